This is an optimization exercise on Yosys and OpenROAD, whose aim is small area, not a production implementation. Where RTL was checked, it was by simulation tests only, not by an equivalence proof against the original. Runs are listed by start time; runs that overlapped did not see each other's results, and the first one shown may already differ from the original design. Some runs may be left out. An edit can pass the tests and still lose a function that they never use. No functional check of the RTL was part of run 1. Power figures rest on the tool's default switching activity, not on a simulated workload.

[run.sh]
#!/bin/bash
# synth_recipe.tcl (not shown) runs the flow's synth.tcl, then flattens the netlist and writes it again
# the make line also repeats each setting of config.mk as NAME=value (left out here)
make -C /OpenROAD-flow-scripts/flow DESIGN_CONFIG=/design/flow/config.mk WORK_HOME=/design/flow/orfs CLKGATE_MAP_FILE= SYNTH_SCRIPT=/design/flow/synth_recipe.tcl finish
[config.mk]
export PLATFORM = sky130hd
export DESIGN_NAME = crucible_vslice
export DESIGN_NICKNAME = crucible_vslice
export VERILOG_FILES = /design/flow/design.v
export SDC_FILE = /design/flow/constraint.sdc
export NUM_CORES = 4
export LEC_CHECK = 0
export CAP_MARGIN = 40
export CORE_MARGIN = 2
export CORE_UTILIZATION = 30
export PLACE_DENSITY = 0.4
export SLEW_MARGIN = 40
[constraint.sdc]
create_clock -name core_clock -period 12.0 [get_ports {clk}]
set_input_delay 2.4000 -clock core_clock [delete_from_list [all_inputs] [get_ports {clk}]]
set_output_delay 2.4000 -clock core_clock [all_outputs]
set_load 0.01 [all_outputs]
[design.v]
module crucible_vlane (
    input  wire        clk,
    input  wire        rst,
    input  wire [15:0] i_a,         
    input  wire [15:0] i_b,         
    input  wire [15:0] i_c,         
    input  wire        i_kc,        
    input  wire [15:0] i_imm16,
    input  wire [1:0]  i_as,        
    input  wire [2:0]  i_l1sel,     
    input  wire        i_az,        
    input  wire [1:0]  i_ad,
    input  wire [3:0]  s1_alu,      
    input  wire [3:0]  s1_imm4,
    input  wire        s1_use_s,    
    input  wire        s1_acc15,    
    input  wire        s1_neg,      
    input  wire        s1_xacc,     
    input  wire        s1_ald,      
    input  wire [1:0]  s1_ad,
    input  wire [31:0] s1_s,        
    input  wire [3:0]  s2_sh,       
    input  wire        s2_mpy,      
    input  wire        s2_mac,      
    input  wire [1:0]  s2_ad,
    output wire [15:0] l1_d,        
    output reg  [15:0] l2_d,        
    output reg         l2_sat,
    output reg         l2_cmp,      
    output reg  [15:0] l2_d1,       
    output reg  [15:0] l2_d2,       
    output reg  [15:0] l3_d,        
    output reg         l3_sat,
    output reg         l3_aov       
);
    localparam A_ADD = 4'd0,  A_SUB = 4'd1,  A_NEG = 4'd2,  A_ABS = 4'd3,
               A_MAX = 4'd4,  A_MIN = 4'd5,  A_SHL = 4'd6,  A_SHR = 4'd7,
               A_AST = 4'd8,  A_CMP = 4'd9;    
    localparam L1_MOV = 3'd0, L1_SPLAT = 3'd1, L1_SEL = 3'd2,
               L1_AND = 3'd3, L1_OR = 3'd4, L1_XOR = 3'd5;
    reg signed [39:0] acc [0:3];
    reg [15:0] l1;
    always @(*) begin
        case (i_l1sel)
            L1_MOV:   l1 = i_a;
            L1_SPLAT: l1 = i_imm16;
            L1_SEL:   l1 = i_kc ? i_a : i_b;
            L1_AND:   l1 = i_a & i_b;
            L1_OR:    l1 = i_a | i_b;
            L1_XOR:   l1 = i_a ^ i_b;
            default:  l1 = i_a;
        endcase
    end
    assign l1_d = l1;
    reg signed [15:0] a1, b1, c1;
    reg signed [39:0] as1;
    always @(posedge clk) begin
        a1  <= i_a;
        b1  <= i_b;
        c1  <= i_c;
        as1 <= acc[i_as];
    end
    wire signed [16:0] sum  = a1 + b1;
    wire signed [16:0] diff = a1 - b1;
    wire signed [16:0] neg  = -a1;
    wire signed [16:0] absv = a1[15] ? -a1 : a1;
    wire signed [31:0] shl  = {{16{a1[15]}}, a1} <<< s1_imm4;
    wire signed [15:0] sval = s1_s[15:0];
    wire signed [15:0] cmpb = s1_imm4[3] ? sval : b1;    
    wire        [15:0] mag_a  = a1[15] ? -a1 : a1;     
    wire        [16:0] half_n = (s1_imm4 == 4'd0) ? 17'd0 : (17'd1 << (s1_imm4 - 4'd1));
    wire        [16:0] shr_m  = ({1'b0, mag_a} + half_n) >> s1_imm4;
    wire signed [16:0] shr    = a1[15] ? -shr_m : shr_m;
    reg signed [31:0] r2;
    always @(*) begin
        case (s1_alu)
            A_ADD: r2 = sum;
            A_SUB: r2 = diff;
            A_NEG: r2 = neg;
            A_ABS: r2 = absv;
            A_MAX: r2 = (a1 > b1) ? a1 : b1;
            A_MIN: r2 = (a1 < b1) ? a1 : b1;
            A_SHL: r2 = shl;
            A_SHR: r2 = shr;
            default: r2 = a1;
        endcase
    end
    reg cmp;
    always @(*) begin
        case (s1_imm4[2:0])
            3'd0: cmp = (a1 == cmpb);
            3'd1: cmp = (a1 != cmpb);
            3'd2: cmp = (a1 <  cmpb);
            3'd3: cmp = (a1 <= cmpb);
            3'd4: cmp = (a1 >  cmpb);
            3'd5: cmp = (a1 >= cmpb);
            default: cmp = 1'b0;
        endcase
    end
    wire r2_hi = (r2 > 32'sd32767);
    wire r2_lo = (r2 < -32'sd32768);
    always @(*) begin
        if (s1_alu == A_AST)
            l2_d = as1[15:0];
        else
            l2_d = r2_hi ? 16'h7FFF : r2_lo ? 16'h8000 : r2[15:0];
        l2_sat = (s1_alu != A_AST) && (r2_hi || r2_lo);
        l2_cmp = cmp;
        l2_d1  = as1[31:16];
        l2_d2  = {{8{as1[39]}}, as1[39:32]};
    end
    wire signed [15:0] mb   = s1_use_s ? s1_s[31:16] : b1;
    wire signed [31:0] prod = a1 * mb;
    wire signed [31:0] term = s1_acc15 ? ({{16{a1[15]}}, a1} <<< 15) : prod;
    wire signed [39:0] x1   = s1_xacc ? as1 :
                              s1_neg  ? -{{8{term[31]}}, term} : {{8{term[31]}}, term};
    wire signed [39:0] ald = {c1[7:0], b1, a1};
    reg signed [39:0] x2;
    always @(posedge clk) x2 <= x1;
    wire [4:0]  sh    = 5'd6 + s2_sh;
    wire [40:0] mag_x = x2[39] ? -{x2[39], x2} : {x2[39], x2};
    wire [40:0] half  = 41'd1 << (sh - 5'd1);
    wire [40:0] rm    = (mag_x + half) >> sh;
    wire signed [41:0] rs = x2[39] ? -{1'b0, rm} : {1'b0, rm};
    wire rs_hi = (rs > 42'sd32767);
    wire rs_lo = (rs < -42'sd32768);
    wire signed [40:0] macsum = acc[s2_ad] + x2;
    wire mac_hi = (macsum > 41'sd549755813887);
    wire mac_lo = (macsum < -41'sd549755813888);
    wire signed [39:0] macsat = mac_hi ? 40'sh7F_FFFF_FFFF :
                                mac_lo ? 40'sh80_0000_0000 : macsum[39:0];
    always @(*) begin
        l3_d   = rs_hi ? 16'h7FFF : rs_lo ? 16'h8000 : rs[15:0];
        l3_sat = rs_hi || rs_lo;
        l3_aov = s2_mac && (mac_hi || mac_lo);
    end
    integer k;
    always @(posedge clk) begin
        if (rst) begin
            for (k = 0; k < 4; k = k + 1) acc[k] <= 40'sd0;
        end else begin
            for (k = 0; k < 4; k = k + 1) begin
                if (s2_mac && s2_ad == k)
                    acc[k] <= macsat;
                else if (s2_mpy && s2_ad == k)
                    acc[k] <= x2;
                else if (s1_ald && s1_ad == k)
                    acc[k] <= ald;
                else if (i_az && i_ad == k)
                    acc[k] <= 40'sd0;
            end
        end
    end
endmodule
module crucible_vslice #(
    parameter LANES = 4
) (
    input  wire                clk,
    input  wire                rst,           
    input  wire                iss_valid,
    input  wire [31:0]         iss_word,      
    input  wire [LANES-1:0]    iss_kmask,     
    input  wire [LANES-1:0]    iss_kc,        
    input  wire [16*LANES-1:0] iss_a,         
    input  wire [16*LANES-1:0] iss_b,         
    input  wire [16*LANES-1:0] iss_c,         
    input  wire [31:0]         iss_s,         
    output reg                 wb_valid,      
    output reg  [4:0]          wb_vd,
    output reg  [LANES-1:0]    wb_lanes,
    output reg                 wb_n3,         
    output reg  [16*LANES-1:0] wb_d0,
    output reg  [16*LANES-1:0] wb_d1,
    output reg  [16*LANES-1:0] wb_d2,
    output reg  [LANES-1:0]    wb_sat,        
    output reg                 kw_valid,      
    output reg  [2:0]          kw_kd,
    output reg  [LANES-1:0]    kw_lanes,
    output reg  [LANES-1:0]    kw_bits,
    output reg  [LANES-1:0]    aov            
);
    localparam OP_VADD  = 6'd1,  OP_VSUB  = 6'd2,  OP_VNEG  = 6'd3,
               OP_VABS  = 6'd4,  OP_VMUL  = 6'd5,  OP_VMULS = 6'd6,
               OP_VMAX  = 6'd7,  OP_VMIN  = 6'd8,  OP_VAND  = 6'd9,
               OP_VOR   = 6'd10, OP_VXOR  = 6'd11, OP_VSHL  = 6'd12,
               OP_VSHR  = 6'd13, OP_VMOV  = 6'd14, OP_VSEL  = 6'd15,
               OP_VCMP  = 6'd16, OP_VSPLAT= 6'd17, OP_VMPY  = 6'd18,
               OP_VMAC  = 6'd19, OP_VMSB  = 6'd20, OP_VMACS = 6'd21,
               OP_VACC  = 6'd22, OP_VAZ   = 6'd23, OP_VAWB  = 6'd24,
               OP_AST   = 6'd25, OP_ALD   = 6'd26;
    localparam A_ADD = 4'd0,  A_SUB = 4'd1,  A_NEG = 4'd2,  A_ABS = 4'd3,
               A_MAX = 4'd4,  A_MIN = 4'd5,  A_SHL = 4'd6,  A_SHR = 4'd7,
               A_AST = 4'd8,  A_CMP = 4'd9;
    localparam L1_MOV = 3'd0, L1_SPLAT = 3'd1, L1_SEL = 3'd2,
               L1_AND = 3'd3, L1_OR = 3'd4, L1_XOR = 3'd5;
    wire [5:0] op    = iss_word[31:26];
    wire [4:0] vd    = iss_word[25:21];
    wire [1:0] ad    = iss_word[22:21];
    wire [1:0] as_   = iss_word[17:16];
    wire [3:0] imm4  = iss_word[3:0];
    wire [15:0] imm16 = iss_word[15:0];
    reg        d_l1, d_l2, d_cmp, d_ald, d_l3, d_mpy, d_mac, d_az;
    reg [2:0]  d_l1sel;
    reg [3:0]  d_alu;
    reg        d_use_s, d_acc15, d_neg, d_xacc;
    reg [3:0]  d_sh;
    always @(*) begin
        d_l1 = 1'b0; d_l2 = 1'b0; d_cmp = 1'b0; d_ald = 1'b0;
        d_l3 = 1'b0; d_mpy = 1'b0; d_mac = 1'b0; d_az = 1'b0;
        d_l1sel = L1_MOV; d_alu = A_ADD;
        d_use_s = 1'b0; d_acc15 = 1'b0; d_neg = 1'b0; d_xacc = 1'b0;
        d_sh = 4'd9;
        case (op)
            OP_VMOV:   begin d_l1 = 1'b1; d_l1sel = L1_MOV;   end
            OP_VSPLAT: begin d_l1 = 1'b1; d_l1sel = L1_SPLAT; end
            OP_VSEL:   begin d_l1 = 1'b1; d_l1sel = L1_SEL;   end
            OP_VAND:   begin d_l1 = 1'b1; d_l1sel = L1_AND;   end
            OP_VOR:    begin d_l1 = 1'b1; d_l1sel = L1_OR;    end
            OP_VXOR:   begin d_l1 = 1'b1; d_l1sel = L1_XOR;   end
            OP_VAZ:    d_az = 1'b1;
            OP_VADD:   begin d_l2 = 1'b1; d_alu = A_ADD; end
            OP_VSUB:   begin d_l2 = 1'b1; d_alu = A_SUB; end
            OP_VNEG:   begin d_l2 = 1'b1; d_alu = A_NEG; end
            OP_VABS:   begin d_l2 = 1'b1; d_alu = A_ABS; end
            OP_VMAX:   begin d_l2 = 1'b1; d_alu = A_MAX; end
            OP_VMIN:   begin d_l2 = 1'b1; d_alu = A_MIN; end
            OP_VSHL:   begin d_l2 = 1'b1; d_alu = A_SHL; end
            OP_VSHR:   begin d_l2 = 1'b1; d_alu = A_SHR; end
            OP_AST:    begin d_l2 = 1'b1; d_alu = A_AST; end
            OP_VCMP:   begin d_cmp = 1'b1; d_alu = A_CMP; end
            OP_ALD:    d_ald = 1'b1;
            OP_VMUL:   d_l3 = 1'b1;
            OP_VMULS:  begin d_l3 = 1'b1; d_use_s = 1'b1; end
            OP_VAWB:   begin d_l3 = 1'b1; d_xacc = 1'b1; d_sh = 4'd9 - imm4; end
            OP_VMPY:   d_mpy = 1'b1;
            OP_VMAC:   d_mac = 1'b1;
            OP_VMSB:   begin d_mac = 1'b1; d_neg = 1'b1; end
            OP_VMACS:  begin d_mac = 1'b1; d_use_s = 1'b1; end
            OP_VACC:   begin d_mac = 1'b1; d_acc15 = 1'b1; end
            default:   ;    
        endcase
    end
    wire [LANES-1:0] sel = iss_valid ? iss_kmask : {LANES{1'b0}};
    reg             v1_l2, v1_cmp, v1_ald, v1_l3, v1_mpy, v1_mac;
    reg [3:0]       alu1, imm4_1, sh1;
    reg             use_s1, acc15_1, neg1, xacc1;
    reg [4:0]       vd1;
    reg [1:0]       ad1;
    reg [LANES-1:0] m1;
    reg [31:0]      s1;
    reg             v2_l3, v2_mpy, v2_mac;
    reg [3:0]       sh2;
    reg [4:0]       vd2;
    reg [1:0]       ad2;
    reg [LANES-1:0] m2;
    always @(posedge clk) begin
        if (rst) begin
            v1_l2 <= 1'b0; v1_cmp <= 1'b0; v1_ald <= 1'b0;
            v1_l3 <= 1'b0; v1_mpy <= 1'b0; v1_mac <= 1'b0;
            v2_l3 <= 1'b0; v2_mpy <= 1'b0; v2_mac <= 1'b0;
        end else begin
            v1_l2  <= iss_valid && d_l2;
            v1_cmp <= iss_valid && d_cmp;
            v1_ald <= iss_valid && d_ald;
            v1_l3  <= iss_valid && d_l3;
            v1_mpy <= iss_valid && d_mpy;
            v1_mac <= iss_valid && d_mac;
            v2_l3  <= v1_l3;
            v2_mpy <= v1_mpy;
            v2_mac <= v1_mac;
        end
        alu1    <= d_alu;
        imm4_1  <= imm4;
        sh1     <= d_sh;
        use_s1  <= d_use_s;
        acc15_1 <= d_acc15;
        neg1    <= d_neg;
        xacc1   <= d_xacc;
        vd1     <= vd;
        ad1     <= ad;
        m1      <= sel;
        s1      <= iss_s;
        sh2     <= sh1;
        vd2     <= vd1;
        ad2     <= ad1;
        m2      <= m1;
    end
    wire [16*LANES-1:0] l1_d, l2_d, l2_d1, l2_d2, l3_d;
    wire [LANES-1:0]    l2_sat, l2_cmp, l3_sat, l3_aov;
    genvar g;
    generate
        for (g = 0; g < LANES; g = g + 1) begin : lane
            crucible_vlane u_lane (
                .clk      (clk),
                .rst      (rst),
                .i_a      (iss_a[16*g +: 16]),
                .i_b      (iss_b[16*g +: 16]),
                .i_c      (iss_c[16*g +: 16]),
                .i_kc     (iss_kc[g]),
                .i_imm16  (imm16),
                .i_as     (as_),
                .i_l1sel  (d_l1sel),
                .i_az     (sel[g] && d_az),
                .i_ad     (ad),
                .s1_alu   (alu1),
                .s1_imm4  (imm4_1),
                .s1_use_s (use_s1),
                .s1_acc15 (acc15_1),
                .s1_neg   (neg1),
                .s1_xacc  (xacc1),
                .s1_ald   (v1_ald && m1[g]),
                .s1_ad    (ad1),
                .s1_s     (s1),
                .s2_sh    (sh2),
                .s2_mpy   (v2_mpy && m2[g]),
                .s2_mac   (v2_mac && m2[g]),
                .s2_ad    (ad2),
                .l1_d     (l1_d[16*g +: 16]),
                .l2_d     (l2_d[16*g +: 16]),
                .l2_sat   (l2_sat[g]),
                .l2_cmp   (l2_cmp[g]),
                .l2_d1    (l2_d1[16*g +: 16]),
                .l2_d2    (l2_d2[16*g +: 16]),
                .l3_d     (l3_d[16*g +: 16]),
                .l3_sat   (l3_sat[g]),
                .l3_aov   (l3_aov[g])
            );
        end
    endgenerate
    always @(posedge clk) begin
        if (rst) begin
            wb_valid <= 1'b0;
            wb_sat   <= {LANES{1'b0}};
            kw_valid <= 1'b0;
            aov      <= {LANES{1'b0}};
        end else begin
            if (v2_l3) begin
                wb_valid <= 1'b1;
                wb_vd    <= vd2;
                wb_lanes <= m2;
                wb_n3    <= 1'b0;
                wb_d0    <= l3_d;
                wb_sat   <= l3_sat & m2;
            end else if (v1_l2) begin
                wb_valid <= 1'b1;
                wb_vd    <= vd1;
                wb_lanes <= m1;
                wb_n3    <= (alu1 == A_AST);
                wb_d0    <= l2_d;
                wb_sat   <= l2_sat & m1;
            end else if (iss_valid && d_l1) begin
                wb_valid <= 1'b1;
                wb_vd    <= vd;
                wb_lanes <= sel;
                wb_n3    <= 1'b0;
                wb_d0    <= l1_d;
                wb_sat   <= {LANES{1'b0}};
            end else begin
                wb_valid <= 1'b0;
                wb_sat   <= {LANES{1'b0}};
            end
            kw_valid <= v1_cmp;
            kw_kd    <= vd1[2:0];
            kw_lanes <= m1;
            kw_bits  <= l2_cmp & m1;
            aov      <= l3_aov;
        end
        wb_d1 <= l2_d1;
        wb_d2 <= l2_d2;
    end
endmodule
==> results of run 1 <==
-- area by class of cell --
cell class                 instances  share of cell area (%)
antenna                           79                   0.104
sequential                      1390                    15.2
multi-input combinational      16200                    67.7
clock inverter                    81                   0.497
clock buffer                     258                    2.76
tap                             7452                    4.92
timing repair buffer            1219                    5.58
inverter                        1647                    3.27
-- placed cells by master, fill, tap and decap left out, types with 216 or more instances in the layout --
master,count
a21oi_1,1355
dfxtp_1,1199
a211oi_1,216
inv_1,1620
xnor2_1,538
nor2b_1,316
and2_1,250
o22ai_1,328
o31ai_1,217
xor2_1,271
a21o_1,275
mux2i_1,389
ha_1,986
nand2_1,2177
a221oi_1,280
nor2_1,1304
fa_1,1060
nor3_1,386
nand3_1,421
clkdlybuf4s50_1,442
o21ai_0,1124
buf_4,724
mux4_2,369
-- path summary, 6_finish.rpt --
check	to	slack, ns	cells after the start
setup / recovery	wb_d0[3]$_DFFE_PP_	1.38	25
hold / removal	sh2[0]$_DFF_P_	0.32	0
setup reg to reg	wb_d0[3]$_DFFE_PP_	1.38	25
hold reg to reg	sh2[0]$_DFF_P_	0.32	0
-- metal layers --
layer | track usage [%] | share of wire [%] | vias to the layer above
met5 | 0 | 0.047 | -
met4 | 17.6 | 6.3 | 68
met3 | 8.94 | 11 | 1724
met2 | 47.6 | 40 | 9398
met1 | 45.8 | 43 | 88900
li1 | - | - | 75300
-- metrics by stage --
| stage | cells | cell area, µm² |
|---|---|---|
| 2_1_floorplan | 20900 | 168000 |
| 3_3_place_gp | 27900 | 182000 |
| 3_5_place_dp | 27900 | 183000 |
| 4_1_cts | 28300 | 189000 |
| 5_1_grt | 28300 | 190000 |
| 6_report | 28400 | 190000 |
-- cells by family (layout without fill, tap and decap cells) --
logic type,count (synthesis),after routing
fa+ha+maj,2069,2069
buf+inv,3297,3205
simple gates,6231,6231
other cells,1,131
mux,865,865
compound gates,6191,6191
flops,1390,1390
xor+xnor,831,831
-- registers in the layout (all words and copies together), names as in the netlist, 5 cells and up --
| register | flops |
|---|---|
| lane.u_lane.a1 | 64 |
| wb_d0 | 64 |
| lane.u_lane.acc | 640 |
| wb_vd | 5 |
| wb_d1 | 64 |
| s1 | 32 |
| wb_d2 | 32 |
| lane.u_lane.x2 | 160 |
| lane.u_lane.b1 | 64 |
| lane.u_lane.c1 | 32 |
| lane.u_lane.as1 | 160 |
==> flow_summary.ini, run 1 <==
[sta]
setup_repair_after_global_routing_missed_its_margin = no
fmaxAchievable_mhz = 94.2
timing_max_transition_violations_final = 0
final_critical_path_setup_slack_ns = 1.38
final-hold-violation-count = 0
slew-limit-headroom_pct = 23.7
fin_hold_ws_ns = 0.317
max_slew.worst_pin.slew_ns = 1.14
timing.setup.tns_ns = 0
fin_crit_sh_pct = 88.5
final-setup-viol-count = 0
post-route-min-period_ns = 10.62
skew_ns = 0.108

[floorplanning]
core_region_area_um2 = 557000
die-height_um = 752
io-pin-count = 490
die_w_um = 752
die_area_um2 = 566000
initial_utilization_pct = 30.1
placement_rows = 274

[setup_path]
critical_path_buf_inv_count = 0
worstPathMaxFanout = 14
cp-end-kind = flip-flop
r2r_start = lane[0].u_lane.x2[4]$_DFF_P_
arrival_ns = 11.37
cpMostUsedCell = or4_1
critical_path_class = flip-flop to flip-flop
start_kind = flip-flop
slowest_delay_ns = 0.71
crit_path_top_delay_cell = or4_1
cp_data_required_time_ns = 12.75
crit_family = simple AND/OR/NAND/NOR gates
startpoint = lane[0].u_lane.x2[4]$_DFF_P_

[clock_tree]
hold_buffers = 0
cts.repair.resized = 0
cts_tree = built
insertion_delay_ns = 1.01
cts.clk_slew.worst_paths_ns = 0.06
ctsHtreeMaxLevel = 4
postCtsSetupRepairBufs = 0
clk_path_buf_depth = 4
cts_made_buffers = 186
cts-root-buf = clkbuf_16
cts.sinks = 1390

[routing]
vias = 175000
drtIter0Drc = 22000
wirelength_um = 990000
detail-route-antenna-nets = 0
post-route-drc-count = 0
detailedRoute.firstPassIterationCount = 10
routedWlPerCell_um = 34.9
detail_route.vias_per_cell = 6.18

[hold_path]
hold_path.startpoint = sh1[0]$_SDFF_PN1_
worstHoldPathType = flip-flop to flip-flop

[synthesis]
yosysUniqueCellTypes = 113
synth_area_um2 = 168000
postSynthAreaPerCell_um2 = 8.05
synth_comb_area_leader = compound AO/OA/AOI/OAI gates
synth_edf_count = 85
post_synth_xor_area_fraction_pct = 4.36
async_set_or_reset_flop_fraction_in_the_synthesized_netlist_pct = 0
post-synth-top-count-cell = nand2_1
dominantRegCellSynth = dfxtp_1
area_fraction_in_compound_gates_after_synthesis_pct = 25.3
post-synth-top-area-cell = dfxtp_1
synthTopCellsByArea = dfxtp_1 (16%), fa_1 (13%), ha_1 (7.4%)
synth-seq-area-share_pct = 17.1
mux_share_of_post_synthesis_cell_area_pct = 7.98
ys_ff_latch = 1390
simple_gate_area_share_of_the_yosys_netlist_pct = 17.7
ys_top_cells_by_count = nand2_1 (2,201), inv_1 (1,628), clkbuf_1 (1,406), nor2_1 (1,375), a21oi_1 (1,365)
synth-warning-count = 3
yosys.area.top_type_share_pct = 15.6
synth_adder_area_share_pct = 20.1
postSynthCellCount = 20900

[global_routing]
grt_usage_pct = 33.4
vias_in_the_first_global_route = 165000
grt_antenna_before_repair = 149
grt_max_degree = 99
globalRoute.totalOverflow = 0
grt_pass1_wl_um = 1360000

[status]
status = timing/DRC/antenna clean

[cells_and_area]
synthToLayoutAreaGrowth_pct = 12.9
seq_area_um2 = 28900
finish.net_count = 23000
fillerInstances = 59100
multi_input_comb_area_um2 = 128000
finish.utilization_pct = 34.0
layout-drive-gt1-share_pct = 10.5

[place]
dp.final_hpwl_um = 744000
placement.setup.worst_slack_ns = 1.63
port_buffers = 454
gp_congestion = 0.997

[flow_run]
drv.max_cap_violation_count = 0
Power of run 1 is not shown: the default activity estimate is doubtful for this run.
==> run 2, diff against run 1 <==
==> design.v (replaced) <==
module crucible_vlane (
    input  wire        clk,
    input  wire        rst,
    input  wire [15:0] i_a,         
    input  wire [15:0] i_b,         
    input  wire [7:0]  i_c,         
    input  wire [15:0] i_s,         
    input  wire        i_kc,        
    input  wire [15:0] i_imm16,
    input  wire [1:0]  i_as,        
    input  wire        i_rdacc,     
    input  wire        i_bs,        
    input  wire        i_ba,        
    input  wire        i_b8000,     
    input  wire        i_b0001,     
    input  wire [3:0]  i_l1tt,      
    input  wire        i_splat,     
    input  wire        i_sel,       
    input  wire        i_az,        
    input  wire [1:0]  i_ad,
    input  wire        s1_inv,      
    input  wire        s1_absv,     
    input  wire        s1_min,      
    input  wire        s1_ast,      
    input  wire        s1_xacc,     
    input  wire        s1_xshl,     
    input  wire [3:0]  s1_sh,       
    input  wire [14:0] s1_mst,      
    input  wire [22:0] s1_mov,      
    input  wire [1:0]  s1_r2sel,    
    input  wire [1:0]  s1_x2sel,    
    input  wire [3:0]  s1_cc,       
    input  wire        s1_ald,      
    input  wire [1:0]  s1_ad,
    input  wire        s1_wl2,      
    input  wire        s2_neg,      
    input  wire        s2_mpy,      
    input  wire        s2_mac,      
    input  wire [1:0]  s2_ad,
    input  wire        s2_wl3,      
    output reg  [15:0] wb_d,        
    output reg         wb_sat,      
    output wire [15:0] wb_d1,       
    output wire [15:0] wb_d2,       
    output wire        s1_cmp,      
    output wire        s2_aov       
);
    reg [39:0] acc0, acc1, acc2, acc3;
    wire [15:0] l1_tt = ({16{i_l1tt[0]}} & ~i_a & ~i_b) |
                        ({16{i_l1tt[1]}} & ~i_a &  i_b) |
                        ({16{i_l1tt[2]}} &  i_a & ~i_b) |
                        ({16{i_l1tt[3]}} &  i_a &  i_b);
    wire [15:0] l1 = i_splat ? i_imm16 : i_sel ? (i_kc ? i_a : i_b) : l1_tt;
    reg [39:0] accr;
    always @(*) begin
        case (i_as)
            2'd0: accr = acc0;
            2'd1: accr = acc1;
            2'd2: accr = acc2;
            default: accr = acc3;
        endcase
    end
    wire [15:0] bop = i_bs ? i_s : i_ba ? i_a : i_b8000 ? 16'h8000 :
                      i_b0001 ? 16'h0001 : i_b;
    reg [39:0] p1;
    always @(posedge clk)
        p1 <= i_rdacc ? accr : {i_c, bop, i_ba ? 16'h0000 : i_a};
    wire signed [15:0] a1 = p1[15:0];
    wire signed [15:0] b1 = p1[31:16];
    wire        inv = s1_inv | (s1_absv & b1[15]);
    wire [16:0] r   = {a1[15], a1} + ({b1[15], b1} ^ {17{inv}}) + {16'd0, inv};
    wire        r_ov = r[16] ^ r[15];
    wire [15:0] r_s  = r_ov ? {r[16], {15{~r[16]}}} : r[15:0];
    wire        lt = r[16];
    wire        eq = (r == 17'd0);
    assign s1_cmp = s1_cc[3] ^ ((s1_cc[0] & eq) | (s1_cc[1] & lt) | (s1_cc[2] & ~lt & ~eq));
    wire [15:0] mm = (s1_ast | (lt ^ ~s1_min)) ? a1 : b1;
    wire signed [31:0] prod = a1 * b1;
    wire [39:0] x = s1_xacc ? p1 :
                    s1_xshl ? {{9{a1[15]}}, a1, 15'd0} : {{8{prod[31]}}, prod};
    wire        xs = x[39];
    wire [32:0] xe  = {x[31:0], 1'b0};
    wire [24:0] t8  = s1_sh[3] ? xe[32:8]  : xe[24:0];
    wire [20:0] t4  = s1_sh[2] ? t8[24:4]  : t8[20:0];
    wire [18:0] t2  = s1_sh[1] ? t4[20:2]  : t4[18:0];
    wire [17:0] t1  = s1_sh[0] ? t2[18:1]  : t2[17:0];
    wire [16:0] q   = t1[17:1];
    wire        rb  = t1[0];
    wire        stk = |(x[14:0] & s1_mst);
    wire        rov = |((x[38:16] ^ {23{xs}}) & s1_mov);
    wire        inc = rb & (~xs | stk);
    wire [17:0] z   = {q[16], q} + {17'd0, inc};
    wire        zov = rov | (z[17] != z[15]) | (z[16] != z[15]);
    wire [15:0] rnd = zov ? {xs, {15{~xs}}} : z[15:0];
    reg [15:0] r2;
    reg        r2sat;
    always @(*) begin
        case (s1_r2sel)
            2'd0:    begin r2 = r_s; r2sat = r_ov; end
            2'd1:    begin r2 = mm;  r2sat = 1'b0; end
            default: begin r2 = rnd; r2sat = zov;  end
        endcase
    end
    reg [31:0] x2;
    always @(posedge clk) begin
        case (s1_x2sel)
            2'd0:    x2 <= prod;
            2'd1:    x2 <= {15'd0, zov, rnd};
            default: x2 <= {8'd0, p1[39:16]};
        endcase
    end
    assign wb_d1 = x2[15:0];
    assign wb_d2 = {{8{x2[23]}}, x2[23:16]};
    reg [39:0] acco;
    always @(*) begin
        case (s2_ad)
            2'd0: acco = acc0;
            2'd1: acco = acc1;
            2'd2: acco = acc2;
            default: acco = acc3;
        endcase
        if (s2_mpy) acco = 40'd0;
    end
    wire [40:0] ms  = {acco[39], acco} + {{9{x2[31] ^ s2_neg}}, x2 ^ {32{s2_neg}}} + {40'd0, s2_neg};
    wire        mov = ms[40] ^ ms[39];
    wire [39:0] msat = mov ? {ms[40], {39{~ms[40]}}} : ms[39:0];
    assign s2_aov = s2_mac & mov;
    wire we2 = s2_mac | s2_mpy;
    always @(posedge clk) begin
        if (rst) acc0 <= 40'd0;
        else if (we2 & s2_ad == 2'd0) acc0 <= msat;
        else if (s1_ald & s1_ad == 2'd0) acc0 <= p1;
        else if (i_az & i_ad == 2'd0) acc0 <= 40'd0;
        if (rst) acc1 <= 40'd0;
        else if (we2 & s2_ad == 2'd1) acc1 <= msat;
        else if (s1_ald & s1_ad == 2'd1) acc1 <= p1;
        else if (i_az & i_ad == 2'd1) acc1 <= 40'd0;
        if (rst) acc2 <= 40'd0;
        else if (we2 & s2_ad == 2'd2) acc2 <= msat;
        else if (s1_ald & s1_ad == 2'd2) acc2 <= p1;
        else if (i_az & i_ad == 2'd2) acc2 <= 40'd0;
        if (rst) acc3 <= 40'd0;
        else if (we2 & s2_ad == 2'd3) acc3 <= msat;
        else if (s1_ald & s1_ad == 2'd3) acc3 <= p1;
        else if (i_az & i_ad == 2'd3) acc3 <= 40'd0;
    end
    always @(posedge clk) begin
        if (s2_wl3) begin
            wb_d   <= x2[15:0];
            wb_sat <= x2[16];
        end else if (s1_wl2) begin
            wb_d   <= r2;
            wb_sat <= r2sat;
        end else begin
            wb_d   <= l1;
            wb_sat <= 1'b0;
        end
    end
endmodule
module crucible_vslice #(
    parameter LANES = 4
) (
    input  wire                clk,
    input  wire                rst,           
    input  wire                iss_valid,
    input  wire [31:0]         iss_word,      
    input  wire [LANES-1:0]    iss_kmask,     
    input  wire [LANES-1:0]    iss_kc,        
    input  wire [16*LANES-1:0] iss_a,         
    input  wire [16*LANES-1:0] iss_b,         
    input  wire [16*LANES-1:0] iss_c,         
    input  wire [31:0]         iss_s,         
    output reg                 wb_valid,      
    output reg  [4:0]          wb_vd,
    output reg  [LANES-1:0]    wb_lanes,
    output reg                 wb_n3,         
    output wire [16*LANES-1:0] wb_d0,
    output wire [16*LANES-1:0] wb_d1,
    output wire [16*LANES-1:0] wb_d2,
    output wire [LANES-1:0]    wb_sat,        
    output reg                 kw_valid,      
    output wire [2:0]          kw_kd,
    output wire [LANES-1:0]    kw_lanes,
    output reg  [LANES-1:0]    kw_bits,
    output reg  [LANES-1:0]    aov            
);
    localparam OP_VADD  = 6'd1,  OP_VSUB  = 6'd2,  OP_VNEG  = 6'd3,
               OP_VABS  = 6'd4,  OP_VMUL  = 6'd5,  OP_VMULS = 6'd6,
               OP_VMAX  = 6'd7,  OP_VMIN  = 6'd8,  OP_VAND  = 6'd9,
               OP_VOR   = 6'd10, OP_VXOR  = 6'd11, OP_VSHL  = 6'd12,
               OP_VSHR  = 6'd13, OP_VMOV  = 6'd14, OP_VSEL  = 6'd15,
               OP_VCMP  = 6'd16, OP_VSPLAT= 6'd17, OP_VMPY  = 6'd18,
               OP_VMAC  = 6'd19, OP_VMSB  = 6'd20, OP_VMACS = 6'd21,
               OP_VACC  = 6'd22, OP_VAZ   = 6'd23, OP_VAWB  = 6'd24,
               OP_AST   = 6'd25, OP_ALD   = 6'd26;
    wire [5:0] op    = iss_word[31:26];
    wire [4:0] vd    = iss_word[25:21];
    wire [1:0] ad    = iss_word[22:21];
    wire [1:0] as_   = iss_word[17:16];
    wire [3:0] imm4  = iss_word[3:0];
    wire [15:0] imm16 = iss_word[15:0];
    wire o_vadd = op == OP_VADD,  o_vsub = op == OP_VSUB,  o_vneg = op == OP_VNEG,
         o_vabs = op == OP_VABS,  o_vmul = op == OP_VMUL,  o_vmuls = op == OP_VMULS,
         o_vmax = op == OP_VMAX,  o_vmin = op == OP_VMIN,  o_vand = op == OP_VAND,
         o_vor  = op == OP_VOR,   o_vxor = op == OP_VXOR,  o_vshl = op == OP_VSHL,
         o_vshr = op == OP_VSHR,  o_vmov = op == OP_VMOV,  o_vsel = op == OP_VSEL,
         o_vcmp = op == OP_VCMP,  o_vsplat = op == OP_VSPLAT, o_vmpy = op == OP_VMPY,
         o_vmac = op == OP_VMAC,  o_vmsb = op == OP_VMSB,  o_vmacs = op == OP_VMACS,
         o_vacc = op == OP_VACC,  o_vaz  = op == OP_VAZ,   o_vawb = op == OP_VAWB,
         o_ast  = op == OP_AST,   o_ald  = op == OP_ALD;
    wire d_l1  = o_vmov | o_vsplat | o_vsel | o_vand | o_vor | o_vxor;
    wire d_l2  = o_vadd | o_vsub | o_vneg | o_vabs | o_vmax | o_vmin |
                 o_vshl | o_vshr | o_ast;
    wire d_l3  = o_vmul | o_vmuls | o_vawb;
    wire d_mac = o_vmac | o_vmsb | o_vmacs | o_vacc;
    wire d_uses = o_vmuls | o_vmacs;
    wire [3:0] l1tt = o_vand ? 4'b1000 : o_vor ? 4'b1110 :
                      o_vxor ? 4'b0110 : 4'b1100;
    wire [LANES-1:0] sel = iss_valid ? iss_kmask : {LANES{1'b0}};
    wire [15:0] s_op = d_uses ? iss_s[31:16] : iss_s[15:0];
    wire [3:0] d_sh = o_vshr ? imm4 : (o_vmul | o_vmuls) ? 4'd15 : ~imm4;
    reg [3:0] d_cc;
    always @(*) begin
        case (imm4[2:0])
            3'd0: d_cc = 4'b0001;    
            3'd1: d_cc = 4'b1001;    
            3'd2: d_cc = 4'b0010;    
            3'd3: d_cc = 4'b1100;    
            3'd4: d_cc = 4'b0100;    
            3'd5: d_cc = 4'b1010;    
            default: d_cc = 4'b0000;    
        endcase
    end
    reg             v1_l2, v1_cmp, v1_ald, v1_l3, v1_mac, v1_mpy;
    reg             inv1, absv1, min1, ast1, xacc1, xshl1, neg1;
    reg [3:0]       sh1, cc1;
    reg [1:0]       r2sel1, x2sel1;
    reg [4:0]       vd1;
    reg [LANES-1:0] m1;
    reg             v2_l3, v2_mac, v2_mpy, v2_cmp, neg2;
    reg [4:0]       vd2;
    reg [LANES-1:0] m2;
    always @(posedge clk) begin
        if (rst) begin
            v1_l2 <= 1'b0; v1_cmp <= 1'b0; v1_ald <= 1'b0;
            v1_l3 <= 1'b0; v1_mac <= 1'b0; v1_mpy <= 1'b0;
            v2_l3 <= 1'b0; v2_mac <= 1'b0; v2_mpy <= 1'b0; v2_cmp <= 1'b0;
        end else begin
            v1_l2  <= iss_valid & d_l2;
            v1_cmp <= iss_valid & o_vcmp;
            v1_ald <= iss_valid & o_ald;
            v1_l3  <= iss_valid & d_l3;
            v1_mac <= iss_valid & d_mac;
            v1_mpy <= iss_valid & o_vmpy;
            v2_l3  <= v1_l3;
            v2_mac <= v1_mac;
            v2_mpy <= v1_mpy;
            v2_cmp <= v1_cmp;
        end
        inv1   <= o_vsub | o_vneg | o_vmax | o_vmin | o_vcmp;
        absv1  <= o_vabs;
        min1   <= o_vmin;
        ast1   <= o_ast;
        xacc1  <= o_vawb;
        xshl1  <= o_vshl;
        neg1   <= o_vmsb | o_vacc;
        sh1    <= d_sh;
        cc1    <= d_cc;
        r2sel1 <= (o_vshl | o_vshr) ? 2'd2 : (o_vmax | o_vmin | o_ast) ? 2'd1 : 2'd0;
        x2sel1 <= o_ast ? 2'd2 : d_l3 ? 2'd1 : 2'd0;
        vd1    <= vd;
        m1     <= sel;
        neg2   <= neg1;
        vd2    <= vd1;
        m2     <= m1;
    end
    wire [14:0] mst;
    wire [22:0] mov;
    genvar j;
    generate
        for (j = 0; j < 15; j = j + 1) begin : g_mst
            assign mst[j] = (j + 2 <= sh1);
        end
        for (j = 0; j < 23; j = j + 1) begin : g_mov
            assign mov[j] = (j >= sh1);
        end
    endgenerate
    wire [LANES-1:0] l_sat, l_cmp, l_aov;
    genvar g;
    generate
        for (g = 0; g < LANES; g = g + 1) begin : lane
            crucible_vlane u_lane (
                .clk      (clk),
                .rst      (rst),
                .i_a      (iss_a[16*g +: 16]),
                .i_b      (iss_b[16*g +: 16]),
                .i_c      (iss_c[16*g +: 8]),
                .i_s      (s_op),
                .i_kc     (iss_kc[g]),
                .i_imm16  (imm16),
                .i_as     (as_),
                .i_rdacc  (o_vawb | o_ast),
                .i_bs     (d_uses | (o_vcmp & imm4[3])),
                .i_ba     (o_vneg | o_vabs),
                .i_b8000  (o_vacc),
                .i_b0001  (o_vshr),
                .i_l1tt   (l1tt),
                .i_splat  (o_vsplat),
                .i_sel    (o_vsel),
                .i_az     (sel[g] & o_vaz),
                .i_ad     (ad),
                .s1_inv   (inv1),
                .s1_absv  (absv1),
                .s1_min   (min1),
                .s1_ast   (ast1),
                .s1_xacc  (xacc1),
                .s1_xshl  (xshl1),
                .s1_sh    (sh1),
                .s1_mst   (mst),
                .s1_mov   (mov),
                .s1_r2sel (r2sel1),
                .s1_x2sel (x2sel1),
                .s1_cc    (cc1),
                .s1_ald   (v1_ald & m1[g]),
                .s1_ad    (vd1[1:0]),
                .s1_wl2   (v1_l2),
                .s2_neg   (neg2),
                .s2_mpy   (v2_mpy & m2[g]),
                .s2_mac   (v2_mac & m2[g]),
                .s2_ad    (vd2[1:0]),
                .s2_wl3   (v2_l3),
                .wb_d     (wb_d0[16*g +: 16]),
                .wb_sat   (l_sat[g]),
                .wb_d1    (wb_d1[16*g +: 16]),
                .wb_d2    (wb_d2[16*g +: 16]),
                .s1_cmp   (l_cmp[g]),
                .s2_aov   (l_aov[g])
            );
        end
    endgenerate
    always @(posedge clk) begin
        if (rst) begin
            wb_valid <= 1'b0;
            kw_valid <= 1'b0;
            aov      <= {LANES{1'b0}};
        end else begin
            wb_valid <= v2_l3 | v1_l2 | (iss_valid & d_l1);
            kw_valid <= v1_cmp;
            aov      <= l_aov;
        end
        if (v2_l3) begin
            wb_vd    <= vd2;
            wb_lanes <= m2;
            wb_n3    <= 1'b0;
        end else if (v1_l2) begin
            wb_vd    <= vd1;
            wb_lanes <= m1;
            wb_n3    <= ast1;
        end else begin
            wb_vd    <= vd;
            wb_lanes <= sel;
            wb_n3    <= 1'b0;
        end
        kw_bits <= l_cmp & m1;
    end
    assign wb_sat   = l_sat & wb_lanes;
    assign kw_kd    = vd2[2:0];
    assign kw_lanes = m2;
endmodule
==> run 2 against run 1 <==
Compared with the run above:
- critical path type unchanged
- final cell count fell by 30%
- critical endpoint is now lane[1].u_lane.wb_d[8]$_DFF_P_
- cell area fell by 26%
- sequential share of layout area rose by 0.055 points
- largest cell class unchanged
- wire length fell by 30%
==> flow_summary.ini, run 2 <==
[synthesis]
synth-warning-count = 2
postSynthCellCount = 14400
dominantRegCellSynth = dfxtp_1
yosys.area.top_type_share_pct = 17.3
ys_top_cells_by_count = inv_1 (1,288), nand2_1 (1,210), dfxtp_1 (1,063), fa_1 (1,056), clkbuf_1 (909)
synth_edf_count = 0
post-synth-top-area-cell = dfxtp_1
async_set_or_reset_flop_fraction_in_the_synthesized_netlist_pct = 0
post-synth-top-count-cell = inv_1
synthTopCellsByArea = dfxtp_1 (17%), fa_1 (17%), mux4_2 (5.9%)
synth_area_um2 = 123000
postSynthAreaPerCell_um2 = 8.52
synth-seq-area-share_pct = 17.3
ys_ff_latch = 1063
yosysUniqueCellTypes = 124

[status]
status = timing/DRC/antenna clean

[routing]
routedWlPerCell_um = 34.7
post-route-drc-count = 0
wirelength_um = 693000
detail_route.vias_per_cell = 6.06
drtIter0Drc = 14200
detailedRoute.firstPassIterationCount = 9
detail-route-antenna-nets = 0
vias = 121000

[sta]
skew_ns = 0.0771
fmaxAchievable_mhz = 87.7
fin_crit_sh_pct = 95.0
final-hold-violation-count = 0
timing_max_transition_violations_final = 0
final-setup-viol-count = 0
timing.setup.tns_ns = 0
setup_repair_after_global_routing_missed_its_margin = no
slew-limit-headroom_pct = 28.0
fin_hold_ws_ns = 0.327
post-route-min-period_ns = 11.40
max_slew.worst_pin.slew_ns = 1.08

[clock_tree]
cts_made_buffers = 153
postCtsSetupRepairBufs = 0
insertion_delay_ns = 0.94
ctsHtreeMaxLevel = 4
cts_tree = built
cts.sinks = 1063
hold_buffers = 0
cts-root-buf = clkbuf_16
cts.clk_slew.worst_paths_ns = 0.06
cts.repair.resized = 0
clk_path_buf_depth = 4

[place]
dp.final_hpwl_um = 512000
port_buffers = 454
gp_congestion = 0.981
placedCellCount = 19600

[setup_path]
r2r_start = lane[1].u_lane.p1[24]$_DFF_P_
cp_data_required_time_ns = 12.70
cp-end-kind = flip-flop
worstPathMaxFanout = 16
crit_end = lane[1].u_lane.wb_d[8]$_DFF_P_
reg2reg_depth = 34
slowest_delay_ns = 0.83
arrival_ns = 12.09
critical_path_class = flip-flop to flip-flop
crit_path_top_delay_cell = dfxtp_1
startpoint = lane[1].u_lane.p1[24]$_DFF_P_
start_kind = flip-flop
crit-reg2reg-capture = lane[1].u_lane.wb_d[8]$_DFF_P_
ff2ff_setup_slack_ns = 0.60

[global_routing]
globalRoute.totalOverflow = 0
grt_pass1_wl_um = 958000
grt_antenna_before_repair = 104
grt_usage_pct = 32.3
vias_in_the_first_global_route = 117000
grt_max_degree = 157

[cells_and_area]
finish.net_count = 16200
finalNonFillerCells = 19900
layout_common_cells = inv_1 (1,283), nand2_1 (1,184), fa_1 (1,056)
layout.cells.most_common = inv_1
synthToLayoutAreaGrowth_pct = 13.7
layout-drive-gt1-share_pct = 11.2

[floorplanning]
die_area_um2 = 415000
die-height_um = 644
io-pin-count = 490
initial_utilization_pct = 30.1
core_region_area_um2 = 409000
die_w_um = 644
placement_rows = 235

[hold_path]
worstHoldPathType = flip-flop to flip-flop

[flow_run]
drv.max_cap_violation_count = 0
run 2: cell types whose count changed after synthesis, sizes merged, moves of 242 or more:
cell,previous run,this run
nand2,2202,1212
xnor2,549,291
a22oi,211,792
and2,264,712
a21oi,1365,582
nor2,1375,905
inv,1632,1290
o21ai,1195,543
dfxtp,1305,1063
ha,990,556
nand3,429,142
clkbuf,1411,909
run 2: how the worst min path moves through the flow:
stage	start	to	slack, ns	depth (start not counted)
final	neg1$_DFF_P_	neg2$_DFF_P_	0.33	0
after global routing	neg1$_DFF_P_	neg2$_DFF_P_	0.34	0
after CTS	neg1$_DFF_P_	neg2$_DFF_P_	0.33	0
after detailed placement	neg1$_DFF_P_	neg2$_DFF_P_	0.32	0
after global placement	neg1$_DFF_P_	neg2$_DFF_P_	0.31	0
after floorplan	neg1$_DFF_P_	neg2$_DFF_P_	0.31	0
run 2: cell families (layout without fill, tap and decap cells):
logic type / Yosys count / count (layout) / share of synthesized area, %
AO/OA/AOI/OAI: 4154 / 4154 / 23.8
XOR/XNOR: 541 / 541 / 3.86
adder cells (fa/ha/maj): 1634 / 1634 / 23.0
buffers and inverters: 2564 / 2543 / 8.42
flip-flops: 1063 / 1063 / 17.3
multiplexers: 609 / 609 / 8.35
other: 0 / 88 / 0
AND/OR/NAND/NOR: 3863 / 3863 / 15.2
run 2: through the flow:
stage	utilization, %	setup slack (ns)	area, µm²
4_1_cts	34.1	0.679	139000
3_5_place_dp	32.8	0.741	134000
3_3_place_gp	32.6	0.695	134000
2_1_floorplan	-	2.15	123000
6_report	34.2	0.604	140000
5_1_grt	34.2	0.120	140000
run 2: final cells by class:
| cell class | instances | area, µm² |
|---|---|---|
| Tap cell | 5451 | 6820 |
| Timing Repair Buffer | 980 | 8770 |
| Inverter | 1292 | 4850 |
| Clock inverter | 67 | 1000 |
| Sequential cell | 1063 | 21400 |
| Antenna cell | 88 | 220 |
| Fill cell | 43200 | 269000 |
| Clock buffer | 204 | 4290 |
| Multi-Input combinational cell | 10800 | 92500 |
run 2: routing by layer:
| metal | wire length [µm] | up-vias | part of all wire [%] | global-route usage, % |
|---|---|---|---|---|
| met5 | 226 | - | 0.033 | 0 |
| met4 | 45500 | 38 | 6.6 | 18.8 |
| met3 | 59500 | 1381 | 8.6 | 6.69 |
| met2 | 299000 | 6195 | 43 | 49.0 |
| met1 | 288000 | 61900 | 42 | 42.5 |
| li1 | - | 51300 | - | - |
run 2: critical path: cells and delay by family, from the launching register on:
kind | cells | cell delay, ns
adder cells (fa/ha/maj) | 9 | 4.05
AND/OR/NAND/NOR | 8 | 2.02
buffers and inverters | 6 | 0.36
AO/OA/AOI/OAI | 11 | 3.89
flip-flops | 1 | 0.83
Power of run 2 is not shown: default switching activity piles up to over one toggle a cycle in this logic, so the estimate is an artifact.
==> run 3, diff against run 2 <==
--- a/design.v
+++ b/design.v
@@ -12,7 +12,6 @@
     input  wire        i_bs,        
     input  wire        i_ba,        
     input  wire        i_b8000,     
-    input  wire        i_b0001,     
     input  wire [3:0]  i_l1tt,      
     input  wire        i_splat,     
     input  wire        i_sel,       
@@ -38,6 +37,7 @@
     input  wire        s2_mac,      
     input  wire [1:0]  s2_ad,
     input  wire        s2_wl3,      
+    input  wire        s2_pmul,     
     output reg  [15:0] wb_d,        
     output reg         wb_sat,      
     output wire [15:0] wb_d1,       
@@ -60,8 +60,7 @@
             default: accr = acc3;
         endcase
     end
-    wire [15:0] bop = i_bs ? i_s : i_ba ? i_a : i_b8000 ? 16'h8000 :
-                      i_b0001 ? 16'h0001 : i_b;
+    wire [15:0] bop = i_bs ? i_s : i_ba ? i_a : i_b8000 ? 16'h8000 : i_b;
     reg [39:0] p1;
     always @(posedge clk)
         p1 <= i_rdacc ? accr : {i_c, bop, i_ba ? 16'h0000 : i_a};
@@ -75,9 +74,10 @@
     wire        eq = (r == 17'd0);
     assign s1_cmp = s1_cc[3] ^ ((s1_cc[0] & eq) | (s1_cc[1] & lt) | (s1_cc[2] & ~lt & ~eq));
     wire [15:0] mm = (s1_ast | (lt ^ ~s1_min)) ? a1 : b1;
-    wire signed [31:0] prod = a1 * b1;
+    wire [31:0] prod;
+    crucible_mul16 u_mul (.a(a1), .b(b1), .p(prod));
     wire [39:0] x = s1_xacc ? p1 :
-                    s1_xshl ? {{9{a1[15]}}, a1, 15'd0} : {{8{prod[31]}}, prod};
+                    s1_xshl ? {{9{a1[15]}}, a1, 15'd0} : {{24{a1[15]}}, a1};
     wire        xs = x[39];
     wire [32:0] xe  = {x[31:0], 1'b0};
     wire [24:0] t8  = s1_sh[3] ? xe[32:8]  : xe[24:0];
@@ -144,10 +144,15 @@
         else if (s1_ald & s1_ad == 2'd3) acc3 <= p1;
         else if (i_az & i_ad == 2'd3) acc3 <= 40'd0;
     end
+    wire        ps   = x2[31];
+    wire        pinc = x2[14] & (~ps | (|x2[13:0]));
+    wire [17:0] pz   = {ps, x2[31:15]} + {17'd0, pinc};
+    wire        pov  = (pz[17] != pz[15]) | (pz[16] != pz[15]);
+    wire [15:0] pr   = pov ? {ps, {15{~ps}}} : pz[15:0];
     always @(posedge clk) begin
         if (s2_wl3) begin
-            wb_d   <= x2[15:0];
-            wb_sat <= x2[16];
+            wb_d   <= s2_pmul ? pr  : x2[15:0];
+            wb_sat <= s2_pmul ? pov : x2[16];
         end else if (s1_wl2) begin
             wb_d   <= r2;
             wb_sat <= r2sat;
@@ -157,6 +162,691 @@
         end
     end
 endmodule
+module crucible_mul16 (
+    input  wire [15:0] a,
+    input  wire [15:0] b,
+    output wire [31:0] p
+);
+    wire pp0_0 = a[0] & b[0];
+    wire pp0_1 = a[0] & b[1];
+    wire pp0_2 = a[0] & b[2];
+    wire pp0_3 = a[0] & b[3];
+    wire pp0_4 = a[0] & b[4];
+    wire pp0_5 = a[0] & b[5];
+    wire pp0_6 = a[0] & b[6];
+    wire pp0_7 = a[0] & b[7];
+    wire pp0_8 = a[0] & b[8];
+    wire pp0_9 = a[0] & b[9];
+    wire pp0_10 = a[0] & b[10];
+    wire pp0_11 = a[0] & b[11];
+    wire pp0_12 = a[0] & b[12];
+    wire pp0_13 = a[0] & b[13];
+    wire pp0_14 = a[0] & b[14];
+    wire pp0_15 = ~(a[0] & b[15]);
+    wire pp1_0 = a[1] & b[0];
+    wire pp1_1 = a[1] & b[1];
+    wire pp1_2 = a[1] & b[2];
+    wire pp1_3 = a[1] & b[3];
+    wire pp1_4 = a[1] & b[4];
+    wire pp1_5 = a[1] & b[5];
+    wire pp1_6 = a[1] & b[6];
+    wire pp1_7 = a[1] & b[7];
+    wire pp1_8 = a[1] & b[8];
+    wire pp1_9 = a[1] & b[9];
+    wire pp1_10 = a[1] & b[10];
+    wire pp1_11 = a[1] & b[11];
+    wire pp1_12 = a[1] & b[12];
+    wire pp1_13 = a[1] & b[13];
+    wire pp1_14 = a[1] & b[14];
+    wire pp1_15 = ~(a[1] & b[15]);
+    wire pp2_0 = a[2] & b[0];
+    wire pp2_1 = a[2] & b[1];
+    wire pp2_2 = a[2] & b[2];
+    wire pp2_3 = a[2] & b[3];
+    wire pp2_4 = a[2] & b[4];
+    wire pp2_5 = a[2] & b[5];
+    wire pp2_6 = a[2] & b[6];
+    wire pp2_7 = a[2] & b[7];
+    wire pp2_8 = a[2] & b[8];
+    wire pp2_9 = a[2] & b[9];
+    wire pp2_10 = a[2] & b[10];
+    wire pp2_11 = a[2] & b[11];
+    wire pp2_12 = a[2] & b[12];
+    wire pp2_13 = a[2] & b[13];
+    wire pp2_14 = a[2] & b[14];
+    wire pp2_15 = ~(a[2] & b[15]);
+    wire pp3_0 = a[3] & b[0];
+    wire pp3_1 = a[3] & b[1];
+    wire pp3_2 = a[3] & b[2];
+    wire pp3_3 = a[3] & b[3];
+    wire pp3_4 = a[3] & b[4];
+    wire pp3_5 = a[3] & b[5];
+    wire pp3_6 = a[3] & b[6];
+    wire pp3_7 = a[3] & b[7];
+    wire pp3_8 = a[3] & b[8];
+    wire pp3_9 = a[3] & b[9];
+    wire pp3_10 = a[3] & b[10];
+    wire pp3_11 = a[3] & b[11];
+    wire pp3_12 = a[3] & b[12];
+    wire pp3_13 = a[3] & b[13];
+    wire pp3_14 = a[3] & b[14];
+    wire pp3_15 = ~(a[3] & b[15]);
+    wire pp4_0 = a[4] & b[0];
+    wire pp4_1 = a[4] & b[1];
+    wire pp4_2 = a[4] & b[2];
+    wire pp4_3 = a[4] & b[3];
+    wire pp4_4 = a[4] & b[4];
+    wire pp4_5 = a[4] & b[5];
+    wire pp4_6 = a[4] & b[6];
+    wire pp4_7 = a[4] & b[7];
+    wire pp4_8 = a[4] & b[8];
+    wire pp4_9 = a[4] & b[9];
+    wire pp4_10 = a[4] & b[10];
+    wire pp4_11 = a[4] & b[11];
+    wire pp4_12 = a[4] & b[12];
+    wire pp4_13 = a[4] & b[13];
+    wire pp4_14 = a[4] & b[14];
+    wire pp4_15 = ~(a[4] & b[15]);
+    wire pp5_0 = a[5] & b[0];
+    wire pp5_1 = a[5] & b[1];
+    wire pp5_2 = a[5] & b[2];
+    wire pp5_3 = a[5] & b[3];
+    wire pp5_4 = a[5] & b[4];
+    wire pp5_5 = a[5] & b[5];
+    wire pp5_6 = a[5] & b[6];
+    wire pp5_7 = a[5] & b[7];
+    wire pp5_8 = a[5] & b[8];
+    wire pp5_9 = a[5] & b[9];
+    wire pp5_10 = a[5] & b[10];
+    wire pp5_11 = a[5] & b[11];
+    wire pp5_12 = a[5] & b[12];
+    wire pp5_13 = a[5] & b[13];
+    wire pp5_14 = a[5] & b[14];
+    wire pp5_15 = ~(a[5] & b[15]);
+    wire pp6_0 = a[6] & b[0];
+    wire pp6_1 = a[6] & b[1];
+    wire pp6_2 = a[6] & b[2];
+    wire pp6_3 = a[6] & b[3];
+    wire pp6_4 = a[6] & b[4];
+    wire pp6_5 = a[6] & b[5];
+    wire pp6_6 = a[6] & b[6];
+    wire pp6_7 = a[6] & b[7];
+    wire pp6_8 = a[6] & b[8];
+    wire pp6_9 = a[6] & b[9];
+    wire pp6_10 = a[6] & b[10];
+    wire pp6_11 = a[6] & b[11];
+    wire pp6_12 = a[6] & b[12];
+    wire pp6_13 = a[6] & b[13];
+    wire pp6_14 = a[6] & b[14];
+    wire pp6_15 = ~(a[6] & b[15]);
+    wire pp7_0 = a[7] & b[0];
+    wire pp7_1 = a[7] & b[1];
+    wire pp7_2 = a[7] & b[2];
+    wire pp7_3 = a[7] & b[3];
+    wire pp7_4 = a[7] & b[4];
+    wire pp7_5 = a[7] & b[5];
+    wire pp7_6 = a[7] & b[6];
+    wire pp7_7 = a[7] & b[7];
+    wire pp7_8 = a[7] & b[8];
+    wire pp7_9 = a[7] & b[9];
+    wire pp7_10 = a[7] & b[10];
+    wire pp7_11 = a[7] & b[11];
+    wire pp7_12 = a[7] & b[12];
+    wire pp7_13 = a[7] & b[13];
+    wire pp7_14 = a[7] & b[14];
+    wire pp7_15 = ~(a[7] & b[15]);
+    wire pp8_0 = a[8] & b[0];
+    wire pp8_1 = a[8] & b[1];
+    wire pp8_2 = a[8] & b[2];
+    wire pp8_3 = a[8] & b[3];
+    wire pp8_4 = a[8] & b[4];
+    wire pp8_5 = a[8] & b[5];
+    wire pp8_6 = a[8] & b[6];
+    wire pp8_7 = a[8] & b[7];
+    wire pp8_8 = a[8] & b[8];
+    wire pp8_9 = a[8] & b[9];
+    wire pp8_10 = a[8] & b[10];
+    wire pp8_11 = a[8] & b[11];
+    wire pp8_12 = a[8] & b[12];
+    wire pp8_13 = a[8] & b[13];
+    wire pp8_14 = a[8] & b[14];
+    wire pp8_15 = ~(a[8] & b[15]);
+    wire pp9_0 = a[9] & b[0];
+    wire pp9_1 = a[9] & b[1];
+    wire pp9_2 = a[9] & b[2];
+    wire pp9_3 = a[9] & b[3];
+    wire pp9_4 = a[9] & b[4];
+    wire pp9_5 = a[9] & b[5];
+    wire pp9_6 = a[9] & b[6];
+    wire pp9_7 = a[9] & b[7];
+    wire pp9_8 = a[9] & b[8];
+    wire pp9_9 = a[9] & b[9];
+    wire pp9_10 = a[9] & b[10];
+    wire pp9_11 = a[9] & b[11];
+    wire pp9_12 = a[9] & b[12];
+    wire pp9_13 = a[9] & b[13];
+    wire pp9_14 = a[9] & b[14];
+    wire pp9_15 = ~(a[9] & b[15]);
+    wire pp10_0 = a[10] & b[0];
+    wire pp10_1 = a[10] & b[1];
+    wire pp10_2 = a[10] & b[2];
+    wire pp10_3 = a[10] & b[3];
+    wire pp10_4 = a[10] & b[4];
+    wire pp10_5 = a[10] & b[5];
+    wire pp10_6 = a[10] & b[6];
+    wire pp10_7 = a[10] & b[7];
+    wire pp10_8 = a[10] & b[8];
+    wire pp10_9 = a[10] & b[9];
+    wire pp10_10 = a[10] & b[10];
+    wire pp10_11 = a[10] & b[11];
+    wire pp10_12 = a[10] & b[12];
+    wire pp10_13 = a[10] & b[13];
+    wire pp10_14 = a[10] & b[14];
+    wire pp10_15 = ~(a[10] & b[15]);
+    wire pp11_0 = a[11] & b[0];
+    wire pp11_1 = a[11] & b[1];
+    wire pp11_2 = a[11] & b[2];
+    wire pp11_3 = a[11] & b[3];
+    wire pp11_4 = a[11] & b[4];
+    wire pp11_5 = a[11] & b[5];
+    wire pp11_6 = a[11] & b[6];
+    wire pp11_7 = a[11] & b[7];
+    wire pp11_8 = a[11] & b[8];
+    wire pp11_9 = a[11] & b[9];
+    wire pp11_10 = a[11] & b[10];
+    wire pp11_11 = a[11] & b[11];
+    wire pp11_12 = a[11] & b[12];
+    wire pp11_13 = a[11] & b[13];
+    wire pp11_14 = a[11] & b[14];
+    wire pp11_15 = ~(a[11] & b[15]);
+    wire pp12_0 = a[12] & b[0];
+    wire pp12_1 = a[12] & b[1];
+    wire pp12_2 = a[12] & b[2];
+    wire pp12_3 = a[12] & b[3];
+    wire pp12_4 = a[12] & b[4];
+    wire pp12_5 = a[12] & b[5];
+    wire pp12_6 = a[12] & b[6];
+    wire pp12_7 = a[12] & b[7];
+    wire pp12_8 = a[12] & b[8];
+    wire pp12_9 = a[12] & b[9];
+    wire pp12_10 = a[12] & b[10];
+    wire pp12_11 = a[12] & b[11];
+    wire pp12_12 = a[12] & b[12];
+    wire pp12_13 = a[12] & b[13];
+    wire pp12_14 = a[12] & b[14];
+    wire pp12_15 = ~(a[12] & b[15]);
+    wire pp13_0 = a[13] & b[0];
+    wire pp13_1 = a[13] & b[1];
+    wire pp13_2 = a[13] & b[2];
+    wire pp13_3 = a[13] & b[3];
+    wire pp13_4 = a[13] & b[4];
+    wire pp13_5 = a[13] & b[5];
+    wire pp13_6 = a[13] & b[6];
+    wire pp13_7 = a[13] & b[7];
+    wire pp13_8 = a[13] & b[8];
+    wire pp13_9 = a[13] & b[9];
+    wire pp13_10 = a[13] & b[10];
+    wire pp13_11 = a[13] & b[11];
+    wire pp13_12 = a[13] & b[12];
+    wire pp13_13 = a[13] & b[13];
+    wire pp13_14 = a[13] & b[14];
+    wire pp13_15 = ~(a[13] & b[15]);
+    wire pp14_0 = a[14] & b[0];
+    wire pp14_1 = a[14] & b[1];
+    wire pp14_2 = a[14] & b[2];
+    wire pp14_3 = a[14] & b[3];
+    wire pp14_4 = a[14] & b[4];
+    wire pp14_5 = a[14] & b[5];
+    wire pp14_6 = a[14] & b[6];
+    wire pp14_7 = a[14] & b[7];
+    wire pp14_8 = a[14] & b[8];
+    wire pp14_9 = a[14] & b[9];
+    wire pp14_10 = a[14] & b[10];
+    wire pp14_11 = a[14] & b[11];
+    wire pp14_12 = a[14] & b[12];
+    wire pp14_13 = a[14] & b[13];
+    wire pp14_14 = a[14] & b[14];
+    wire pp14_15 = ~(a[14] & b[15]);
+    wire pp15_0 = ~(a[15] & b[0]);
+    wire pp15_1 = ~(a[15] & b[1]);
+    wire pp15_2 = ~(a[15] & b[2]);
+    wire pp15_3 = ~(a[15] & b[3]);
+    wire pp15_4 = ~(a[15] & b[4]);
+    wire pp15_5 = ~(a[15] & b[5]);
+    wire pp15_6 = ~(a[15] & b[6]);
+    wire pp15_7 = ~(a[15] & b[7]);
+    wire pp15_8 = ~(a[15] & b[8]);
+    wire pp15_9 = ~(a[15] & b[9]);
+    wire pp15_10 = ~(a[15] & b[10]);
+    wire pp15_11 = ~(a[15] & b[11]);
+    wire pp15_12 = ~(a[15] & b[12]);
+    wire pp15_13 = ~(a[15] & b[13]);
+    wire pp15_14 = ~(a[15] & b[14]);
+    wire pp15_15 = a[15] & b[15];
+    wire s1 = pp0_13 ^ pp1_12;
+    wire c2 = pp0_13 & pp1_12;
+    wire s3 = pp0_14 ^ pp1_13 ^ pp2_12;
+    wire c4 = (pp0_14 & pp1_13) | (pp0_14 & pp2_12) | (pp1_13 & pp2_12);
+    wire s5 = pp3_11 ^ pp4_10;
+    wire c6 = pp3_11 & pp4_10;
+    wire s7 = pp0_15 ^ pp1_14 ^ pp2_13;
+    wire c8 = (pp0_15 & pp1_14) | (pp0_15 & pp2_13) | (pp1_14 & pp2_13);
+    wire s9 = pp3_12 ^ pp4_11 ^ pp5_10;
+    wire c10 = (pp3_12 & pp4_11) | (pp3_12 & pp5_10) | (pp4_11 & pp5_10);
+    wire s11 = pp6_9 ^ pp7_8;
+    wire c12 = pp6_9 & pp7_8;
+    wire s13 = pp1_15 ^ pp2_14 ^ pp3_13;
+    wire c14 = (pp1_15 & pp2_14) | (pp1_15 & pp3_13) | (pp2_14 & pp3_13);
+    wire s15 = pp4_12 ^ pp5_11 ^ pp6_10;
+    wire c16 = (pp4_12 & pp5_11) | (pp4_12 & pp6_10) | (pp5_11 & pp6_10);
+    wire s17 = pp7_9 ^ pp8_8 ^ pp9_7;
+    wire c18 = (pp7_9 & pp8_8) | (pp7_9 & pp9_7) | (pp8_8 & pp9_7);
+    wire s19 = pp2_15 ^ pp3_14 ^ pp4_13;
+    wire c20 = (pp2_15 & pp3_14) | (pp2_15 & pp4_13) | (pp3_14 & pp4_13);
+    wire s21 = pp5_12 ^ pp6_11 ^ pp7_10;
+    wire c22 = (pp5_12 & pp6_11) | (pp5_12 & pp7_10) | (pp6_11 & pp7_10);
+    wire s23 = pp3_15 ^ pp4_14 ^ pp5_13;
+    wire c24 = (pp3_15 & pp4_14) | (pp3_15 & pp5_13) | (pp4_14 & pp5_13);
+    wire s25 = pp0_9 ^ pp1_8;
+    wire c26 = pp0_9 & pp1_8;
+    wire s27 = pp0_10 ^ pp1_9 ^ pp2_8;
+    wire c28 = (pp0_10 & pp1_9) | (pp0_10 & pp2_8) | (pp1_9 & pp2_8);
+    wire s29 = pp3_7 ^ pp4_6;
+    wire c30 = pp3_7 & pp4_6;
+    wire s31 = pp0_11 ^ pp1_10 ^ pp2_9;
+    wire c32 = (pp0_11 & pp1_10) | (pp0_11 & pp2_9) | (pp1_10 & pp2_9);
+    wire s33 = pp3_8 ^ pp4_7 ^ pp5_6;
+    wire c34 = (pp3_8 & pp4_7) | (pp3_8 & pp5_6) | (pp4_7 & pp5_6);
+    wire s35 = pp6_5 ^ pp7_4;
+    wire c36 = pp6_5 & pp7_4;
+    wire s37 = pp0_12 ^ pp1_11 ^ pp2_10;
+    wire c38 = (pp0_12 & pp1_11) | (pp0_12 & pp2_10) | (pp1_11 & pp2_10);
+    wire s39 = pp3_9 ^ pp4_8 ^ pp5_7;
+    wire c40 = (pp3_9 & pp4_8) | (pp3_9 & pp5_7) | (pp4_8 & pp5_7);
+    wire s41 = pp6_6 ^ pp7_5 ^ pp8_4;
+    wire c42 = (pp6_6 & pp7_5) | (pp6_6 & pp8_4) | (pp7_5 & pp8_4);
+    wire s43 = pp9_3 ^ pp10_2;
+    wire c44 = pp9_3 & pp10_2;
+    wire s45 = pp2_11 ^ pp3_10 ^ pp4_9;
+    wire c46 = (pp2_11 & pp3_10) | (pp2_11 & pp4_9) | (pp3_10 & pp4_9);
+    wire s47 = pp5_8 ^ pp6_7 ^ pp7_6;
+    wire c48 = (pp5_8 & pp6_7) | (pp5_8 & pp7_6) | (pp6_7 & pp7_6);
+    wire s49 = pp8_5 ^ pp9_4 ^ pp10_3;
+    wire c50 = (pp8_5 & pp9_4) | (pp8_5 & pp10_3) | (pp9_4 & pp10_3);
+    wire s51 = pp11_2 ^ pp12_1 ^ pp13_0;
+    wire c52 = (pp11_2 & pp12_1) | (pp11_2 & pp13_0) | (pp12_1 & pp13_0);
+    wire s53 = pp5_9 ^ pp6_8 ^ pp7_7;
+    wire c54 = (pp5_9 & pp6_8) | (pp5_9 & pp7_7) | (pp6_8 & pp7_7);
+    wire s55 = pp8_6 ^ pp9_5 ^ pp10_4;
+    wire c56 = (pp8_6 & pp9_5) | (pp8_6 & pp10_4) | (pp9_5 & pp10_4);
+    wire s57 = pp11_3 ^ pp12_2 ^ pp13_1;
+    wire c58 = (pp11_3 & pp12_2) | (pp11_3 & pp13_1) | (pp12_2 & pp13_1);
+    wire s59 = pp14_0 ^ s3 ^ s5;
+    wire c60 = (pp14_0 & s3) | (pp14_0 & s5) | (s3 & s5);
+    wire s61 = pp8_7 ^ pp9_6 ^ pp10_5;
+    wire c62 = (pp8_7 & pp9_6) | (pp8_7 & pp10_5) | (pp9_6 & pp10_5);
+    wire s63 = pp11_4 ^ pp12_3 ^ pp13_2;
+    wire c64 = (pp11_4 & pp12_3) | (pp11_4 & pp13_2) | (pp12_3 & pp13_2);
+    wire s65 = pp14_1 ^ pp15_0 ^ s7;
+    wire c66 = (pp14_1 & pp15_0) | (pp14_1 & s7) | (pp15_0 & s7);
+    wire s67 = s9 ^ s11 ^ c4;
+    wire c68 = (s9 & s11) | (s9 & c4) | (s11 & c4);
+    wire s69 = pp10_6 ^ pp11_5 ^ pp12_4;
+    wire c70 = (pp10_6 & pp11_5) | (pp10_6 & pp12_4) | (pp11_5 & pp12_4);
+    wire s71 = pp13_3 ^ pp14_2 ^ pp15_1;
+    wire c72 = (pp13_3 & pp14_2) | (pp13_3 & pp15_1) | (pp14_2 & pp15_1);
+    wire s73 = 1'b1 ^ s13 ^ s15;
+    wire c74 = (1'b1 & s13) | (1'b1 & s15) | (s13 & s15);
+    wire s75 = s17 ^ c8 ^ c10;
+    wire c76 = (s17 & c8) | (s17 & c10) | (c8 & c10);
+    wire s77 = pp8_9 ^ pp9_8 ^ pp10_7;
+    wire c78 = (pp8_9 & pp9_8) | (pp8_9 & pp10_7) | (pp9_8 & pp10_7);
+    wire s79 = pp11_6 ^ pp12_5 ^ pp13_4;
+    wire c80 = (pp11_6 & pp12_5) | (pp11_6 & pp13_4) | (pp12_5 & pp13_4);
+    wire s81 = pp14_3 ^ pp15_2 ^ s19;
+    wire c82 = (pp14_3 & pp15_2) | (pp14_3 & s19) | (pp15_2 & s19);
+    wire s83 = s21 ^ c14 ^ c16;
+    wire c84 = (s21 & c14) | (s21 & c16) | (c14 & c16);
+    wire s85 = pp6_12 ^ pp7_11 ^ pp8_10;
+    wire c86 = (pp6_12 & pp7_11) | (pp6_12 & pp8_10) | (pp7_11 & pp8_10);
+    wire s87 = pp9_9 ^ pp10_8 ^ pp11_7;
+    wire c88 = (pp9_9 & pp10_8) | (pp9_9 & pp11_7) | (pp10_8 & pp11_7);
+    wire s89 = pp12_6 ^ pp13_5 ^ pp14_4;
+    wire c90 = (pp12_6 & pp13_5) | (pp12_6 & pp14_4) | (pp13_5 & pp14_4);
+    wire s91 = pp15_3 ^ s23 ^ c20;
+    wire c92 = (pp15_3 & s23) | (pp15_3 & c20) | (s23 & c20);
+    wire s93 = pp4_15 ^ pp5_14 ^ pp6_13;
+    wire c94 = (pp4_15 & pp5_14) | (pp4_15 & pp6_13) | (pp5_14 & pp6_13);
+    wire s95 = pp7_12 ^ pp8_11 ^ pp9_10;
+    wire c96 = (pp7_12 & pp8_11) | (pp7_12 & pp9_10) | (pp8_11 & pp9_10);
+    wire s97 = pp10_9 ^ pp11_8 ^ pp12_7;
+    wire c98 = (pp10_9 & pp11_8) | (pp10_9 & pp12_7) | (pp11_8 & pp12_7);
+    wire s99 = pp13_6 ^ pp14_5 ^ pp15_4;
+    wire c100 = (pp13_6 & pp14_5) | (pp13_6 & pp15_4) | (pp14_5 & pp15_4);
+    wire s101 = pp5_15 ^ pp6_14 ^ pp7_13;
+    wire c102 = (pp5_15 & pp6_14) | (pp5_15 & pp7_13) | (pp6_14 & pp7_13);
+    wire s103 = pp8_12 ^ pp9_11 ^ pp10_10;
+    wire c104 = (pp8_12 & pp9_11) | (pp8_12 & pp10_10) | (pp9_11 & pp10_10);
+    wire s105 = pp11_9 ^ pp12_8 ^ pp13_7;
+    wire c106 = (pp11_9 & pp12_8) | (pp11_9 & pp13_7) | (pp12_8 & pp13_7);
+    wire s107 = pp6_15 ^ pp7_14 ^ pp8_13;
+    wire c108 = (pp6_15 & pp7_14) | (pp6_15 & pp8_13) | (pp7_14 & pp8_13);
+    wire s109 = pp9_12 ^ pp10_11 ^ pp11_10;
+    wire c110 = (pp9_12 & pp10_11) | (pp9_12 & pp11_10) | (pp10_11 & pp11_10);
+    wire s111 = pp7_15 ^ pp8_14 ^ pp9_13;
+    wire c112 = (pp7_15 & pp8_14) | (pp7_15 & pp9_13) | (pp8_14 & pp9_13);
+    wire s113 = pp0_6 ^ pp1_5;
+    wire c114 = pp0_6 & pp1_5;
+    wire s115 = pp0_7 ^ pp1_6 ^ pp2_5;
+    wire c116 = (pp0_7 & pp1_6) | (pp0_7 & pp2_5) | (pp1_6 & pp2_5);
+    wire s117 = pp3_4 ^ pp4_3;
+    wire c118 = pp3_4 & pp4_3;
+    wire s119 = pp0_8 ^ pp1_7 ^ pp2_6;
+    wire c120 = (pp0_8 & pp1_7) | (pp0_8 & pp2_6) | (pp1_7 & pp2_6);
+    wire s121 = pp3_5 ^ pp4_4 ^ pp5_3;
+    wire c122 = (pp3_5 & pp4_4) | (pp3_5 & pp5_3) | (pp4_4 & pp5_3);
+    wire s123 = pp6_2 ^ pp7_1;
+    wire c124 = pp6_2 & pp7_1;
+    wire s125 = pp2_7 ^ pp3_6 ^ pp4_5;
+    wire c126 = (pp2_7 & pp3_6) | (pp2_7 & pp4_5) | (pp3_6 & pp4_5);
+    wire s127 = pp5_4 ^ pp6_3 ^ pp7_2;
+    wire c128 = (pp5_4 & pp6_3) | (pp5_4 & pp7_2) | (pp6_3 & pp7_2);
+    wire s129 = pp8_1 ^ pp9_0 ^ s25;
+    wire c130 = (pp8_1 & pp9_0) | (pp8_1 & s25) | (pp9_0 & s25);
+    wire s131 = pp5_5 ^ pp6_4 ^ pp7_3;
+    wire c132 = (pp5_5 & pp6_4) | (pp5_5 & pp7_3) | (pp6_4 & pp7_3);
+    wire s133 = pp8_2 ^ pp9_1 ^ pp10_0;
+    wire c134 = (pp8_2 & pp9_1) | (pp8_2 & pp10_0) | (pp9_1 & pp10_0);
+    wire s135 = s27 ^ s29 ^ c26;
+    wire c136 = (s27 & s29) | (s27 & c26) | (s29 & c26);
+    wire s137 = pp8_3 ^ pp9_2 ^ pp10_1;
+    wire c138 = (pp8_3 & pp9_2) | (pp8_3 & pp10_1) | (pp9_2 & pp10_1);
+    wire s139 = pp11_0 ^ s31 ^ s33;
+    wire c140 = (pp11_0 & s31) | (pp11_0 & s33) | (s31 & s33);
+    wire s141 = s35 ^ c28 ^ c30;
+    wire c142 = (s35 & c28) | (s35 & c30) | (c28 & c30);
+    wire s143 = pp11_1 ^ pp12_0 ^ s37;
+    wire c144 = (pp11_1 & pp12_0) | (pp11_1 & s37) | (pp12_0 & s37);
+    wire s145 = s39 ^ s41 ^ s43;
+    wire c146 = (s39 & s41) | (s39 & s43) | (s41 & s43);
+    wire s147 = c32 ^ c34 ^ c36;
+    wire c148 = (c32 & c34) | (c32 & c36) | (c34 & c36);
+    wire s149 = s1 ^ s45 ^ s47;
+    wire c150 = (s1 & s45) | (s1 & s47) | (s45 & s47);
+    wire s151 = s49 ^ s51 ^ c38;
+    wire c152 = (s49 & s51) | (s49 & c38) | (s51 & c38);
+    wire s153 = c40 ^ c42 ^ c44;
+    wire c154 = (c40 & c42) | (c40 & c44) | (c42 & c44);
+    wire s155 = c2 ^ s53 ^ s55;
+    wire c156 = (c2 & s53) | (c2 & s55) | (s53 & s55);
+    wire s157 = s57 ^ s59 ^ c46;
+    wire c158 = (s57 & s59) | (s57 & c46) | (s59 & c46);
+    wire s159 = c48 ^ c50 ^ c52;
+    wire c160 = (c48 & c50) | (c48 & c52) | (c50 & c52);
+    wire s161 = c6 ^ s61 ^ s63;
+    wire c162 = (c6 & s61) | (c6 & s63) | (s61 & s63);
+    wire s163 = s65 ^ s67 ^ c54;
+    wire c164 = (s65 & s67) | (s65 & c54) | (s67 & c54);
+    wire s165 = c56 ^ c58 ^ c60;
+    wire c166 = (c56 & c58) | (c56 & c60) | (c58 & c60);
+    wire s167 = c12 ^ s69 ^ s71;
+    wire c168 = (c12 & s69) | (c12 & s71) | (s69 & s71);
+    wire s169 = s73 ^ s75 ^ c62;
+    wire c170 = (s73 & s75) | (s73 & c62) | (s75 & c62);
+    wire s171 = c64 ^ c66 ^ c68;
+    wire c172 = (c64 & c66) | (c64 & c68) | (c66 & c68);
+    wire s173 = c18 ^ s77 ^ s79;
+    wire c174 = (c18 & s77) | (c18 & s79) | (s77 & s79);
+    wire s175 = s81 ^ s83 ^ c70;
+    wire c176 = (s81 & s83) | (s81 & c70) | (s83 & c70);
+    wire s177 = c72 ^ c74 ^ c76;
+    wire c178 = (c72 & c74) | (c72 & c76) | (c74 & c76);
+    wire s179 = c22 ^ s85 ^ s87;
+    wire c180 = (c22 & s85) | (c22 & s87) | (s85 & s87);
+    wire s181 = s89 ^ s91 ^ c78;
+    wire c182 = (s89 & s91) | (s89 & c78) | (s91 & c78);
+    wire s183 = c80 ^ c82 ^ c84;
+    wire c184 = (c80 & c82) | (c80 & c84) | (c82 & c84);
+    wire s185 = c24 ^ s93 ^ s95;
+    wire c186 = (c24 & s93) | (c24 & s95) | (s93 & s95);
+    wire s187 = s97 ^ s99 ^ c86;
+    wire c188 = (s97 & s99) | (s97 & c86) | (s99 & c86);
+    wire s189 = c88 ^ c90 ^ c92;
+    wire c190 = (c88 & c90) | (c88 & c92) | (c90 & c92);
+    wire s191 = pp14_6 ^ pp15_5 ^ s101;
+    wire c192 = (pp14_6 & pp15_5) | (pp14_6 & s101) | (pp15_5 & s101);
+    wire s193 = s103 ^ s105 ^ c94;
+    wire c194 = (s103 & s105) | (s103 & c94) | (s105 & c94);
+    wire s195 = c96 ^ c98 ^ c100;
+    wire c196 = (c96 & c98) | (c96 & c100) | (c98 & c100);
+    wire s197 = pp12_9 ^ pp13_8 ^ pp14_7;
+    wire c198 = (pp12_9 & pp13_8) | (pp12_9 & pp14_7) | (pp13_8 & pp14_7);
+    wire s199 = pp15_6 ^ s107 ^ s109;
+    wire c200 = (pp15_6 & s107) | (pp15_6 & s109) | (s107 & s109);
+    wire s201 = c102 ^ c104 ^ c106;
+    wire c202 = (c102 & c104) | (c102 & c106) | (c104 & c106);
+    wire s203 = pp10_12 ^ pp11_11 ^ pp12_10;
+    wire c204 = (pp10_12 & pp11_11) | (pp10_12 & pp12_10) | (pp11_11 & pp12_10);
+    wire s205 = pp13_9 ^ pp14_8 ^ pp15_7;
+    wire c206 = (pp13_9 & pp14_8) | (pp13_9 & pp15_7) | (pp14_8 & pp15_7);
+    wire s207 = s111 ^ c108 ^ c110;
+    wire c208 = (s111 & c108) | (s111 & c110) | (c108 & c110);
+    wire s209 = pp8_15 ^ pp9_14 ^ pp10_13;
+    wire c210 = (pp8_15 & pp9_14) | (pp8_15 & pp10_13) | (pp9_14 & pp10_13);
+    wire s211 = pp11_12 ^ pp12_11 ^ pp13_10;
+    wire c212 = (pp11_12 & pp12_11) | (pp11_12 & pp13_10) | (pp12_11 & pp13_10);
+    wire s213 = pp14_9 ^ pp15_8 ^ c112;
+    wire c214 = (pp14_9 & pp15_8) | (pp14_9 & c112) | (pp15_8 & c112);
+    wire s215 = pp9_15 ^ pp10_14 ^ pp11_13;
+    wire c216 = (pp9_15 & pp10_14) | (pp9_15 & pp11_13) | (pp10_14 & pp11_13);
+    wire s217 = pp12_12 ^ pp13_11 ^ pp14_10;
+    wire c218 = (pp12_12 & pp13_11) | (pp12_12 & pp14_10) | (pp13_11 & pp14_10);
+    wire s219 = pp10_15 ^ pp11_14 ^ pp12_13;
+    wire c220 = (pp10_15 & pp11_14) | (pp10_15 & pp12_13) | (pp11_14 & pp12_13);
+    wire s221 = pp0_4 ^ pp1_3;
+    wire c222 = pp0_4 & pp1_3;
+    wire s223 = pp0_5 ^ pp1_4 ^ pp2_3;
+    wire c224 = (pp0_5 & pp1_4) | (pp0_5 & pp2_3) | (pp1_4 & pp2_3);
+    wire s225 = pp3_2 ^ pp4_1;
+    wire c226 = pp3_2 & pp4_1;
+    wire s227 = pp2_4 ^ pp3_3 ^ pp4_2;
+    wire c228 = (pp2_4 & pp3_3) | (pp2_4 & pp4_2) | (pp3_3 & pp4_2);
+    wire s229 = pp5_1 ^ pp6_0 ^ s113;
+    wire c230 = (pp5_1 & pp6_0) | (pp5_1 & s113) | (pp6_0 & s113);
+    wire s231 = pp5_2 ^ pp6_1 ^ pp7_0;
+    wire c232 = (pp5_2 & pp6_1) | (pp5_2 & pp7_0) | (pp6_1 & pp7_0);
+    wire s233 = s115 ^ s117 ^ c114;
+    wire c234 = (s115 & s117) | (s115 & c114) | (s117 & c114);
+    wire s235 = pp8_0 ^ s119 ^ s121;
+    wire c236 = (pp8_0 & s119) | (pp8_0 & s121) | (s119 & s121);
+    wire s237 = s123 ^ c116 ^ c118;
+    wire c238 = (s123 & c116) | (s123 & c118) | (c116 & c118);
+    wire s239 = s125 ^ s127 ^ s129;
+    wire c240 = (s125 & s127) | (s125 & s129) | (s127 & s129);
+    wire s241 = c120 ^ c122 ^ c124;
+    wire c242 = (c120 & c122) | (c120 & c124) | (c122 & c124);
+    wire s243 = s131 ^ s133 ^ s135;
+    wire c244 = (s131 & s133) | (s131 & s135) | (s133 & s135);
+    wire s245 = c126 ^ c128 ^ c130;
+    wire c246 = (c126 & c128) | (c126 & c130) | (c128 & c130);
+    wire s247 = s137 ^ s139 ^ s141;
+    wire c248 = (s137 & s139) | (s137 & s141) | (s139 & s141);
+    wire s249 = c132 ^ c134 ^ c136;
+    wire c250 = (c132 & c134) | (c132 & c136) | (c134 & c136);
+    wire s251 = s143 ^ s145 ^ s147;
+    wire c252 = (s143 & s145) | (s143 & s147) | (s145 & s147);
+    wire s253 = c138 ^ c140 ^ c142;
+    wire c254 = (c138 & c140) | (c138 & c142) | (c140 & c142);
+    wire s255 = s149 ^ s151 ^ s153;
+    wire c256 = (s149 & s151) | (s149 & s153) | (s151 & s153);
+    wire s257 = c144 ^ c146 ^ c148;
+    wire c258 = (c144 & c146) | (c144 & c148) | (c146 & c148);
+    wire s259 = s155 ^ s157 ^ s159;
+    wire c260 = (s155 & s157) | (s155 & s159) | (s157 & s159);
+    wire s261 = c150 ^ c152 ^ c154;
+    wire c262 = (c150 & c152) | (c150 & c154) | (c152 & c154);
+    wire s263 = s161 ^ s163 ^ s165;
+    wire c264 = (s161 & s163) | (s161 & s165) | (s163 & s165);
+    wire s265 = c156 ^ c158 ^ c160;
+    wire c266 = (c156 & c158) | (c156 & c160) | (c158 & c160);
+    wire s267 = s167 ^ s169 ^ s171;
+    wire c268 = (s167 & s169) | (s167 & s171) | (s169 & s171);
+    wire s269 = c162 ^ c164 ^ c166;
+    wire c270 = (c162 & c164) | (c162 & c166) | (c164 & c166);
+    wire s271 = s173 ^ s175 ^ s177;
+    wire c272 = (s173 & s175) | (s173 & s177) | (s175 & s177);
+    wire s273 = c168 ^ c170 ^ c172;
+    wire c274 = (c168 & c170) | (c168 & c172) | (c170 & c172);
+    wire s275 = s179 ^ s181 ^ s183;
+    wire c276 = (s179 & s181) | (s179 & s183) | (s181 & s183);
+    wire s277 = c174 ^ c176 ^ c178;
+    wire c278 = (c174 & c176) | (c174 & c178) | (c176 & c178);
+    wire s279 = s185 ^ s187 ^ s189;
+    wire c280 = (s185 & s187) | (s185 & s189) | (s187 & s189);
+    wire s281 = c180 ^ c182 ^ c184;
+    wire c282 = (c180 & c182) | (c180 & c184) | (c182 & c184);
+    wire s283 = s191 ^ s193 ^ s195;
+    wire c284 = (s191 & s193) | (s191 & s195) | (s193 & s195);
+    wire s285 = c186 ^ c188 ^ c190;
+    wire c286 = (c186 & c188) | (c186 & c190) | (c188 & c190);
+    wire s287 = s197 ^ s199 ^ s201;
+    wire c288 = (s197 & s199) | (s197 & s201) | (s199 & s201);
+    wire s289 = c192 ^ c194 ^ c196;
+    wire c290 = (c192 & c194) | (c192 & c196) | (c194 & c196);
+    wire s291 = s203 ^ s205 ^ s207;
+    wire c292 = (s203 & s205) | (s203 & s207) | (s205 & s207);
+    wire s293 = c198 ^ c200 ^ c202;
+    wire c294 = (c198 & c200) | (c198 & c202) | (c200 & c202);
+    wire s295 = s209 ^ s211 ^ s213;
+    wire c296 = (s209 & s211) | (s209 & s213) | (s211 & s213);
+    wire s297 = c204 ^ c206 ^ c208;
+    wire c298 = (c204 & c206) | (c204 & c208) | (c206 & c208);
+    wire s299 = pp15_9 ^ s215 ^ s217;
+    wire c300 = (pp15_9 & s215) | (pp15_9 & s217) | (s215 & s217);
+    wire s301 = c210 ^ c212 ^ c214;
+    wire c302 = (c210 & c212) | (c210 & c214) | (c212 & c214);
+    wire s303 = pp13_12 ^ pp14_11 ^ pp15_10;
+    wire c304 = (pp13_12 & pp14_11) | (pp13_12 & pp15_10) | (pp14_11 & pp15_10);
+    wire s305 = s219 ^ c216 ^ c218;
+    wire c306 = (s219 & c216) | (s219 & c218) | (c216 & c218);
+    wire s307 = pp11_15 ^ pp12_14 ^ pp13_13;
+    wire c308 = (pp11_15 & pp12_14) | (pp11_15 & pp13_13) | (pp12_14 & pp13_13);
+    wire s309 = pp14_12 ^ pp15_11 ^ c220;
+    wire c310 = (pp14_12 & pp15_11) | (pp14_12 & c220) | (pp15_11 & c220);
+    wire s311 = pp12_15 ^ pp13_14 ^ pp14_13;
+    wire c312 = (pp12_15 & pp13_14) | (pp12_15 & pp14_13) | (pp13_14 & pp14_13);
+    wire s313 = pp0_3 ^ pp1_2;
+    wire c314 = pp0_3 & pp1_2;
+    wire s315 = pp2_2 ^ pp3_1 ^ pp4_0;
+    wire c316 = (pp2_2 & pp3_1) | (pp2_2 & pp4_0) | (pp3_1 & pp4_0);
+    wire s317 = pp5_0 ^ s223 ^ s225;
+    wire c318 = (pp5_0 & s223) | (pp5_0 & s225) | (s223 & s225);
+    wire s319 = s227 ^ s229 ^ c224;
+    wire c320 = (s227 & s229) | (s227 & c224) | (s229 & c224);
+    wire s321 = s231 ^ s233 ^ c228;
+    wire c322 = (s231 & s233) | (s231 & c228) | (s233 & c228);
+    wire s323 = s235 ^ s237 ^ c232;
+    wire c324 = (s235 & s237) | (s235 & c232) | (s237 & c232);
+    wire s325 = s239 ^ s241 ^ c236;
+    wire c326 = (s239 & s241) | (s239 & c236) | (s241 & c236);
+    wire s327 = s243 ^ s245 ^ c240;
+    wire c328 = (s243 & s245) | (s243 & c240) | (s245 & c240);
+    wire s329 = s247 ^ s249 ^ c244;
+    wire c330 = (s247 & s249) | (s247 & c244) | (s249 & c244);
+    wire s331 = s251 ^ s253 ^ c248;
+    wire c332 = (s251 & s253) | (s251 & c248) | (s253 & c248);
+    wire s333 = s255 ^ s257 ^ c252;
+    wire c334 = (s255 & s257) | (s255 & c252) | (s257 & c252);
+    wire s335 = s259 ^ s261 ^ c256;
+    wire c336 = (s259 & s261) | (s259 & c256) | (s261 & c256);
+    wire s337 = s263 ^ s265 ^ c260;
+    wire c338 = (s263 & s265) | (s263 & c260) | (s265 & c260);
+    wire s339 = s267 ^ s269 ^ c264;
+    wire c340 = (s267 & s269) | (s267 & c264) | (s269 & c264);
+    wire s341 = s271 ^ s273 ^ c268;
+    wire c342 = (s271 & s273) | (s271 & c268) | (s273 & c268);
+    wire s343 = s275 ^ s277 ^ c272;
+    wire c344 = (s275 & s277) | (s275 & c272) | (s277 & c272);
+    wire s345 = s279 ^ s281 ^ c276;
+    wire c346 = (s279 & s281) | (s279 & c276) | (s281 & c276);
+    wire s347 = s283 ^ s285 ^ c280;
+    wire c348 = (s283 & s285) | (s283 & c280) | (s285 & c280);
+    wire s349 = s287 ^ s289 ^ c284;
+    wire c350 = (s287 & s289) | (s287 & c284) | (s289 & c284);
+    wire s351 = s291 ^ s293 ^ c288;
+    wire c352 = (s291 & s293) | (s291 & c288) | (s293 & c288);
+    wire s353 = s295 ^ s297 ^ c292;
+    wire c354 = (s295 & s297) | (s295 & c292) | (s297 & c292);
+    wire s355 = s299 ^ s301 ^ c296;
+    wire c356 = (s299 & s301) | (s299 & c296) | (s301 & c296);
+    wire s357 = s303 ^ s305 ^ c300;
+    wire c358 = (s303 & s305) | (s303 & c300) | (s305 & c300);
+    wire s359 = s307 ^ s309 ^ c304;
+    wire c360 = (s307 & s309) | (s307 & c304) | (s309 & c304);
+    wire s361 = pp15_12 ^ s311 ^ c308;
+    wire c362 = (pp15_12 & s311) | (pp15_12 & c308) | (s311 & c308);
+    wire s363 = pp13_15 ^ pp14_14 ^ pp15_13;
+    wire c364 = (pp13_15 & pp14_14) | (pp13_15 & pp15_13) | (pp14_14 & pp15_13);
+    wire s365 = pp0_2 ^ pp1_1;
+    wire c366 = pp0_2 & pp1_1;
+    wire s367 = pp2_1 ^ pp3_0 ^ s313;
+    wire c368 = (pp2_1 & pp3_0) | (pp2_1 & s313) | (pp3_0 & s313);
+    wire s369 = s221 ^ s315 ^ c314;
+    wire c370 = (s221 & s315) | (s221 & c314) | (s315 & c314);
+    wire s371 = c222 ^ s317 ^ c316;
+    wire c372 = (c222 & s317) | (c222 & c316) | (s317 & c316);
+    wire s373 = c226 ^ s319 ^ c318;
+    wire c374 = (c226 & s319) | (c226 & c318) | (s319 & c318);
+    wire s375 = c230 ^ s321 ^ c320;
+    wire c376 = (c230 & s321) | (c230 & c320) | (s321 & c320);
+    wire s377 = c234 ^ s323 ^ c322;
+    wire c378 = (c234 & s323) | (c234 & c322) | (s323 & c322);
+    wire s379 = c238 ^ s325 ^ c324;
+    wire c380 = (c238 & s325) | (c238 & c324) | (s325 & c324);
+    wire s381 = c242 ^ s327 ^ c326;
+    wire c382 = (c242 & s327) | (c242 & c326) | (s327 & c326);
+    wire s383 = c246 ^ s329 ^ c328;
+    wire c384 = (c246 & s329) | (c246 & c328) | (s329 & c328);
+    wire s385 = c250 ^ s331 ^ c330;
+    wire c386 = (c250 & s331) | (c250 & c330) | (s331 & c330);
+    wire s387 = c254 ^ s333 ^ c332;
+    wire c388 = (c254 & s333) | (c254 & c332) | (s333 & c332);
+    wire s389 = c258 ^ s335 ^ c334;
+    wire c390 = (c258 & s335) | (c258 & c334) | (s335 & c334);
+    wire s391 = c262 ^ s337 ^ c336;
+    wire c392 = (c262 & s337) | (c262 & c336) | (s337 & c336);
+    wire s393 = c266 ^ s339 ^ c338;
+    wire c394 = (c266 & s339) | (c266 & c338) | (s339 & c338);
+    wire s395 = c270 ^ s341 ^ c340;
+    wire c396 = (c270 & s341) | (c270 & c340) | (s341 & c340);
+    wire s397 = c274 ^ s343 ^ c342;
+    wire c398 = (c274 & s343) | (c274 & c342) | (s343 & c342);
+    wire s399 = c278 ^ s345 ^ c344;
+    wire c400 = (c278 & s345) | (c278 & c344) | (s345 & c344);
+    wire s401 = c282 ^ s347 ^ c346;
+    wire c402 = (c282 & s347) | (c282 & c346) | (s347 & c346);
+    wire s403 = c286 ^ s349 ^ c348;
+    wire c404 = (c286 & s349) | (c286 & c348) | (s349 & c348);
+    wire s405 = c290 ^ s351 ^ c350;
+    wire c406 = (c290 & s351) | (c290 & c350) | (s351 & c350);
+    wire s407 = c294 ^ s353 ^ c352;
+    wire c408 = (c294 & s353) | (c294 & c352) | (s353 & c352);
+    wire s409 = c298 ^ s355 ^ c354;
+    wire c410 = (c298 & s355) | (c298 & c354) | (s355 & c354);
+    wire s411 = c302 ^ s357 ^ c356;
+    wire c412 = (c302 & s357) | (c302 & c356) | (s357 & c356);
+    wire s413 = c306 ^ s359 ^ c358;
+    wire c414 = (c306 & s359) | (c306 & c358) | (s359 & c358);
+    wire s415 = c310 ^ s361 ^ c360;
+    wire c416 = (c310 & s361) | (c310 & c360) | (s361 & c360);
+    wire s417 = c312 ^ s363 ^ c362;
+    wire c418 = (c312 & s363) | (c312 & c362) | (s363 & c362);
+    wire s419 = pp14_15 ^ pp15_14 ^ c364;
+    wire c420 = (pp14_15 & pp15_14) | (pp14_15 & c364) | (pp15_14 & c364);
+    wire [31:0] r0 = {1'b1, pp15_15, s419, s417, s415, s413, s411, s409, s407, s405, s403, s401, s399, s397, s395, s393, s391, s389, s387, s385, s383, s381, s379, s377, s375, s373, s371, s369, s367, pp2_0, pp0_1, pp0_0};
+    wire [31:0] r1 = {1'b0, c420, c418, c416, c414, c412, c410, c408, c406, c404, c402, c400, c398, c396, c394, c392, c390, c388, c386, c384, c382, c380, c378, c376, c374, c372, c370, c368, c366, s365, pp1_0, 1'b0};
+    assign p = r0 + r1;
+endmodule
 module crucible_vslice #(
     parameter LANES = 4
 ) (
@@ -218,7 +908,7 @@
                       o_vxor ? 4'b0110 : 4'b1100;
     wire [LANES-1:0] sel = iss_valid ? iss_kmask : {LANES{1'b0}};
     wire [15:0] s_op = d_uses ? iss_s[31:16] : iss_s[15:0];
-    wire [3:0] d_sh = o_vshr ? imm4 : (o_vmul | o_vmuls) ? 4'd15 : ~imm4;
+    wire [3:0] d_sh = o_vshr ? imm4 : ~imm4;
     reg [3:0] d_cc;
     always @(*) begin
         case (imm4[2:0])
@@ -237,7 +927,8 @@
     reg [1:0]       r2sel1, x2sel1;
     reg [4:0]       vd1;
     reg [LANES-1:0] m1;
-    reg             v2_l3, v2_mac, v2_mpy, v2_cmp, neg2;
+    reg             v2_l3, v2_mac, v2_mpy, v2_cmp, neg2, pmul2;
+    reg             pmul1;
     reg [4:0]       vd2;
     reg [LANES-1:0] m2;
     always @(posedge clk) begin
@@ -267,10 +958,12 @@
         sh1    <= d_sh;
         cc1    <= d_cc;
         r2sel1 <= (o_vshl | o_vshr) ? 2'd2 : (o_vmax | o_vmin | o_ast) ? 2'd1 : 2'd0;
-        x2sel1 <= o_ast ? 2'd2 : d_l3 ? 2'd1 : 2'd0;
+        x2sel1 <= o_ast ? 2'd2 : o_vawb ? 2'd1 : 2'd0;
         vd1    <= vd;
         m1     <= sel;
         neg2   <= neg1;
+        pmul1  <= o_vmul | o_vmuls;
+        pmul2  <= pmul1;
         vd2    <= vd1;
         m2     <= m1;
     end
@@ -303,7 +996,6 @@
                 .i_bs     (d_uses | (o_vcmp & imm4[3])),
                 .i_ba     (o_vneg | o_vabs),
                 .i_b8000  (o_vacc),
-                .i_b0001  (o_vshr),
                 .i_l1tt   (l1tt),
                 .i_splat  (o_vsplat),
                 .i_sel    (o_vsel),
@@ -329,6 +1021,7 @@
                 .s2_mac   (v2_mac & m2[g]),
                 .s2_ad    (vd2[1:0]),
                 .s2_wl3   (v2_l3),
+                .s2_pmul  (pmul2),
                 .wb_d     (wb_d0[16*g +: 16]),
                 .wb_sat   (l_sat[g]),
                 .wb_d1    (wb_d1[16*g +: 16]),
==> config.mk (replaced) <==
export PLATFORM = sky130hd
export DESIGN_NAME = crucible_vslice
export DESIGN_NICKNAME = crucible_vslice
export VERILOG_FILES = /design/flow/design.v
export SDC_FILE = /design/flow/constraint.sdc
export NUM_CORES = 4
export LEC_CHECK = 0
export CAP_MARGIN = 25
export CORE_MARGIN = 2
export CORE_UTILIZATION = 55
export PLACE_DENSITY = 0.65
export SLEW_MARGIN = 25
==> run 3 against run 2 <==
Compared with the run above:
- synthesized area down 8.4%
- sequential share of layout area grew 2.2 points
- cell area is 12% lower
- register-to-register slack improved by 3.4 ns
- worst setup slack better by 3.4 ns
- final cell count down 21%
- clock-buffer cell count down 41
- die area down 50%
- critical path depth decreased by 16
- via count decreased by 6.3%
- largest cell class unchanged
==> flow_summary.ini, run 3 <==
[status]
status = timing/DRC/antenna clean

[clock_tree]
cts.clk_slew.worst_paths_ns = 0.07
insertion_delay_ns = 0.85
cts.repair.resized = 0
hold_buffers = 0
cts-root-buf = clkbuf_16
postCtsSetupRepairBufs = 0
cts.sinks = 1065
cts_made_buffers = 119
clk_path_buf_depth = 3
cts_tree = built
ctsHtreeMaxLevel = 3

[place]
port_buffers = 454
dp.final_hpwl_um = 368000
gp_congestion = 1.05

[hold_path]
hold_path_depth = 0
hold_path.startpoint = pmul1$_DFF_P_
min_delay_worst_endpoint = pmul2$_DFF_P_
worstHoldPathType = flip-flop to flip-flop

[global_routing]
globalRoute.totalOverflow = 0
grt_max_degree = 160
grt_usage_pct = 49.7
grt_pass1_wl_um = 762000
grt_antenna_before_repair = 68
vias_in_the_first_global_route = 109000

[routing]
detail_route.vias_per_cell = 7.23
routedWlPerCell_um = 34.1
drtIter0Drc = 16900
wirelength_um = 534000
vias = 113000
detailedRoute.firstPassIterationCount = 14
post-route-drc-count = 0
detail-route-antenna-nets = 0

[sta]
timing.setup.tns_ns = 0
fin_crit_sh_pct = 66.4
final-hold-violation-count = 0
fin_hold_ws_ns = 0.313
post-route-min-period_ns = 7.97
slew-limit-headroom_pct = 13.1
fmaxAchievable_mhz = 126
final-setup-viol-count = 0
max_slew.worst_pin.slew_ns = 1.29
skew_ns = 0.0375
timing_max_transition_violations_final = 0
setup_repair_after_global_routing_missed_its_margin = no

[synthesis]
post-synth-top-area-cell = dfxtp_1
post-synth-top-count-cell = nand2_1
dominantRegCellSynth = dfxtp_1
synthTopCellsByArea = dfxtp_1 (19%), fa_1 (14%), mux4_2 (7.2%)
synth_area_um2 = 113000
async_set_or_reset_flop_fraction_in_the_synthesized_netlist_pct = 0
synth-seq-area-share_pct = 18.9
yosysUniqueCellTypes = 110
ys_ff_latch = 1065
postSynthAreaPerCell_um2 = 8.55
ys_top_cells_by_count = nand2_1 (1,168), dfxtp_1 (1,065), clkbuf_1 (903), inv_1 (890), and2_1 (820)
postSynthCellCount = 13200
synth-warning-count = 2
synth_edf_count = 0
yosys.area.top_type_share_pct = 18.9

[power]
highest_ir_drop_seen_on_vdd_v = 0.000432
power.density_nw_per_um2 = 243
leakage_nw = 51.0

[setup_path]
crit-reg2reg-capture = lane[0].u_lane.acc1[13]$_SDFFE_PP0P_
arrival_ns = 8.64
ff2ff_setup_slack_ns = 4.03
worstPathMaxFanout = 28
cp_data_required_time_ns = 12.67
start_kind = flip-flop
cp-end-kind = flip-flop
critical_path_class = flip-flop to flip-flop
r2r_start = vd2[0]$_DFF_P_
reg2reg_depth = 18

[cells_and_area]
fillerInstances = 18000
seq_area_um2 = 21400
finish.net_count = 14300
synthToLayoutAreaGrowth_pct = 8.82
multi_input_comb_area_um2 = 83100
layout-drive-gt1-share_pct = 10.1
layout.cells.most_common = nand2_1
layout_common_cells = nand2_1 (1,153), dfxtp_1 (1,027), inv_1 (888)

[floorplanning]
die_area_um2 = 208000
core_region_area_um2 = 204000
placement_rows = 166
die_w_um = 456
die-height_um = 456
io-pin-count = 490
initial_utilization_pct = 55.2

[flow_run]
drv.max_cap_violation_count = 0
[run 3: logic make-up (layout without fill, tap and decap cells)]
family	Yosys count	in the layout	share of synthesized area, %
muxes	757	757	10.9
xor gates and xnor gates	582	582	4.53
DFF	1065	1065	18.9
adders and majority gates	1217	1217	18.8
buffers and inverters	2142	1892	7.85
other	0	55	0
and+or+nand+nor	3712	3712	16.4
AOI/OAI and AO/OA	3694	3694	22.5
[run 3: per-layer routing]
layer,up-vias,global-route usage [%],share of wire [%]
met5,-,0.850,0.10
met4,46,42.7,10
met3,2470,18.2,15
met2,9352,69.6,40
met1,54900,60.0,35
li1,46500,-,-
[run 3: report_power, final]
| part | total (mW) | switching, mW | internal (mW) |
|---|---|---|---|
| Combinational | 20.9 | 12.6 | 8.32 |
| Sequential | 4.93 | 0.850 | 4.08 |
| Clock | 3.94 | 1.74 | 2.20 |
| Total | 29.7 | 15.1 | 14.6 |
[run 3: how the worst max path moves through the flow]
stage | start | endpoint | slack, ns | depth (start not counted)
2_1_floorplan | lane[2].u_lane.p1[2]$_DFF_P_ | lane[2].u_lane.x2[29]$_DFF_P_ | 5.56 | 21
3_3_place_gp | vd2[0]$_DFF_P_ | lane[0].u_lane.acc1[32]$_SDFFE_PP0P_ | 4.34 | 18
3_5_place_dp | vd2[0]$_DFF_P_ | lane[0].u_lane.acc1[13]$_SDFFE_PP0P_ | 4.29 | 18
4_1_cts | vd2[0]$_DFF_P_ | lane[0].u_lane.acc1[13]$_SDFFE_PP0P_ | 4.26 | 18
5_1_grt | vd2[0]$_DFF_P_ | lane[0].u_lane.acc1[23]$_SDFFE_PP0P_ | 3.65 | 18
6_report | vd2[0]$_DFF_P_ | lane[0].u_lane.acc1[13]$_SDFFE_PP0P_ | 4.03 | 18
[run 3: stage by stage]
step	utilization, %	worst slack [ns]	power [mW]	instances	cell area (µm²)
finish	60.1	4.03	29.7	15700	123000
global route	60.0	3.65	31.7	15600	122000
CTS	60.0	4.26	29.2	15600	122000
detailed placement	58.0	4.29	25.2	15400	118000
global placement	57.9	4.34	24.8	15400	118000
floorplan	-	5.56	19.0	13200	113000
[run 3: area by class of cell]
| class | instances | area share, % |
|---|---|---|
| multi-input cells | 9962 | 67.8 |
| flip-flops and latches | 1065 | 17.5 |
| repair buffers | 782 | 5.81 |
| clock buffers | 163 | 2.77 |
| well taps | 2688 | 2.74 |
| inverters | 895 | 2.74 |
| clock inverters | 52 | 0.523 |
| diodes | 55 | 0.112 |
[run 3: worst max-delay path: stages, from the launching register on]
cell      delay (ns)
dfxtp_4         0.58
buf_4           0.72
buf_4           0.63
mux4_2          0.62
nor2b_1         0.16
ha_1            0.38
and3_1          0.18
and4b_1         0.19
a211oi_1        0.42
a211oi_1        0.21
o21bai_1        0.32
a31o_2          0.22
a21oi_1         0.10
a311oi_1        0.35
xor2_1          0.74
nand2_1         0.41
nand2b_1        0.85
buf_4           0.44
o22ai_1         0.14
==> run 4, diff against run 3 <==
--- a/design.v
+++ b/design.v
@@ -7,11 +7,13 @@
     input  wire [15:0] i_s,         
     input  wire        i_kc,        
     input  wire [15:0] i_imm16,
-    input  wire [1:0]  i_as,        
+    input  wire [3:0]  i_rs,        
     input  wire        i_rdacc,     
     input  wire        i_bs,        
     input  wire        i_ba,        
-    input  wire        i_b8000,     
+    input  wire        i_bk,        
+    input  wire [15:0] i_k,         
+    input  wire        i_sx,        
     input  wire [3:0]  i_l1tt,      
     input  wire        i_splat,     
     input  wire        i_sel,       
@@ -21,8 +23,6 @@
     input  wire        s1_absv,     
     input  wire        s1_min,      
     input  wire        s1_ast,      
-    input  wire        s1_xacc,     
-    input  wire        s1_xshl,     
     input  wire [3:0]  s1_sh,       
     input  wire [14:0] s1_mst,      
     input  wire [22:0] s1_mov,      
@@ -36,6 +36,7 @@
     input  wire        s2_mpy,      
     input  wire        s2_mac,      
     input  wire [1:0]  s2_ad,
+    input  wire [3:0]  s2_rd,       
     input  wire        s2_wl3,      
     input  wire        s2_pmul,     
     output reg  [15:0] wb_d,        
@@ -51,33 +52,50 @@
                         ({16{i_l1tt[2]}} &  i_a & ~i_b) |
                         ({16{i_l1tt[3]}} &  i_a &  i_b);
     wire [15:0] l1 = i_splat ? i_imm16 : i_sel ? (i_kc ? i_a : i_b) : l1_tt;
-    reg [39:0] accr;
-    always @(*) begin
-        case (i_as)
-            2'd0: accr = acc0;
-            2'd1: accr = acc1;
-            2'd2: accr = acc2;
-            default: accr = acc3;
-        endcase
-    end
-    wire [15:0] bop = i_bs ? i_s : i_ba ? i_a : i_b8000 ? 16'h8000 : i_b;
+    wire [15:0] bop = i_bs ? i_s : i_ba ? i_a : i_bk ? i_k :
+                      i_sx ? {16{i_a[15]}} : i_b;
+    wire [7:0]  cop = i_sx ? {8{i_a[15]}} : i_c;
+    wire [39:0] opnd = {cop, bop, i_ba ? 16'h0000 : i_a};
     reg [39:0] p1;
     always @(posedge clk)
-        p1 <= i_rdacc ? accr : {i_c, bop, i_ba ? 16'h0000 : i_a};
+        p1 <= ({40{i_rs[0]}} & acc0) | ({40{i_rs[1]}} & acc1) |
+              ({40{i_rs[2]}} & acc2) | ({40{i_rs[3]}} & acc3) |
+              ({40{~i_rdacc}} & opnd);
     wire signed [15:0] a1 = p1[15:0];
     wire signed [15:0] b1 = p1[31:16];
     wire        inv = s1_inv | (s1_absv & b1[15]);
-    wire [16:0] r   = {a1[15], a1} + ({b1[15], b1} ^ {17{inv}}) + {16'd0, inv};
+    wire [16:0] ra  = {a1[15], a1};
+    wire [16:0] rbo = {b1[15], b1} ^ {17{inv}};
+    wire [9:0]  rc;
+    wire [8:0]  rl;
+    wire [8:0]  rc0, rc1;
+    wire [7:0]  rh0, rh1;
+    assign rc[0] = inv;
+    assign rc0[0] = 1'b0;
+    assign rc1[0] = 1'b1;
+    genvar k;
+    generate
+        for (k = 0; k < 9; k = k + 1) begin : g_radd
+            assign rl[k]   = ra[k] ^ rbo[k] ^ rc[k];
+            assign rc[k+1] = (ra[k] & rbo[k]) | (ra[k] & rc[k]) | (rbo[k] & rc[k]);
+        end
+        for (k = 0; k < 8; k = k + 1) begin : g_rsel
+            assign rh0[k]   = ra[k+9] ^ rbo[k+9] ^ rc0[k];
+            assign rc0[k+1] = (ra[k+9] & rbo[k+9]) | (ra[k+9] & rc0[k]) | (rbo[k+9] & rc0[k]);
+            assign rh1[k]   = ra[k+9] ^ rbo[k+9] ^ rc1[k];
+            assign rc1[k+1] = (ra[k+9] & rbo[k+9]) | (ra[k+9] & rc1[k]) | (rbo[k+9] & rc1[k]);
+        end
+    endgenerate
+    wire [16:0] r = {rc[9] ? rh1 : rh0, rl};
     wire        r_ov = r[16] ^ r[15];
-    wire [15:0] r_s  = r_ov ? {r[16], {15{~r[16]}}} : r[15:0];
     wire        lt = r[16];
     wire        eq = (r == 17'd0);
     assign s1_cmp = s1_cc[3] ^ ((s1_cc[0] & eq) | (s1_cc[1] & lt) | (s1_cc[2] & ~lt & ~eq));
     wire [15:0] mm = (s1_ast | (lt ^ ~s1_min)) ? a1 : b1;
     wire [31:0] prod;
     crucible_mul16 u_mul (.a(a1), .b(b1), .p(prod));
-    wire [39:0] x = s1_xacc ? p1 :
-                    s1_xshl ? {{9{a1[15]}}, a1, 15'd0} : {{24{a1[15]}}, a1};
+    wire        shl_ov = |((a1[14:0] ^ {15{a1[15]}}) & s1_mov[14:0]);
+    wire [39:0] x = p1;
     wire        xs = x[39];
     wire [32:0] xe  = {x[31:0], 1'b0};
     wire [24:0] t8  = s1_sh[3] ? xe[32:8]  : xe[24:0];
@@ -89,18 +107,28 @@
     wire        stk = |(x[14:0] & s1_mst);
     wire        rov = |((x[38:16] ^ {23{xs}}) & s1_mov);
     wire        inc = rb & (~xs | stk);
-    wire [17:0] z   = {q[16], q} + {17'd0, inc};
+    wire [17:0] z;
+    wire [18:0] zc;
+    assign zc[0] = inc;
+    generate
+        for (k = 0; k < 18; k = k + 1) begin : g_zinc
+            assign z[k]    = (k < 17 ? q[k < 17 ? k : 16] : q[16]) ^ zc[k];
+            assign zc[k+1] = (k < 17 ? q[k < 17 ? k : 16] : q[16]) & zc[k];
+        end
+    endgenerate
     wire        zov = rov | (z[17] != z[15]) | (z[16] != z[15]);
     wire [15:0] rnd = zov ? {xs, {15{~xs}}} : z[15:0];
-    reg [15:0] r2;
-    reg        r2sat;
+    reg [15:0] r2raw;
+    reg        r2sat, r2sgn;
     always @(*) begin
         case (s1_r2sel)
-            2'd0:    begin r2 = r_s; r2sat = r_ov; end
-            2'd1:    begin r2 = mm;  r2sat = 1'b0; end
-            default: begin r2 = rnd; r2sat = zov;  end
+            2'd0:    begin r2raw = r[15:0];     r2sat = r_ov;   r2sgn = r[16]; end
+            2'd1:    begin r2raw = mm;          r2sat = 1'b0;   r2sgn = 1'b0;  end
+            2'd2:    begin r2raw = z[15:0];     r2sat = 1'b0;   r2sgn = 1'b0;  end
+            default: begin r2raw = prod[15:0];  r2sat = shl_ov; r2sgn = a1[15]; end
         endcase
     end
+    wire [15:0] r2 = r2sat ? {r2sgn, {15{~r2sgn}}} : r2raw;
     reg [31:0] x2;
     always @(posedge clk) begin
         case (s1_x2sel)
@@ -111,16 +139,8 @@
     end
     assign wb_d1 = x2[15:0];
     assign wb_d2 = {{8{x2[23]}}, x2[23:16]};
-    reg [39:0] acco;
-    always @(*) begin
-        case (s2_ad)
-            2'd0: acco = acc0;
-            2'd1: acco = acc1;
-            2'd2: acco = acc2;
-            default: acco = acc3;
-        endcase
-        if (s2_mpy) acco = 40'd0;
-    end
+    wire [39:0] acco = ({40{s2_rd[0]}} & acc0) | ({40{s2_rd[1]}} & acc1) |
+                       ({40{s2_rd[2]}} & acc2) | ({40{s2_rd[3]}} & acc3);
     wire [40:0] ms  = {acco[39], acco} + {{9{x2[31] ^ s2_neg}}, x2 ^ {32{s2_neg}}} + {40'd0, s2_neg};
     wire        mov = ms[40] ^ ms[39];
     wire [39:0] msat = mov ? {ms[40], {39{~ms[40]}}} : ms[39:0];
@@ -146,7 +166,16 @@
     end
     wire        ps   = x2[31];
     wire        pinc = x2[14] & (~ps | (|x2[13:0]));
-    wire [17:0] pz   = {ps, x2[31:15]} + {17'd0, pinc};
+    wire [17:0] pq   = {ps, x2[31:15]};
+    wire [17:0] pz;
+    wire [18:0] pc;
+    assign pc[0] = pinc;
+    generate
+        for (k = 0; k < 18; k = k + 1) begin : g_pinc
+            assign pz[k]   = pq[k] ^ pc[k];
+            assign pc[k+1] = pq[k] & pc[k];
+        end
+    endgenerate
     wire        pov  = (pz[17] != pz[15]) | (pz[16] != pz[15]);
     wire [15:0] pr   = pov ? {ps, {15{~ps}}} : pz[15:0];
     always @(posedge clk) begin
@@ -908,6 +937,7 @@
                       o_vxor ? 4'b0110 : 4'b1100;
     wire [LANES-1:0] sel = iss_valid ? iss_kmask : {LANES{1'b0}};
     wire [15:0] s_op = d_uses ? iss_s[31:16] : iss_s[15:0];
+    wire [15:0] kconst = o_vacc ? 16'h8000 : (16'h0001 << imm4);
     wire [3:0] d_sh = o_vshr ? imm4 : ~imm4;
     reg [3:0] d_cc;
     always @(*) begin
@@ -922,12 +952,13 @@
         endcase
     end
     reg             v1_l2, v1_cmp, v1_ald, v1_l3, v1_mac, v1_mpy;
-    reg             inv1, absv1, min1, ast1, xacc1, xshl1, neg1;
+    reg             inv1, absv1, min1, ast1, neg1;
     reg [3:0]       sh1, cc1;
     reg [1:0]       r2sel1, x2sel1;
     reg [4:0]       vd1;
     reg [LANES-1:0] m1;
-    reg             v2_l3, v2_mac, v2_mpy, v2_cmp, neg2, pmul2;
+    reg             v2_l3, v2_mac, v2_mpy, v2_cmp, neg2, pmul2, mpy2;
+    reg             mpy1;
     reg             pmul1;
     reg [4:0]       vd2;
     reg [LANES-1:0] m2;
@@ -952,16 +983,16 @@
         absv1  <= o_vabs;
         min1   <= o_vmin;
         ast1   <= o_ast;
-        xacc1  <= o_vawb;
-        xshl1  <= o_vshl;
         neg1   <= o_vmsb | o_vacc;
         sh1    <= d_sh;
         cc1    <= d_cc;
-        r2sel1 <= (o_vshl | o_vshr) ? 2'd2 : (o_vmax | o_vmin | o_ast) ? 2'd1 : 2'd0;
+        r2sel1 <= o_vshl ? 2'd3 : o_vshr ? 2'd2 : (o_vmax | o_vmin | o_ast) ? 2'd1 : 2'd0;
         x2sel1 <= o_ast ? 2'd2 : o_vawb ? 2'd1 : 2'd0;
         vd1    <= vd;
         m1     <= sel;
         neg2   <= neg1;
+        mpy1   <= o_vmpy;
+        mpy2   <= mpy1;
         pmul1  <= o_vmul | o_vmuls;
         pmul2  <= pmul1;
         vd2    <= vd1;
@@ -991,11 +1022,13 @@
                 .i_s      (s_op),
                 .i_kc     (iss_kc[g]),
                 .i_imm16  (imm16),
-                .i_as     (as_),
+                .i_rs     ({4{o_vawb | o_ast}} & (4'd1 << as_)),
                 .i_rdacc  (o_vawb | o_ast),
                 .i_bs     (d_uses | (o_vcmp & imm4[3])),
                 .i_ba     (o_vneg | o_vabs),
-                .i_b8000  (o_vacc),
+                .i_bk     (o_vacc | o_vshl),
+                .i_k      (kconst),
+                .i_sx     (o_vshr),
                 .i_l1tt   (l1tt),
                 .i_splat  (o_vsplat),
                 .i_sel    (o_vsel),
@@ -1005,8 +1038,6 @@
                 .s1_absv  (absv1),
                 .s1_min   (min1),
                 .s1_ast   (ast1),
-                .s1_xacc  (xacc1),
-                .s1_xshl  (xshl1),
                 .s1_sh    (sh1),
                 .s1_mst   (mst),
                 .s1_mov   (mov),
@@ -1020,6 +1051,7 @@
                 .s2_mpy   (v2_mpy & m2[g]),
                 .s2_mac   (v2_mac & m2[g]),
                 .s2_ad    (vd2[1:0]),
+                .s2_rd    ({4{~mpy2}} & (4'd1 << vd2[1:0])),
                 .s2_wl3   (v2_l3),
                 .s2_pmul  (pmul2),
                 .wb_d     (wb_d0[16*g +: 16]),
--- a/config.mk
+++ b/config.mk
@@ -7,6 +7,6 @@
 export LEC_CHECK = 0
 export CAP_MARGIN = 25
 export CORE_MARGIN = 2
-export CORE_UTILIZATION = 55
-export PLACE_DENSITY = 0.65
+export CORE_UTILIZATION = 30
+export PLACE_DENSITY = 0.4
 export SLEW_MARGIN = 25
==> run 4 against run 3 <==
Compared with the run above:
- maximum frequency shrank 6.8%
- still clean on timing, DRC and antenna
- combinational power grew 9.6%
- final cell count grew 13%
- clock-buffer cell count grew 47
- largest cell class unchanged
- via count shrank 3.5%
- total power grew 9.7%
- clock skew grew 0.019 ns
- critical path type unchanged
- register-to-register slack lost 0.58 ns
- synthesized cell count shrank 1.5%
- sequential power grew 2%
- critical endpoint is now lane[2].u_lane.x2[13]$_DFF_P_
- wire length grew 17%
- die area grew 72%
==> flow_summary.ini, run 4 <==
[clock_tree]
cts_tree = built
cts.clk_slew.worst_paths_ns = 0.06
postCtsSetupRepairBufs = 0
cts.sinks = 1065
insertion_delay_ns = 0.90
hold_buffers = 0
ctsHtreeMaxLevel = 4
cts-root-buf = clkbuf_16
cts_made_buffers = 152
clk_path_buf_depth = 4
cts.repair.resized = 0

[place]
port_buffers = 454
placement.setup.worst_slack_ns = 3.46
placed_cell_area_um2 = 115000
dp.final_hpwl_um = 429000
gp_congestion = 0.966

[sta]
final_critical_path_setup_slack_ns = 3.45
post-route-min-period_ns = 8.55
fin_hold_ws_ns = 0.307
setup_repair_after_global_routing_missed_its_margin = no
max_slew.worst_pin.slew_ns = 1.25
skew_ns = 0.0569
final-hold-violation-count = 0
final-setup-viol-count = 0
timing_max_transition_violations_final = 0
fmaxAchievable_mhz = 117
timing.setup.tns_ns = 0
fin_crit_sh_pct = 71.2
slew-limit-headroom_pct = 17.0

[synthesis]
synthTopCellsByArea = dfxtp_1 (20%), fa_1 (15%), a22oi_1 (8.1%)
area_fraction_in_compound_gates_after_synthesis_pct = 28.0
ys_ff_latch = 1065
postSynthAreaPerCell_um2 = 8.19
yosys.area.top_type_share_pct = 20.1
ys_top_cells_by_count = nand2_1 (1,156), a22oi_1 (1,151), dfxtp_1 (1,065), clkbuf_1 (1,017), inv_1 (913)
mux_share_of_post_synthesis_cell_area_pct = 4.18
postSynthCellCount = 13000
dominantRegCellSynth = dfxtp_1
simple_gate_area_share_of_the_yosys_netlist_pct = 14.4
post_synth_xor_area_fraction_pct = 3.80
synth-warning-count = 2
synth_edf_count = 0
synth_area_um2 = 106000
synth-seq-area-share_pct = 20.1
synth_adder_area_share_pct = 21.5
yosysUniqueCellTypes = 107
post-synth-top-area-cell = dfxtp_1
post-synth-top-count-cell = nand2_1
async_set_or_reset_flop_fraction_in_the_synthesized_netlist_pct = 0
synth_comb_area_leader = compound AO/OA/AOI/OAI gates

[global_routing]
grt_pass1_wl_um = 856000
grt_antenna_before_repair = 79
grt_max_degree = 173
vias_in_the_first_global_route = 106000
grt_usage_pct = 33.6
globalRoute.totalOverflow = 0

[power]
switching_share_pct = 51.5
p_sw_mw = 16.8
highest_ir_drop_seen_on_vdd_v = 0.000404
leakage_nw = 49.1
cellInternalPower_mw = 15.8
p_clk_share_pct = 14.4
power.density_nw_per_um2 = 271
power.sequential.fraction_pct = 15.4
power.combinational.fraction_pct = 70.2

[setup_path]
worstPathMaxFanout = 63
critical_path_class = flip-flop to flip-flop
ff2ff_setup_slack_ns = 3.45
arrival_ns = 9.36
cp-end-kind = flip-flop
crit_path_top_delay_cell = nor2_2
cpMostUsedCell = ha_1
crit_family = adder cells
slowest_delay_ns = 0.83
cp_data_required_time_ns = 12.81
critical_path_buf_inv_count = 2
start_kind = flip-flop

[routing]
post-route-drc-count = 0
met3_length_um = 59000
routedWlPerCell_um = 35.3
detail_route.vias_per_cell = 6.20
detailedRoute.firstPassIterationCount = 10
routed.top_layer = met5
met2_wirelength_um = 266000
wl_met1_um = 252000
wirelength_um = 623000
drtIter0Drc = 14500
vias = 109000
detail-route-antenna-nets = 0

[cells_and_area]
fillerInstances = 36800
seq_area_um2 = 21400
final_area_um2 = 121000
layout-drive-gt1-share_pct = 7.33
finish.utilization_pct = 34.2
synthToLayoutAreaGrowth_pct = 13.5
layout.cells.most_common = a22oi_1
layout_common_cells = a22oi_1 (1,151), nand2_1 (1,139), dfxtp_1 (1,046)
multi_input_comb_area_um2 = 77200
finish.net_count = 14300

[floorplanning]
core_region_area_um2 = 352000
die_area_um2 = 359000
die-height_um = 599
initial_utilization_pct = 30.1
io-pin-count = 490
placement_rows = 218
die_w_um = 599

[flow_run]
drv.max_cap_violation_count = 0

[hold_path]
worstHoldPathType = flip-flop to flip-flop

[status]
status = timing/DRC/antenna clean
==> run 4: changes by cell type after synthesis, moves of 116 or more <==
cell,before,now
mux2_2,173,53
mux4_2,360,61
o21ai_0,473,634
nor2_1,650,795
nor2b_1,185,55
a22oi_1,677,1151
nand3_1,251,135
==> run 4: cell type report <==
type,count,share of cell area [%]
timing repair buffer,824,6.20
multi-input combinational,9744,64.0
tap,4730,4.91
inverter,916,2.85
antenna,77,0.160
sequential,1065,17.7
clock inverter,57,0.487
clock buffer,210,3.62
==> run 4: metrics by stage <==
step / instances / power (mW)
after global routing: 17600 / 35.3
after CTS: 17500 / 32.5
after floorplan: 13000 / 20.4
after global placement: 17300 / 27.5
final: 17600 / 32.6
after detailed placement: 17300 / 27.6
==> run 4: worst paths after layout <==
| path | from | endpoint | cells after the start |
|---|---|---|---|
| max | sh1[2]$_DFF_P_ | lane[2].u_lane.x2[13]$_DFF_P_ | 33 |
| min reg2reg | neg1$_DFF_P_ | neg2$_DFF_P_ | 0 |
| max reg2reg | sh1[2]$_DFF_P_ | lane[2].u_lane.x2[13]$_DFF_P_ | 33 |
| min | neg1$_DFF_P_ | neg2$_DFF_P_ | 0 |
==> run 4: layer usage <==
metal | track usage [%] | vias to the layer above
met3 | 7.45 | 1533
met1 | 43.6 | 54900
met5 | 0 | -
met2 | 50.5 | 6909
met4 | 21.3 | 22
li1 | - | 45900
==> run 4: kinds of logic after synthesis <==
logic type / Yosys count
AO/OA/AOI/OAI: 4332
XOR/XNOR: 458
adder cells (fa/ha/maj): 1333
buffers and inverters: 2162
flip-flops: 1065
multiplexers: 360
AND/OR/NAND/NOR: 3261
==> run 4: power groups by stage <==
stage               registers (mW)  clock network, mW  logic (mW)
finish                        5.02               4.69        22.9
detailed placement            5.06                  0        22.5
global placement              5.07                  0        22.5
floorplan                     4.46                  0        15.9
global route                  5.00               4.87        25.4
CTS                           4.99               4.73        22.8

static timing again, ports no longer ideal:
The flow's constraints put no driver on any port. The routed layouts listed below were extracted and timed again, unchanged, in two steps.
Step 1 (the two cells are an assumption about what drives the block):
set clk [get_ports {clk}]
set_driving_cell -lib_cell sky130_fd_sc_hd__clkbuf_16 $clk
set_driving_cell -lib_cell sky130_fd_sc_hd__buf_2 [delete_from_list [all_inputs] $clk]
Step 2 moves the port delays by t, midway between the first and last clock arrival at a register: inputs arrive t later, outputs are due t later. That takes back most of the time a late clock gives input paths.
Slacks: ideal / step 1 / step 2; pairs: ideal / step 1.
run	t (ns)	setup slack, ns	latest minus earliest clock arrival (ns)	worst data-port slew with drivers (ns)	cell pins on the clock port's net
run 1	1.077	1.382 / 1.382 / 1.382	0.108 / 0.108	0.44	1
run 2	1.016	0.604 / 0.604 / 0.604	0.081 / 0.080	0.50	1
run 3	0.932	4.033 / 4.033 / 4.033	0.040 / 0.040	0.54	1
run 4	0.984	3.453 / 3.453 / 3.453	0.058 / 0.057	0.41	1
After both steps every run listed still meets setup and hold.
